This design comes from an exercise in tuning for small area, a short achievable clock period and few clock cycles per item on the open sky130 flow, not from production work.
RTL that was checked went through simulation tests only; none was proved equivalent to the original.
Runs are listed by start time; runs that overlapped did not see each other's results, and the first one shown may already differ from the original design.
The series may have gaps, and a smaller design here may also do less where the tests do not look.
Only the layout flow was run in runs 2 and 3; the RTL was not checked for function there.

==> flow/design.v <==
module aes256_sbox (
    input  wire [7:0] a,
    output wire [7:0] y
);
    wire U0, U1, U2, U3, U4, U5, U6, U7;
    wire T1, T2, T3, T4, T5, T6, T7, T8, T9, T10;
    wire T11, T12, T13, T14, T15, T16, T17, T18, T19, T20;
    wire T21, T22, T23, T24, T25, T26, T27;
    wire M1, M2, M3, M4, M5, M6, M7, M8, M9, M10;
    wire M11, M12, M13, M14, M15, M16, M17, M18, M19, M20;
    wire M21, M22, M23, M24, M25, M26, M27, M28, M29, M30;
    wire M31, M32, M33, M34, M35, M36, M37, M38, M39, M40;
    wire M41, M42, M43, M44, M45, M46, M47, M48, M49, M50;
    wire M51, M52, M53, M54, M55, M56, M57, M58, M59, M60;
    wire M61, M62, M63;
    wire L0, L1, L2, L3, L4, L5, L6, L7, L8, L9;
    wire L10, L11, L12, L13, L14, L15, L16, L17, L18, L19;
    wire L20, L21, L22, L23, L24, L25, L26, L27, L28, L29;
    assign {U0, U1, U2, U3, U4, U5, U6, U7} = a;
    assign T1 = U0 ^ U3;
    assign T2 = U0 ^ U5;
    assign T3 = U0 ^ U6;
    assign T4 = U3 ^ U5;
    assign T5 = U4 ^ U6;
    assign T6 = T1 ^ T5;
    assign T7 = U1 ^ U2;
    assign T8 = U7 ^ T6;
    assign T9 = U7 ^ T7;
    assign T10 = T6 ^ T7;
    assign T11 = U1 ^ U5;
    assign T12 = U2 ^ U5;
    assign T13 = T3 ^ T4;
    assign T14 = T6 ^ T11;
    assign T15 = T5 ^ T11;
    assign T16 = T5 ^ T12;
    assign T17 = T9 ^ T16;
    assign T18 = U3 ^ U7;
    assign T19 = T7 ^ T18;
    assign T20 = T1 ^ T19;
    assign T21 = U6 ^ U7;
    assign T22 = T7 ^ T21;
    assign T23 = T2 ^ T22;
    assign T24 = T2 ^ T10;
    assign T25 = T20 ^ T17;
    assign T26 = T3 ^ T16;
    assign T27 = T1 ^ T12;
    assign M1 = T13 & T6;
    assign M2 = T23 & T8;
    assign M3 = T14 ^ M1;
    assign M4 = T19 & U7;
    assign M5 = M4 ^ M1;
    assign M6 = T3 & T16;
    assign M7 = T22 & T9;
    assign M8 = T26 ^ M6;
    assign M9 = T20 & T17;
    assign M10 = M9 ^ M6;
    assign M11 = T1 & T15;
    assign M12 = T4 & T27;
    assign M13 = M12 ^ M11;
    assign M14 = T2 & T10;
    assign M15 = M14 ^ M11;
    assign M16 = M3 ^ M2;
    assign M17 = M5 ^ T24;
    assign M18 = M8 ^ M7;
    assign M19 = M10 ^ M15;
    assign M20 = M16 ^ M13;
    assign M21 = M17 ^ M15;
    assign M22 = M18 ^ M13;
    assign M23 = M19 ^ T25;
    assign M24 = M22 ^ M23;
    assign M25 = M22 & M20;
    assign M26 = M21 ^ M25;
    assign M27 = M20 ^ M21;
    assign M28 = M23 ^ M25;
    assign M29 = M28 & M27;
    assign M30 = M26 & M24;
    assign M31 = M20 & M23;
    assign M32 = M27 & M31;
    assign M33 = M27 ^ M25;
    assign M34 = M21 & M22;
    assign M35 = M24 & M34;
    assign M36 = M24 ^ M25;
    assign M37 = M21 ^ M29;
    assign M38 = M32 ^ M33;
    assign M39 = M23 ^ M30;
    assign M40 = M35 ^ M36;
    assign M41 = M38 ^ M40;
    assign M42 = M37 ^ M39;
    assign M43 = M37 ^ M38;
    assign M44 = M39 ^ M40;
    assign M45 = M42 ^ M41;
    assign M46 = M44 & T6;
    assign M47 = M40 & T8;
    assign M48 = M39 & U7;
    assign M49 = M43 & T16;
    assign M50 = M38 & T9;
    assign M51 = M37 & T17;
    assign M52 = M42 & T15;
    assign M53 = M45 & T27;
    assign M54 = M41 & T10;
    assign M55 = M44 & T13;
    assign M56 = M40 & T23;
    assign M57 = M39 & T19;
    assign M58 = M43 & T3;
    assign M59 = M38 & T22;
    assign M60 = M37 & T20;
    assign M61 = M42 & T1;
    assign M62 = M45 & T4;
    assign M63 = M41 & T2;
    assign L0 = M61 ^ M62;
    assign L1 = M50 ^ M56;
    assign L2 = M46 ^ M48;
    assign L3 = M47 ^ M55;
    assign L4 = M54 ^ M58;
    assign L5 = M49 ^ M61;
    assign L6 = M62 ^ L5;
    assign L7 = M46 ^ L3;
    assign L8 = M51 ^ M59;
    assign L9 = M52 ^ M53;
    assign L10 = M53 ^ L4;
    assign L11 = M60 ^ L2;
    assign L12 = M48 ^ M51;
    assign L13 = M50 ^ L0;
    assign L14 = M52 ^ M61;
    assign L15 = M55 ^ L1;
    assign L16 = M56 ^ L0;
    assign L17 = M57 ^ L1;
    assign L18 = M58 ^ L8;
    assign L19 = M63 ^ L4;
    assign L20 = L0 ^ L1;
    assign L21 = L1 ^ L7;
    assign L22 = L3 ^ L12;
    assign L23 = L18 ^ L2;
    assign L24 = L15 ^ L9;
    assign L25 = L6 ^ L10;
    assign L26 = L7 ^ L9;
    assign L27 = L8 ^ L10;
    assign L28 = L11 ^ L14;
    assign L29 = L11 ^ L17;
    assign y[7] = L6 ^ L24;
    assign y[6] = ~(L16 ^ L26);
    assign y[5] = ~(L19 ^ L28);
    assign y[4] = L6 ^ L21;
    assign y[3] = L20 ^ L22;
    assign y[2] = L25 ^ L29;
    assign y[1] = ~(L13 ^ L27);
    assign y[0] = ~(L6 ^ L23);
endmodule
module aes256_core (
    input  wire         clk,
    input  wire         rst,       
    input  wire         start,     
    input  wire [255:0] key,
    input  wire [127:0] block,
    output wire         ready,
    output reg          done,      
    output wire [127:0] result     
);
    reg  [127:0] state;
    reg  [255:0] kwin;      
    reg  [3:0]   round;     
    reg          busy;
    assign ready  = !busy;
    assign result = state;
    wire [127:0] sub;
    genvar i;
    generate
        for (i = 0; i < 16; i = i + 1) begin : g_sbox
            aes256_sbox u_sbox (
                .a(state[127 - 8*i -: 8]),
                .y(sub[127 - 8*i -: 8])
            );
        end
    endgenerate
    wire [127:0] shifted;
    genvar c, r;
    generate
        for (c = 0; c < 4; c = c + 1) begin : g_col
            for (r = 0; r < 4; r = r + 1) begin : g_row
                assign shifted[127 - 8*(4*c + r) -: 8] =
                    sub[127 - 8*(4*((c + r) % 4) + r) -: 8];
            end
        end
    endgenerate
    function [7:0] xtime;
        input [7:0] v;
        xtime = {v[6:0], 1'b0} ^ (v[7] ? 8'h1b : 8'h00);
    endfunction
    function [31:0] mix_column;
        input [31:0] col;
        reg [7:0] a0, a1, a2, a3;
        begin
            a0 = col[31:24];
            a1 = col[23:16];
            a2 = col[15:8];
            a3 = col[7:0];
            mix_column[31:24] = xtime(a0 ^ a1) ^ a1 ^ a2 ^ a3;
            mix_column[23:16] = xtime(a1 ^ a2) ^ a0 ^ a2 ^ a3;
            mix_column[15:8]  = xtime(a2 ^ a3) ^ a0 ^ a1 ^ a3;
            mix_column[7:0]   = xtime(a3 ^ a0) ^ a0 ^ a1 ^ a2;
        end
    endfunction
    wire [127:0] mixed = {mix_column(shifted[127:96]), mix_column(shifted[95:64]),
                          mix_column(shifted[63:32]),  mix_column(shifted[31:0])};
    wire         last_round = (round == 4'd14);
    wire [127:0] round_key  = kwin[127:0];
    wire [127:0] next_state = (last_round ? shifted : mixed) ^ round_key;
    wire [31:0] last_word = kwin[31:0];
    wire [31:0] sw_in = round[0] ? {last_word[23:0], last_word[31:24]} : last_word;
    wire [31:0] sw_out;
    generate
        for (i = 0; i < 4; i = i + 1) begin : g_ksbox
            aes256_sbox u_sbox (
                .a(sw_in[31 - 8*i -: 8]),
                .y(sw_out[31 - 8*i -: 8])
            );
        end
    endgenerate
    wire [7:0]  rcon = round[0] ? (8'h01 << round[3:1]) : 8'h00;
    wire [31:0] temp = sw_out ^ {rcon, 24'h000000};
    wire [31:0] nw0 = kwin[255:224] ^ temp;
    wire [31:0] nw1 = kwin[223:192] ^ nw0;
    wire [31:0] nw2 = kwin[191:160] ^ nw1;
    wire [31:0] nw3 = kwin[159:128] ^ nw2;
    always @(posedge clk) begin
        if (busy) begin
            state <= next_state;
            kwin  <= {kwin[127:0], nw0, nw1, nw2, nw3};
            round <= round + 4'd1;
        end else begin
            state <= block ^ key[255:128];
            kwin  <= key;
            round <= 4'd1;
        end
    end
    always @(posedge clk) begin
        if (rst) begin
            busy <= 1'b0;
            done <= 1'b0;
        end else begin
            done <= busy && last_round;
            if (busy)
                busy <= !last_round;
            else
                busy <= start;
        end
    end
endmodule
==> flow/run.sh <==
#!/bin/bash
# synth_recipe.tcl (not shown) runs the flow's synth.tcl, then flattens the netlist and writes it again
# the make line also repeats each setting of config.mk as NAME=value (left out here)
make -C /OpenROAD-flow-scripts/flow DESIGN_CONFIG=/design/flow/config.mk WORK_HOME=/design/flow/orfs CLKGATE_MAP_FILE= SYNTH_SCRIPT=/design/flow/synth_recipe.tcl finish
==> flow/config.mk <==
export PLATFORM = sky130hd
export DESIGN_NAME = aes256_core
export DESIGN_NICKNAME = aes256_core
export VERILOG_FILES = /design/flow/design.v
export SDC_FILE = /design/flow/constraint.sdc
export NUM_CORES = 4
export LEC_CHECK = 0
export ABC_AREA = 1
export CAP_MARGIN = 20
export CORE_MARGIN = 2
export CORE_UTILIZATION = 30
export PLACE_DENSITY = 0.45
export SLEW_MARGIN = 20
==> flow/constraint.sdc <==
create_clock -name core_clock -period 7.0 [get_ports {clk}]
set_input_delay 1.4000 -clock core_clock [delete_from_list [all_inputs] [get_ports {clk}]]
set_output_delay 1.4000 -clock core_clock [all_outputs]
set_load 0.01 [all_outputs]
==> results.toml, run 1 <==
[timing]
period_share_pct = 91.1
hold_viol = 0
setup_viol = 0
slew_headroom_pct = 23.4
max_freq_ghz = 0.157
rsz0062_at_grt = "false"
worstMarginPinSlew_ps = 1140
slew_violations = 0
skew_ps = 51.9
finalCriticalPeriod_ps = 6380
final.setup.tns_ps = 0

[synthesis]
synth_flop_cell = "dfxtp_1"
ys.warnings.count = 1
synth_seq_cells = 390
syn_area_per_cell_sq_um = 5.10
synth_edf_count = 0
synth_area_sq_um = 58900
synthDistinctLibCells = 54
async_reset_ff_share_pct = 0
synth_nets = 12000
syn_inst = 11600
yosysSeqAreaShare_pct = 13.3

[floorplan]
initial_core_util_pct = 30.2
core_sq_um = 195000
dieArea_sq_um = 200000
die_y_um = 447
chipWidth_um = 447
ios = 517
fp-row-count = 162

[drt]
wirelength_um = 313000
via_per_inst = 4.98
drc_errors = 0
num_vias = 73200
postRouteAntennaNets = 0
first_pass_iters = 8
drt_first_iter_violations = 6140
avgRoutedWirePerCell_um = 21.3

[global_routing]
grt_max_degree = 172
antenna_found_initial = 54
first_global_vias = 66800
grt_usage_pct = 30.1
grt-ovfl-total = 0
grt_pass1_wl_um = 444000

[layout]
fin_nets = 12400
fillers = 22100
layout.area.seq_sq_um = 7820
drive_above_1_share_pct = 3.08
area_delta_synth_final_pct = 17.3
final_cell_mix = "6059 x nand2_1, 1607 x nand3_1, 1148 x inv_1, 516 x clkdlybuf4s50_1, 408 x xnor2_1"
multi_input_area_sq_um = 45700
layout_commonest_cell = "nand2_1"

[clocking]
htree_levels = 2
cts_sinks = 390
hold_buffers = 0
clockRootBuffer = "clkbuf_16"
clkTransAtPathRegs_ps = 60
cts_tree = "built"
clk_path_buf_depth = 3
insertion_delay_ps = 740
cts_made_buffers = 57

[critical_path]
r2r_cells = 28
endpoint_kind = "flip-flop"
rr_endpoint = "state[101]"
r2r_setup_slack_ps = 620
worstPathArrival_ps = 6900
cp-start-kind = "flip-flop"
r2r-start = "state[44]"
cpMostUsedCell = "nand2_1"
crit_path_max_fanout = 9
crit_required_ps = 7520
critPathMaxStageDelay_ps = 940
crit_slowest_cell = "dfxtp_1"
critPathKind = "flip-flop to flip-flop"

[worst_hold_path]
worstHoldEndpoint = "kwin[16]"
whs_path_depth = 1
hold_path_class = "flip-flop to flip-flop"
hold_start = "kwin[144]"

[run_status]
outcome = "no timing/DRC/antenna violations"

[place]
gp_congestion = 0.990
portBuffers = 516
dp_hpwl_um = 269000

[job]
drv_cap = 0
[per-layer routing]
layer / up-vias / part of all wire [%] / wire length (um) / GRT usage [%]
li1: 37000 / - / - / -
met1: 33500 / 43 / 136000 / 38.0
met2: 2161 / 46 / 143000 / 49.7
met3: 442 / 4.4 / 13600 / 2.53
met4: 12 / 6.5 / 20300 / 18.3
met5: - / 0.022 / 70 / 0
[cells in the mapped netlist, types with 13 or more instances]
master | n | area (sq um)
nand2_1 | 6059 | 22700
nand3_1 | 1608 | 8050
inv_1 | 1149 | 4310
xnor2_1 | 408 | 3570
nor2_1 | 406 | 1520
dfxtp_1 | 390 | 7810
xor2_1 | 366 | 3210
o21ai_0 | 320 | 1600
nand3b_1 | 127 | 953
nand4_1 | 116 | 726
clkbuf_1 | 103 | 387
nand2_2 | 78 | 488
buf_2 | 52 | 260
a31oi_1 | 49 | 307
a21oi_1 | 42 | 210
ha_1 | 42 | 526
o21ai_1 | 34 | 170
xor2_2 | 25 | 407
inv_2 | 23 | 86.3
buf_4 | 22 | 165
nor2_2 | 17 | 106
xnor2_2 | 13 | 211
[worst max-delay path by stage]
stage | start | end | slack, ps | depth (start not counted)
after floorplan | round[0] | kwin[18] | 2560 | 31
after global placement | state[44] | state[101] | 650 | 28
after detailed placement | round[0] | kwin[95] | 660 | 30
after CTS | round[0] | kwin[95] | 650 | 30
after global routing | round[0] | kwin[31] | 130 | 33
final | state[44] | state[101] | 620 | 28
[state kept, by name, indices dropped and copies added (netlist names)]
signal and cells:
kwin 256, state 128, round 4, busy 1
done 1
[worst max-delay path: cells and delay by family (launching register included)]
family	cells	cell delay (ps)
AND/OR/NAND/NOR	19	2350
AO/OA/AOI/OAI	2	1030
XOR/XNOR	3	1010
flip-flops	1	940
buffers and inverters	3	480
adder cells (fa/ha/maj)	1	340
[layout make-up]
type                    instances  area share [%]
multi-input cells            9791            66.2
flip-flops and latches        390            11.3
repair buffers                571            8.16
inverters                    1173            6.39
well taps                    2624            4.75
clock buffers                  75            2.35
clock inverters                32           0.667
diodes                         46           0.167
[repair_timing]
item	in CTS	in global routing
gates resized for setup	0	2
setup buffers	0	0
endpoints found under the setup margin	0	1
hold endpoints to repair	0	0
[metrics by stage]
step	instance area, sq um	instances	hold slack, ps	setup slack, ps	utilization, %
5_1_grt	69000	14700	468	126	35.4
6_report	69100	14700	437	624	35.4
3_5_place_dp	66800	14500	425	662	34.3
3_3_place_gp	66800	14500	428	652	34.3
2_1_floorplan	58900	11600	412	2560	-
4_1_cts	68900	14700	437	649	35.4
[kinds of logic (layout without fill, tap and decap cells)]
group | after synthesis | in the layout | share of synthesized area (%)
other | 0 | 46 | 0
and+or+nand+nor | 8451 | 8451 | 59.3
buffers and inverters | 1370 | 1851 | 9.16
AOI/OAI and AO/OA | 478 | 478 | 4.45
muxes | 1 | 1 | 0.0170
DFF | 390 | 390 | 13.3
adders and majority gates | 42 | 42 | 0.892
xor gates and xnor gates | 819 | 819 | 12.9
Testbench counts, summed over its fixed seeds: cycles 12,008, items 800.
Power of run 1 is not shown: default switching activity piles up to over one toggle a cycle in this logic, so the estimate is an artifact.
==> inputs of run 2 (changes only) <==
--- a/flow/design.v
+++ b/flow/design.v
@@ -153,22 +153,39 @@
     input  wire [255:0] key,
     input  wire [127:0] block,
     output wire         ready,
-    output reg          done,      
+    output wire         done,      
     output wire [127:0] result     
 );
-    reg  [127:0] state;
-    reg  [255:0] kwin;      
-    reg  [3:0]   round;     
-    reg          busy;
-    assign ready  = !busy;
-    assign result = state;
+    reg  [127:0] s1;
+    reg  [255:0] k1;
+    reg  [3:0]   r1;
+    reg          v1;
+    reg  [127:0] s2;
+    reg  [255:0] k2;
+    reg  [31:0]  t2;
+    reg  [3:0]   r2;
+    reg          v2;
+    wire last2 = (r2 == 4'd14);
+    assign ready = !(v2 && !last2);
+    assign done  = v2 && last2;
     wire [127:0] sub;
     genvar i;
     generate
         for (i = 0; i < 16; i = i + 1) begin : g_sbox
             aes256_sbox u_sbox (
-                .a(state[127 - 8*i -: 8]),
+                .a(s1[127 - 8*i -: 8]),
                 .y(sub[127 - 8*i -: 8])
+            );
+        end
+    endgenerate
+    wire [31:0] last_word = k1[31:0];
+    wire [31:0] sw_in = r1[0] ? {last_word[23:0], last_word[31:24]} : last_word;
+    wire [31:0] sw_out;
+    generate
+        for (i = 0; i < 4; i = i + 1) begin : g_ksbox
+            aes256_sbox u_sbox (
+                .a(sw_in[31 - 8*i -: 8]),
+                .y(sw_out[31 - 8*i -: 8])
             );
         end
     endgenerate
@@ -178,7 +195,7 @@
         for (c = 0; c < 4; c = c + 1) begin : g_col
             for (r = 0; r < 4; r = r + 1) begin : g_row
                 assign shifted[127 - 8*(4*c + r) -: 8] =
-                    sub[127 - 8*(4*((c + r) % 4) + r) -: 8];
+                    s2[127 - 8*(4*((c + r) % 4) + r) -: 8];
             end
         end
     endgenerate
@@ -202,47 +219,39 @@
     endfunction
     wire [127:0] mixed = {mix_column(shifted[127:96]), mix_column(shifted[95:64]),
                           mix_column(shifted[63:32]),  mix_column(shifted[31:0])};
-    wire         last_round = (round == 4'd14);
-    wire [127:0] round_key  = kwin[127:0];
-    wire [127:0] next_state = (last_round ? shifted : mixed) ^ round_key;
-    wire [31:0] last_word = kwin[31:0];
-    wire [31:0] sw_in = round[0] ? {last_word[23:0], last_word[31:24]} : last_word;
-    wire [31:0] sw_out;
-    generate
-        for (i = 0; i < 4; i = i + 1) begin : g_ksbox
-            aes256_sbox u_sbox (
-                .a(sw_in[31 - 8*i -: 8]),
-                .y(sw_out[31 - 8*i -: 8])
-            );
-        end
-    endgenerate
-    wire [7:0]  rcon = round[0] ? (8'h01 << round[3:1]) : 8'h00;
-    wire [31:0] temp = sw_out ^ {rcon, 24'h000000};
-    wire [31:0] nw0 = kwin[255:224] ^ temp;
-    wire [31:0] nw1 = kwin[223:192] ^ nw0;
-    wire [31:0] nw2 = kwin[191:160] ^ nw1;
-    wire [31:0] nw3 = kwin[159:128] ^ nw2;
+    wire [127:0] round_key = k2[127:0];
+    wire [127:0] round_out = mixed ^ round_key;
+    assign result = shifted ^ round_key;
+    wire [7:0]  rcon = r2[0] ? (8'h01 << r2[3:1]) : 8'h00;
+    wire [31:0] temp = t2 ^ {rcon, 24'h000000};
+    wire [31:0] nw0 = k2[255:224] ^ temp;
+    wire [31:0] nw1 = k2[223:192] ^ nw0;
+    wire [31:0] nw2 = k2[191:160] ^ nw1;
+    wire [31:0] nw3 = k2[159:128] ^ nw2;
+    wire cont = v2 && !last2;       
+    wire load = !cont && start;     
     always @(posedge clk) begin
-        if (busy) begin
-            state <= next_state;
-            kwin  <= {kwin[127:0], nw0, nw1, nw2, nw3};
-            round <= round + 4'd1;
+        s2 <= sub;
+        k2 <= k1;
+        t2 <= sw_out;
+        r2 <= r1;
+        if (cont) begin
+            s1 <= round_out;
+            k1 <= {k2[127:0], nw0, nw1, nw2, nw3};
+            r1 <= r2 + 4'd1;
         end else begin
-            state <= block ^ key[255:128];
-            kwin  <= key;
-            round <= 4'd1;
+            s1 <= block ^ key[255:128];
+            k1 <= key;
+            r1 <= 4'd1;
         end
     end
     always @(posedge clk) begin
         if (rst) begin
-            busy <= 1'b0;
-            done <= 1'b0;
+            v1 <= 1'b0;
+            v2 <= 1'b0;
         end else begin
-            done <= busy && last_round;
-            if (busy)
-                busy <= !last_round;
-            else
-                busy <= start;
+            v2 <= v1;
+            v1 <= cont || load;
         end
     end
 endmodule
--- a/flow/config.mk
+++ b/flow/config.mk
@@ -10,4 +10,5 @@
 export CORE_MARGIN = 2
 export CORE_UTILIZATION = 30
 export PLACE_DENSITY = 0.45
+export SETUP_SLACK_MARGIN = 3.5
 export SLEW_MARGIN = 20
==> results.toml, run 2 <==
[drt]
avgRoutedWirePerCell_um = 20.4
drc_errors = 0
postRouteAntennaNets = 0
wirelength_um = 260000
via_per_inst = 4.66
first_pass_iters = 6
drt_first_iter_violations = 3148
num_vias = 59400

[critical_path]
path_depth = 27
critPathMaxStageDelay_ps = 520
critPathKind = "flip-flop to flip-flop"
worst-path-buf-inv = 3
endpoint_kind = "flip-flop"
cpMostUsedCell = "nand2_1"
worstPathArrival_ps = 4480
crit_required_ps = 7600
cp-start-kind = "flip-flop"
crit_slowest_cell = "dfxtp_4"
r2r_cells = 27
cp_top_family = "simple AND/OR/NAND/NOR gates"
crit_path_max_fanout = 7

[place]
place_ws_ps = 2320
dp_hpwl_um = 210000
gp_congestion = 0.952
placed_area_sq_um = 67100
portBuffers = 516

[synthesis]
async_reset_ff_share_pct = 0
ys_top_cells_by_count = "3864 x nand2_1, 949 x xor2_1, 810 x dfxtp_1"
synth_top_area_share_pct = 27.4
syn_area_per_cell_sq_um = 6.50
synth_top_area_cell = "dfxtp_1"
yosysMostFrequentCell = "nand2_1"
synth_nets = 9518
yosysSeqAreaShare_pct = 27.4
synth_flop_cell = "dfxtp_1"
ys_top_cells_by_area = "dfxtp_1 27%, nand2_1 25%, xor2_1 14%"
syn_inst = 9089
synth_edf_count = 0
synthDistinctLibCells = 46
ys.warnings.count = 1
synth_area_sq_um = 59100
synth_seq_cells = 810

[clocking]
clk_path_buf_depth = 3
clockRootBuffer = "clkbuf_16"
cts_sinks = 810
cts_made_buffers = 95
htree_levels = 3
cts_tree = "built"
clkTransAtPathRegs_ps = 60
hold_buffers = 0
insertion_delay_ps = 740

[floorplan]
ios = 517
die_y_um = 448
fp-row-count = 162
dieArea_sq_um = 201000
core_sq_um = 195000
chipWidth_um = 448
initial_core_util_pct = 30.3

[layout]
multi_input_area_sq_um = 50000
fin_nets = 10500
final_cell_mix = "2983 x nand2_1, 765 x nand2_2, 715 x xor2_1, 590 x nand3_1, 589 x inv_1"
drive_above_1_share_pct = 30.3
design_area_sq_um = 85900
top_regs = "k1 x256, k2 x256"
area_delta_synth_final_pct = 45.2
layout.area.seq_sq_um = 16700
fillers = 19900
layout_commonest_cell = "nand2_1"

[global_routing]
grt_max_degree = 159
grt_pass1_wl_um = 359000
grt_usage_pct = 24.3
grt-ovfl-total = 0
antenna_found_initial = 14
first_global_vias = 55600

[run_status]
outcome = "no timing/DRC/antenna violations"

[timing]
final.setup.tns_ps = 0
slew_headroom_pct = 23.7
setup_viol = 0
slew_violations = 0
period_share_pct = 55.4
rsz0062_at_grt = "true"
hold_viol = 0
finalCriticalPeriod_ps = 3880
worstMarginPinSlew_ps = 1130
finalWorstSetupSlack_ps = 3120
max_freq_ghz = 0.258
skew_ps = 35.8

[worst_hold_path]
hold_path_class = "flip-flop to flip-flop"
whs_path_depth = 0

[job]
drv_cap = 0
-- run 2: cell types whose count changed after synthesis, sizes merged, moves of 50 or more --
cell    change
buf        -50
dfxtp     +420
inv       -389
nand2    -2108
nand3     -809
nand3b     -96
nand4      -61
nor2       -98
o21ai      -52
xnor2     +224
xor2      +586
-- run 2: what timing repair did --
| item | CTS | global route |
|---|---|---|
| pin swaps | 193 | 705 |
| setup buffers | 146 | 307 |
| gates cloned | 6 | 7 |
| hold endpoints to repair | 0 | 0 |
| setup endpoints to repair | 266 | 164 |
| gates resized for setup | 941 | 1823 |
-- run 2: kinds of logic after synthesis --
| kind of cell | synth area share, % |
|---|---|
| buffers and inverters | 6.18 |
| XOR/XNOR | 24.9 |
| AO/OA/AOI/OAI | 3.38 |
| flip-flops | 27.4 |
| AND/OR/NAND/NOR | 37.2 |
| adder cells (fa/ha/maj) | 0.889 |
-- run 2: worst paths after layout --
check            end  slack, ps    start
max            t2[6]       3120    r1[0]
min          k2[236]        310  k1[236]
max reg2reg    t2[6]       3120    r1[0]
min reg2reg  k2[236]        310  k1[236]
-- run 2: metrics by stage --
step                      util (%)  hold WS, ps  cells
final                         43.9          310  12700
after CTS                     38.7          306  12400
after global routing          43.9          314  12700
after detailed placement      34.3          312  12100
after floorplan                  -          310   9089
after global placement        34.3          310  12100
-- run 2: final cells by class --
type	instances	area share, %
inverter	789	3.55
sequential	810	19.5
clock inverter	58	0.976
multi-input combinational	7346	58.2
tap	2624	3.82
clock buffer	119	3.10
timing repair buffer	998	10.8
antenna	4	0.0117
-- run 2: metal layers --
| layer | track usage, % | wire (um) | vias to the layer above |
|---|---|---|---|
| met3 | 1.72 | 7670 | 350 |
| met4 | 11.4 | 13600 | 0 |
| met2 | 43.0 | 130000 | 1149 |
| met5 | 0 | 0 | - |
| met1 | 29.7 | 109000 | 28100 |
| li1 | - | - | 29800 |
Power of run 2 is left out for the same reason.
==> inputs of run 3 (changes only) <==
--- a/flow/design.v
+++ b/flow/design.v
@@ -178,8 +178,7 @@
             );
         end
     endgenerate
-    wire [31:0] last_word = k1[31:0];
-    wire [31:0] sw_in = r1[0] ? {last_word[23:0], last_word[31:24]} : last_word;
+    wire [31:0] sw_in = k1[31:0];
     wire [31:0] sw_out;
     generate
         for (i = 0; i < 4; i = i + 1) begin : g_ksbox
@@ -222,12 +221,16 @@
     wire [127:0] round_key = k2[127:0];
     wire [127:0] round_out = mixed ^ round_key;
     assign result = shifted ^ round_key;
-    wire [7:0]  rcon = r2[0] ? (8'h01 << r2[3:1]) : 8'h00;
-    wire [31:0] temp = t2 ^ {rcon, 24'h000000};
-    wire [31:0] nw0 = k2[255:224] ^ temp;
-    wire [31:0] nw1 = k2[223:192] ^ nw0;
-    wire [31:0] nw2 = k2[191:160] ^ nw1;
-    wire [31:0] nw3 = k2[159:128] ^ nw2;
+    wire [7:0]  rcon = 8'h01 << r2[3:1];
+    wire [31:0] temp = r2[0] ? ({t2[23:0], t2[31:24]} ^ {rcon, 24'h000000}) : t2;
+    wire [31:0] p0 = k2[255:224];
+    wire [31:0] p1 = p0 ^ k2[223:192];
+    wire [31:0] p2 = p1 ^ k2[191:160];
+    wire [31:0] p3 = p2 ^ k2[159:128];
+    wire [31:0] nw0 = p0 ^ temp;
+    wire [31:0] nw1 = p1 ^ temp;
+    wire [31:0] nw2 = p2 ^ temp;
+    wire [31:0] nw3 = p3 ^ temp;
     wire cont = v2 && !last2;       
     wire load = !cont && start;     
     always @(posedge clk) begin
==> results.toml, run 3 <==
[run_status]
outcome = "no timing/DRC/antenna violations"

[timing]
skew_ps = 51.0
slew_violations = 0
rsz0062_at_grt = "true"
slew_headroom_pct = 20.6
final.setup.tns_ps = 0
finalCriticalPeriod_ps = 3470
worstMarginPinSlew_ps = 1180
setup_viol = 0
hold_ws_ps = 288
period_share_pct = 49.5
max_freq_ghz = 0.288
hold_viol = 0

[synthesis]
ys_top_cells_by_count = "5006 x nand2_1, 1088 x nand3_1, 810 x dfxtp_1"
yosysMostFrequentCell = "nand2_1"
ys.warnings.count = 1
synth_top_area_cell = "nand2_1"
synth_nets = 10800
syn_inst = 10400
synth_edf_count = 0
async_reset_ff_share_pct = 0
synth_flop_cell = "dfxtp_1"
yosysSeqAreaShare_pct = 25.7
synth_top_area_share_pct = 29.7
synth_seq_cells = 810
syn_area_per_cell_sq_um = 6.07
ys_top_cells_by_area = "nand2_1 30%, dfxtp_1 26%, xor2_1 11%"
synth_area_sq_um = 63200
synthDistinctLibCells = 45

[critical_path]
r2r_setup_slack_ps = 3610
crit_required_ps = 5600
rr_endpoint = "s2[23]"
worstPathArrival_ps = 2070
cp_top_family = "buffers and inverters"
r2r_cells = 22
crit_chain = "xor2_2 -> clkdlybuf4s50_1"
crit_slowest_cell = "clkdlybuf4s50_1"
critPathMaxStageDelay_ps = 580
crit_path_max_fanout = 4
r2r-start = "s1[21]"
critPathKind = "flip-flop to primary output"
endpoint_kind = "primary output"
worst-path-buf-inv = 1
cp-start-kind = "flip-flop"

[floorplan]
dieArea_sq_um = 214000
initial_core_util_pct = 30.2
ios = 517
fp-row-count = 168
core_sq_um = 209000
chipWidth_um = 463
die_y_um = 463

[layout]
top_regs = "k1 x256, k2 x256"
drive_above_1_share_pct = 22.0
layout.area.seq_sq_um = 17000
fin_nets = 11600
fillers = 22200
final_core_util_pct = 40.6
layout_commonest_cell = "nand2_1"
multi_input_area_sq_um = 49900
final_cell_mix = "4423 x nand2_1, 939 x nand3_1, 662 x inv_1, 605 x nand2_2, 576 x xor2_1"
area_delta_synth_final_pct = 34.4

[place]
gp_congestion = 0.970
dp_hpwl_um = 238000
portBuffers = 516

[global_routing]
first_global_vias = 61700
grt_max_degree = 184
grt_usage_pct = 25.4
grt_pass1_wl_um = 407000
antenna_found_initial = 15
grt-ovfl-total = 0

[clocking]
clkTransAtPathRegs_ps = 60
clockRootBuffer = "clkbuf_16"
cts_tree = "built"
cts_sinks = 810
cts_made_buffers = 95
insertion_delay_ps = 760
htree_levels = 3
clk_path_buf_depth = 3

[drt]
num_vias = 67400
via_per_inst = 4.79
first_pass_iters = 6
wirelength_um = 288000
avgRoutedWirePerCell_um = 20.5
drt_first_iter_violations = 5018
postRouteAntennaNets = 0
drc_errors = 0

[job]
drv_cap = 0

[worst_hold_path]
whs_path_depth = 0
hold_start = "k1[183]"
worstHoldEndpoint = "k2[183]"
hold_path_class = "flip-flop to flip-flop"
[run 3: logic make-up (layout without fill, tap and decap cells)]
logic type / count (synthesis) / count (layout) / share of synthesized area (%)
AOI/OAI and AO/OA: 351 / 351 / 2.97
xor gates and xnor gates: 1348 / 1348 / 19.0
other: 0 / 19 / 0
adders and majority gates: 42 / 42 / 0.832
and+or+nand+nor: 6804 / 6805 / 44.9
buffers and inverters: 1049 / 1885 / 6.59
DFF: 810 / 810 / 25.7
[run 3: per-layer routing]
metal  GRT usage [%]  wire length [um]  up-vias  share of wire, %
met5               0                 0        -                 0
met4            10.3             13700        0               4.8
met3            2.78             13000      346               4.5
met2            41.5            131000     1770                45
met1            34.1            131000    31700                45
li1                -                 -    33600                 -
[run 3: layout make-up]
class	count	area share, %
sequential	810	20.0
antenna	19	0.0560
timing repair buffer	839	9.05
multi-input combinational	8546	58.8
inverter	867	3.96
timing repair inverter	1	0.00589
clock buffer	122	3.14
clock inverter	56	0.819
tap	2805	4.13
[run 3: what timing repair did]
| action | 4_1_cts | 5_1_grt |
|---|---|---|
| gates resized for setup | 800 | 1277 |
| cloned | 1 | 2 |
| pin swaps | 82 | 361 |
| setup buffers | 59 | 239 |
| endpoints found under the setup margin | 599 | 184 |
| hold buffers | 0 | 0 |
[run 3: worst max path at each step]
stage	start	to	slack [ps]	depth (start not counted)
after global placement	r2[0]	s1[1]	1890	8
after CTS	r2[0]	ready	3320	5
after detailed placement	r2[0]	k1[65]	2170	8
after global routing	k1[10]	t2[14]	3420	24
final	s2[80]	result[112]	3530	2
after floorplan	r2[0]	ready	3580	9
[run 3: metrics by stage]
stage	cell area, sq um	setup slack (ps)	instances
2_1_floorplan	63200	3580	10400
3_3_place_gp	71200	1890	13600
3_5_place_dp	71200	2170	13600
4_1_cts	78100	3320	13800
5_1_grt	84900	3420	14100
6_report	84900	3530	14100
Power of run 3 is left out for the same reason.
==> inputs of run 4 (changes only) <==
--- a/flow/design.v
+++ b/flow/design.v
@@ -1,22 +1,16 @@
-module aes256_sbox (
+module aes256_sbox_p1 (
     input  wire [7:0] a,
-    output wire [7:0] y
+    output wire [3:0] inv
 );
     wire U0, U1, U2, U3, U4, U5, U6, U7;
+    assign {U0, U1, U2, U3, U4, U5, U6, U7} = a;
     wire T1, T2, T3, T4, T5, T6, T7, T8, T9, T10;
     wire T11, T12, T13, T14, T15, T16, T17, T18, T19, T20;
-    wire T21, T22, T23, T24, T25, T26, T27;
-    wire M1, M2, M3, M4, M5, M6, M7, M8, M9, M10;
-    wire M11, M12, M13, M14, M15, M16, M17, M18, M19, M20;
-    wire M21, M22, M23, M24, M25, M26, M27, M28, M29, M30;
-    wire M31, M32, M33, M34, M35, M36, M37, M38, M39, M40;
-    wire M41, M42, M43, M44, M45, M46, M47, M48, M49, M50;
-    wire M51, M52, M53, M54, M55, M56, M57, M58, M59, M60;
-    wire M61, M62, M63;
-    wire L0, L1, L2, L3, L4, L5, L6, L7, L8, L9;
-    wire L10, L11, L12, L13, L14, L15, L16, L17, L18, L19;
-    wire L20, L21, L22, L23, L24, L25, L26, L27, L28, L29;
-    assign {U0, U1, U2, U3, U4, U5, U6, U7} = a;
+    wire T21, T22, T23, T24, T25, T26, T27, M1, M2, M3;
+    wire M4, M5, M6, M7, M8, M9, M10, M11, M12, M13;
+    wire M14, M15, M16, M17, M18, M19, M20, M21, M22, M23;
+    wire M24, M25, M26, M27, M28, M29, M30, M31, M32, M33;
+    wire M34, M35, M36, M37, M38, M39, M40;
     assign T1 = U0 ^ U3;
     assign T2 = U0 ^ U5;
     assign T3 = U0 ^ U6;
@@ -84,6 +78,48 @@
     assign M38 = M32 ^ M33;
     assign M39 = M23 ^ M30;
     assign M40 = M35 ^ M36;
+    assign inv = {M37, M38, M39, M40};
+endmodule
+module aes256_sbox_p2 (
+    input  wire [7:0] a,
+    input  wire [3:0] inv,
+    output wire [7:0] y
+);
+    wire U0, U1, U2, U3, U4, U5, U6, U7;
+    wire M37, M38, M39, M40;
+    assign {U0, U1, U2, U3, U4, U5, U6, U7} = a;
+    assign {M37, M38, M39, M40} = inv;
+    wire T1, T2, T3, T4, T5, T6, T7, T8, T9, T10;
+    wire T11, T12, T13, T15, T16, T17, T18, T19, T20, T21;
+    wire T22, T23, T27, M41, M42, M43, M44, M45, M46, M47;
+    wire M48, M49, M50, M51, M52, M53, M54, M55, M56, M57;
+    wire M58, M59, M60, M61, M62, M63, L0, L1, L2, L3;
+    wire L4, L5, L6, L7, L8, L9, L10, L11, L12, L13;
+    wire L14, L15, L16, L17, L18, L19, L20, L21, L22, L23;
+    wire L24, L25, L26, L27, L28, L29;
+    assign T1 = U0 ^ U3;
+    assign T2 = U0 ^ U5;
+    assign T3 = U0 ^ U6;
+    assign T4 = U3 ^ U5;
+    assign T5 = U4 ^ U6;
+    assign T6 = T1 ^ T5;
+    assign T7 = U1 ^ U2;
+    assign T8 = U7 ^ T6;
+    assign T9 = U7 ^ T7;
+    assign T10 = T6 ^ T7;
+    assign T11 = U1 ^ U5;
+    assign T12 = U2 ^ U5;
+    assign T13 = T3 ^ T4;
+    assign T15 = T5 ^ T11;
+    assign T16 = T5 ^ T12;
+    assign T17 = T9 ^ T16;
+    assign T18 = U3 ^ U7;
+    assign T19 = T7 ^ T18;
+    assign T20 = T1 ^ T19;
+    assign T21 = U6 ^ U7;
+    assign T22 = T7 ^ T21;
+    assign T23 = T2 ^ T22;
+    assign T27 = T1 ^ T12;
     assign M41 = M38 ^ M40;
     assign M42 = M37 ^ M39;
     assign M43 = M37 ^ M38;
@@ -153,38 +189,51 @@
     input  wire [255:0] key,
     input  wire [127:0] block,
     output wire         ready,
-    output wire         done,      
-    output wire [127:0] result     
+    output reg          done,      
+    output reg  [127:0] result     
 );
     reg  [127:0] s1;
     reg  [255:0] k1;
     reg  [3:0]   r1;
     reg          v1;
-    reg  [127:0] s2;
+    reg  [127:0] s2a;
+    reg  [63:0]  s2i;
+    reg  [31:0]  t2a;
+    reg  [15:0]  t2i;
     reg  [255:0] k2;
-    reg  [31:0]  t2;
     reg  [3:0]   r2;
     reg          v2;
     wire last2 = (r2 == 4'd14);
-    assign ready = !(v2 && !last2);
-    assign done  = v2 && last2;
+    wire cont  = v2 && !last2;      
+    assign ready = !cont;
+    wire [127:0] ark = s1 ^ k1[255:128];
+    wire [63:0]  inv;
+    genvar i;
+    generate
+        for (i = 0; i < 16; i = i + 1) begin : g_sbox1
+            aes256_sbox_p1 u_sbox (
+                .a(ark[127 - 8*i -: 8]),
+                .inv(inv[63 - 4*i -: 4])
+            );
+        end
+    endgenerate
+    wire [31:0] sw_in = k1[31:0];
+    wire [15:0] sw_inv;
+    generate
+        for (i = 0; i < 4; i = i + 1) begin : g_ksbox1
+            aes256_sbox_p1 u_sbox (
+                .a(sw_in[31 - 8*i -: 8]),
+                .inv(sw_inv[15 - 4*i -: 4])
+            );
+        end
+    endgenerate
     wire [127:0] sub;
-    genvar i;
-    generate
-        for (i = 0; i < 16; i = i + 1) begin : g_sbox
-            aes256_sbox u_sbox (
-                .a(s1[127 - 8*i -: 8]),
+    generate
+        for (i = 0; i < 16; i = i + 1) begin : g_sbox2
+            aes256_sbox_p2 u_sbox (
+                .a(s2a[127 - 8*i -: 8]),
+                .inv(s2i[63 - 4*i -: 4]),
                 .y(sub[127 - 8*i -: 8])
-            );
-        end
-    endgenerate
-    wire [31:0] sw_in = k1[31:0];
-    wire [31:0] sw_out;
-    generate
-        for (i = 0; i < 4; i = i + 1) begin : g_ksbox
-            aes256_sbox u_sbox (
-                .a(sw_in[31 - 8*i -: 8]),
-                .y(sw_out[31 - 8*i -: 8])
             );
         end
     endgenerate
@@ -194,7 +243,7 @@
         for (c = 0; c < 4; c = c + 1) begin : g_col
             for (r = 0; r < 4; r = r + 1) begin : g_row
                 assign shifted[127 - 8*(4*c + r) -: 8] =
-                    s2[127 - 8*(4*((c + r) % 4) + r) -: 8];
+                    sub[127 - 8*(4*((c + r) % 4) + r) -: 8];
             end
         end
     endgenerate
@@ -218,43 +267,49 @@
     endfunction
     wire [127:0] mixed = {mix_column(shifted[127:96]), mix_column(shifted[95:64]),
                           mix_column(shifted[63:32]),  mix_column(shifted[31:0])};
-    wire [127:0] round_key = k2[127:0];
-    wire [127:0] round_out = mixed ^ round_key;
-    assign result = shifted ^ round_key;
-    wire [7:0]  rcon = 8'h01 << r2[3:1];
-    wire [31:0] temp = r2[0] ? ({t2[23:0], t2[31:24]} ^ {rcon, 24'h000000}) : t2;
-    wire [31:0] p0 = k2[255:224];
+    wire [31:0] sw_out;
+    generate
+        for (i = 0; i < 4; i = i + 1) begin : g_ksbox2
+            aes256_sbox_p2 u_sbox (
+                .a(t2a[31 - 8*i -: 8]),
+                .inv(t2i[15 - 4*i -: 4]),
+                .y(sw_out[31 - 8*i -: 8])
+            );
+        end
+    endgenerate
+    wire [7:0]  rcon = r2[0] ? (8'h01 << r2[3:1]) : 8'h00;
+    wire [31:0] temp = r2[0] ? {sw_out[23:0], sw_out[31:24]} : sw_out;
+    wire [31:0] p0 = k2[255:224] ^ {rcon, 24'h000000};
     wire [31:0] p1 = p0 ^ k2[223:192];
     wire [31:0] p2 = p1 ^ k2[191:160];
     wire [31:0] p3 = p2 ^ k2[159:128];
-    wire [31:0] nw0 = p0 ^ temp;
-    wire [31:0] nw1 = p1 ^ temp;
-    wire [31:0] nw2 = p2 ^ temp;
-    wire [31:0] nw3 = p3 ^ temp;
-    wire cont = v2 && !last2;       
-    wire load = !cont && start;     
     always @(posedge clk) begin
-        s2 <= sub;
-        k2 <= k1;
-        t2 <= sw_out;
-        r2 <= r1;
+        s2a <= ark;
+        s2i <= inv;
+        t2a <= sw_in;
+        t2i <= sw_inv;
+        k2  <= k1;
+        r2  <= r1;
+        result <= shifted ^ k2[127:0];
         if (cont) begin
-            s1 <= round_out;
-            k1 <= {k2[127:0], nw0, nw1, nw2, nw3};
+            s1 <= mixed;
+            k1 <= {k2[127:0], p0 ^ temp, p1 ^ temp, p2 ^ temp, p3 ^ temp};
             r1 <= r2 + 4'd1;
         end else begin
-            s1 <= block ^ key[255:128];
+            s1 <= block;
             k1 <= key;
             r1 <= 4'd1;
         end
     end
     always @(posedge clk) begin
         if (rst) begin
-            v1 <= 1'b0;
-            v2 <= 1'b0;
+            v1   <= 1'b0;
+            v2   <= 1'b0;
+            done <= 1'b0;
         end else begin
-            v2 <= v1;
-            v1 <= cont || load;
+            v2   <= v1;
+            v1   <= cont || (start && !cont);
+            done <= v2 && last2;
         end
     end
 endmodule
--- a/flow/config.mk
+++ b/flow/config.mk
@@ -10,5 +10,5 @@
 export CORE_MARGIN = 2
 export CORE_UTILIZATION = 30
 export PLACE_DENSITY = 0.45
-export SETUP_SLACK_MARGIN = 3.5
+export SETUP_SLACK_MARGIN = 4.0
 export SLEW_MARGIN = 20
==> results.toml, run 4 <==
[timing]
hold_viol = 0
period_share_pct = 44.4
final.setup.tns_ps = 0
skew_ps = 41.9
finalCriticalPeriod_ps = 3110
setup_viol = 0
slew_violations = 0
max_freq_ghz = 0.322
rsz0062_at_grt = "true"
worstMarginPinSlew_ps = 881
slew_headroom_pct = 41.3

[synthesis]
synth_seq_cells = 987
ys_top_cells_by_area = "dfxtp_1 28%, nand2_1 27%, xor2_1 11%"
syn_inst = 11200
synth_area_sq_um = 70900
yosysSeqAreaShare_pct = 27.9
synthDistinctLibCells = 47
async_reset_ff_share_pct = 0
synth_edf_count = 0
synth_compound_area_share_pct = 1.44
yosysMostFrequentCell = "nand2_1"
synthAdderAreaFrac_pct = 0.742
synth_top_area_cell = "dfxtp_1"
syn_area_per_cell_sq_um = 6.33
ys.warnings.count = 1
synth_flop_cell = "dfxtp_1"
ys_top_cells_by_count = "5173 x nand2_1, 1309 x nand3_1, 1017 x inv_1"
synthMuxAreaShare_pct = 0
synth_comb_area_leader = "simple AND/OR/NAND/NOR gates"
synth_nets = 11600
synth_top_area_share_pct = 27.9
synth_simple_gate_area_share_pct = 42.1
synth-xor-area-share_pct = 20.7

[floorplan]
die_y_um = 490
initial_core_util_pct = 30.2
core_sq_um = 235000
chipWidth_um = 490
dieArea_sq_um = 240000
fp-row-count = 178
ios = 517

[critical_path]
crit_required_ps = 5600
rr_endpoint = "s1[31]"
critPathKind = "flip-flop to primary output"
endpoint_kind = "primary output"
r2r-start = "s2a[119]"
r2r_setup_slack_ps = 4060
worstPathArrival_ps = 1710
crit_path_max_fanout = 2
r2r_cells = 18
cp-start-kind = "flip-flop"

[place]
portBuffers = 516
dp_hpwl_um = 272000
gp_congestion = 0.977

[drt]
via_per_inst = 4.76
postRouteAntennaNets = 0
drc_errors = 0
drt_first_iter_violations = 5431
avgRoutedWirePerCell_um = 21.7
wirelength_um = 328000
num_vias = 72000
first_pass_iters = 6

[clocking]
htree_levels = 4
insertion_delay_ps = 820
cts_tree = "built"
clockRootBuffer = "clkbuf_16"
cts_sinks = 987
cts_made_buffers = 131
clkTransAtPathRegs_ps = 60
clk_path_buf_depth = 3

[global_routing]
grt_max_degree = 128
first_global_vias = 67100
antenna_found_initial = 23
grt_pass1_wl_um = 463000
grt_usage_pct = 26.3
grt-ovfl-total = 0

[worst_hold_path]
hold_path_class = "flip-flop to flip-flop"
whs_path_depth = 0
hold_start = "k1[66]"
worstHoldEndpoint = "k2[66]"

[layout]
drive_above_1_share_pct = 15.0
fillers = 24800
top_regs = "k1 x256, k2 x256"
final_cell_mix = "4918 x nand2_1, 1240 x nand3_1, 993 x inv_1, 683 x dfxtp_1, 651 x xor2_1"
final_core_util_pct = 39.1
layout_commonest_cell = "nand2_1"
fin_nets = 12300
area_delta_synth_final_pct = 29.6

[job]
drv_cap = 0

[run_status]
outcome = "no timing/DRC/antenna violations"
[run 4: worst max path at each step]
stage                     start      to  cells after the start
after global routing      r2[0]   ready                      5
after CTS                 r2[1]   ready                      4
final                     r2[0]   ready                      5
after detailed placement  r2[0]  s1[87]                      9
after global placement    r2[0]  s1[87]                      9
after floorplan           r2[0]   ready                      9
[run 4: metrics by stage]
stage               area, sq um  hold WS [ps]  cells  setup slack, ps
floorplan                 70900           310  11200             4010
finish                    91900           304  15100             3890
global placement          79100           310  14700             2760
detailed placement        79100           312  14700             2720
global route              91900           321  15100             3830
CTS                       86400           300  14900             3790
[run 4: critical path, stage by stage, from the launching register on]
cell and delay (ps):
dfxtp_4 380, clkinv_8 50, ha_4 150, nand3_4 110, nand2_8 80, buf_6 150
[run 4: per-layer routing]
layer	global-route usage (%)	vias to the layer above	wire, um	part of all wire [%]
met2	42.0	2117	147000	45
met4	12.1	20	17200	5.2
met3	3.17	454	15500	4.7
li1	-	35700	-	-
met5	0	-	124	0.038
met1	35.2	33600	149000	45
[run 4: repair_timing]
action,CTS,global route
pin swaps,34,156
gates resized for setup,574,928
hold buffers,0,0
cloned,5,0
setup buffers,41,173
endpoints found under the setup margin,567,331
[run 4: final cells by class]
| class | count | area, sq um | share of cell area [%] |
|---|---|---|---|
| timing repair buffer | 743 | 6920 | 7.54 |
| tap | 3150 | 3940 | 4.29 |
| timing repair inverter | 2 | 17.5 | 0.0191 |
| clock buffer | 170 | 3640 | 3.96 |
| antenna | 10 | 25.0 | 0.0272 |
| multi-input combinational | 8929 | 52000 | 56.6 |
| sequential | 987 | 20300 | 22.1 |
| clock inverter | 70 | 982 | 1.07 |
| inverter | 1065 | 4040 | 4.39 |
[run 4: cell families after synthesis]
group,count (synthesis)
fa+ha+maj,42
buf+inv,1282
compound gates,192
flops,987
xor+xnor,1524
simple gates,7168
Testbench counts for the RTL of run 4, summed over its fixed seeds: cycles 11,224, items 800.
Power of run 4 is left out for the same reason.
==> inputs of run 5 (changes only) <==
--- a/flow/design.v
+++ b/flow/design.v
@@ -188,7 +188,7 @@
     input  wire         start,     
     input  wire [255:0] key,
     input  wire [127:0] block,
-    output wire         ready,
+    output reg          ready,
     output reg          done,      
     output reg  [127:0] result     
 );
@@ -203,9 +203,7 @@
     reg  [255:0] k2;
     reg  [3:0]   r2;
     reg          v2;
-    wire last2 = (r2 == 4'd14);
-    wire cont  = v2 && !last2;      
-    assign ready = !cont;
+    reg  cont;
     wire [127:0] ark = s1 ^ k1[255:128];
     wire [63:0]  inv;
     genvar i;
@@ -303,13 +301,17 @@
     end
     always @(posedge clk) begin
         if (rst) begin
-            v1   <= 1'b0;
-            v2   <= 1'b0;
-            done <= 1'b0;
+            v1    <= 1'b0;
+            v2    <= 1'b0;
+            done  <= 1'b0;
+            cont  <= 1'b0;
+            ready <= 1'b1;
         end else begin
             v2   <= v1;
             v1   <= cont || (start && !cont);
-            done <= v2 && last2;
+            cont  <= v1 && r1 != 4'd14;
+            ready <= !(v1 && r1 != 4'd14);
+            done <= v2 && r2 == 4'd14;
         end
     end
 endmodule
==> flow/flow/run.sh (new file) <==
#!/bin/bash
# Layout: the standard flow (standard.sh, which runs the standard
# synthesis unchanged), except that the ports are buffered with
# sky130_fd_sc_hd__buf_1 cells instead of the cell buffer_ports picks
# by default. make's full output goes to flow.log; each ORFS step keeps
# its own log under orfs/logs/.
set -uo pipefail
bash standard.sh "BUFFER_PORTS_ARGS=-buffer_cell sky130_fd_sc_hd__buf_1" finish > flow.log 2>&1
status=$?
tail -n 20 flow.log
exit $status
==> flow/standard.sh (new file) <==
#!/bin/bash
# synth_recipe.tcl (not shown) runs the flow's synth.tcl, then flattens the netlist and writes it again
# the make line also repeats each setting of config.mk as NAME=value (left out here)
make -C /OpenROAD-flow-scripts/flow DESIGN_CONFIG=/design/flow/config.mk WORK_HOME=/design/flow/orfs CLKGATE_MAP_FILE= SYNTH_SCRIPT=/design/flow/synth_recipe.tcl "${@:-finish}"
--- a/flow/config.mk
+++ b/flow/config.mk
@@ -8,7 +8,7 @@
 export ABC_AREA = 1
 export CAP_MARGIN = 20
 export CORE_MARGIN = 2
-export CORE_UTILIZATION = 30
-export PLACE_DENSITY = 0.45
+export CORE_UTILIZATION = 50
+export PLACE_DENSITY = 0.65
 export SETUP_SLACK_MARGIN = 4.0
 export SLEW_MARGIN = 20
removed: flow/run.sh
==> results.toml, run 5 <==
[run_status]
outcome = "no timing/DRC/antenna violations"

[place]
portBuffers = 516
gp_congestion = 1.06
dp_hpwl_um = 233000
placed_area_sq_um = 74100
dp_cells = 13500

[job]
drv_cap = 0

[critical_path]
r2r_cells = 17
critPathMaxStageDelay_ps = 440
cp-start-kind = "flip-flop"
critPathKind = "flip-flop to flip-flop"
endpoint_kind = "flip-flop"
worstPathArrival_ps = 3630
crit_required_ps = 7690
crit_slowest_cell = "dfxtp_2"
crit_path_max_fanout = 5
crit_chain = "inv_1 -> nand2_1 -> nand2_2 -> xor2_4 -> xnor2_1 -> nand2_1 -> xor2_2 -> inv_1 -> nand2_1 -> nand2_1 -> nand2_1 -> nand3_1 -> nand2_2 -> nand2_1 -> nand2_1 -> nand2_1 -> nand2_1"
cpMostUsedCell = "nand2_1"

[layout]
area_delta_synth_final_pct = 21.1
layout_commonest_cell = "nand2_1"
design_area_sq_um = 85700
final_cell_mix = "5100 x nand2_1, 1265 x nand3_1, 1079 x inv_1, 738 x dfxtp_1, 649 x xor2_1"
fillers = 13400
fin_nets = 12400
top_regs = "k1 x256, k2 x256"
drive_above_1_share_pct = 12.8
instances_no_fill = 14000

[timing]
rsz0062_at_grt = "true"
worstMarginPinSlew_ps = 947
setup_viol = 0
hold_viol = 0
max_freq_ghz = 0.341
finalCriticalPeriod_ps = 2940
final.setup.tns_ps = 0
slew_violations = 0
skew_ps = 32.4
period_share_pct = 41.9
slew_headroom_pct = 36.9

[clocking]
cts_made_buffers = 109
cts_tree = "built"
htree_levels = 3
clockRootBuffer = "clkbuf_16"
insertion_delay_ps = 750
hold_buffers = 0
cts_sinks = 989
clk_path_buf_depth = 3
clkTransAtPathRegs_ps = 60

[drt]
avgRoutedWirePerCell_um = 20.5
postRouteAntennaNets = 0
via_per_inst = 5.34
num_vias = 74500
first_pass_iters = 8
drt_first_iter_violations = 7692
drc_errors = 0
wirelength_um = 286000

[synthesis]
ys_top_cells_by_count = "5348 x nand2_1, 1324 x nand3_1, 1095 x inv_1"
ys_top_cells_by_area = "nand2_1 28%, dfxtp_1 28%, xor2_1 10%"
async_reset_ff_share_pct = 0
synth_nets = 11800
yosysMostFrequentCell = "nand2_1"
synth_edf_count = 0
yosysSeqAreaShare_pct = 28.0
ys.warnings.count = 1
syn_area_per_cell_sq_um = 6.23
synth_top_area_share_pct = 28.4
synth_flop_cell = "dfxtp_1"
synth_top_area_cell = "nand2_1"
synth_area_sq_um = 70800
synthDistinctLibCells = 42
syn_inst = 11400
synth_seq_cells = 989

[worst_hold_path]
whs_path_depth = 0
hold_path_class = "flip-flop to flip-flop"

[global_routing]
grt_max_degree = 176
first_global_vias = 65500
grt_pass1_wl_um = 406000
antenna_found_initial = 34
grt_usage_pct = 37.3
grt-ovfl-total = 0

[floorplan]
die_y_um = 380
core_sq_um = 141000
chipWidth_um = 380
dieArea_sq_um = 145000
fp-row-count = 138
initial_core_util_pct = 50.2
ios = 517
==> run 5: changes by cell type after synthesis, sizes merged, moves of 9 or more <==
| cell | change |
|---|---|
| buf | +14 |
| o21ai | -9 |
| nand2 | +152 |
| a31oi | -10 |
| nor2 | -14 |
| xnor2 | +29 |
| nand3 | +16 |
| inv | +57 |
| xor2 | -46 |
==> run 5: final timing paths <==
kind,start,endpoint,slack [ps]
setup / recovery,k2[5],k1[9],4060
hold / removal,k1[107],k2[107],320
setup reg to reg,k2[5],k1[9],4060
hold reg to reg,k1[107],k2[107],320
==> run 5: final cells by class <==
class	instances	area, sq um	area share, %
well taps	1890	2360	2.76
diodes	13	32.5	0.0380
repair buffers	717	3600	4.20
inverters	1121	4220	4.92
multi-input cells	9020	51200	59.8
clock inverters	65	955	1.11
flip-flops and latches	989	20200	23.6
clock buffers	140	3090	3.60
==> run 5: layer usage <==
| metal | up-vias | track usage (%) | part of all wire (%) |
|---|---|---|---|
| met4 | 20 | 20.1 | 6.5 |
| met1 | 34400 | 51.1 | 42 |
| met3 | 638 | 5.72 | 8.9 |
| li1 | 36000 | - | - |
| met5 | - | 0 | 0.046 |
| met2 | 3385 | 56.3 | 42 |
==> run 5: worst max-delay path: cells and delay by family, from the launching register on <==
| family | cells | cell delay (ps) |
|---|---|---|
| buffers and inverters | 2 | 200 |
| flip-flops | 1 | 440 |
| XOR/XNOR | 3 | 660 |
| AND/OR/NAND/NOR | 12 | 1580 |
==> run 5: timing repair <==
item,CTS,global route
setup buffers,30,160
setup endpoints to repair,260,329
endpoints found under the hold margin,0,0
pin swaps,34,136
resized for setup,321,877
==> run 5: metrics by stage <==
step	setup slack, ps	utilization (%)	hold WS, ps
floorplan	4140	-	310
global placement	3480	52.5	310
detailed placement	3430	52.5	312
CTS	3970	57.0	317
global route	3870	60.7	323
finish	4060	60.8	320
==> run 5: kinds of logic (layout without fill, tap and decap cells) <==
family,after synthesis,after routing,synth area share (%)
compound gates,163,163,1.19
fa+ha+maj,42,42,0.742
flops,989,989,28.0
buf+inv,1346,2043,7.46
other cells,0,13,0
simple gates,7308,7308,42.8
xor+xnor,1507,1507,19.8
Testbench counts for the RTL of run 5, summed over its fixed seeds: cycles 11,224, items 800.
Power of run 5 is left out for the same reason.
==> inputs of run 6 (changes only) <==
--- a/flow/design.v
+++ b/flow/design.v
@@ -1,6 +1,7 @@
 module aes256_sbox_p1 (
     input  wire [7:0] a,
-    output wire [3:0] inv
+    output wire [3:0] inv,
+    output wire [7:0] t       
 );
     wire U0, U1, U2, U3, U4, U5, U6, U7;
     assign {U0, U1, U2, U3, U4, U5, U6, U7} = a;
@@ -79,6 +80,7 @@
     assign M39 = M23 ^ M30;
     assign M40 = M35 ^ M36;
     assign inv = {M37, M38, M39, M40};
+    assign t = {T1, T2, T10, T13, T15, T16, T17, T19};
 endmodule
 module aes256_sbox_p2 (
     input  wire [7:0] a,
@@ -182,6 +184,94 @@
     assign y[1] = ~(L13 ^ L27);
     assign y[0] = ~(L6 ^ L23);
 endmodule
+module aes256_sbox_p2t (
+    input  wire [7:0] t,
+    input  wire [3:0] inv,
+    output wire [7:0] y
+);
+    wire T1, T2, T10, T13, T15, T16, T17, T19;
+    wire T20, T23, T27, T4, T9, U7, T22, T3, T6, T8;
+    wire M37, M38, M39, M40;
+    assign {T1, T2, T10, T13, T15, T16, T17, T19} = t;
+    assign {M37, M38, M39, M40} = inv;
+    assign T20 = T1 ^ T19;
+    assign T23 = T13 ^ T19;
+    assign T27 = T10 ^ T15;
+    assign T4 = T1 ^ T2;
+    assign T9 = T16 ^ T17;
+    assign U7 = T15 ^ T17;
+    assign T22 = T2 ^ T23;
+    assign T3 = T13 ^ T4;
+    assign T6 = T16 ^ T27;
+    assign T8 = T10 ^ T9;
+    wire M41, M42, M43, M44, M45, M46, M47, M48, M49, M50;
+    wire M51, M52, M53, M54, M55, M56, M57, M58, M59, M60;
+    wire M61, M62, M63, L0, L1, L2, L3, L4, L5, L6;
+    wire L7, L8, L9, L10, L11, L12, L13, L14, L15, L16;
+    wire L17, L18, L19, L20, L21, L22, L23, L24, L25, L26;
+    wire L27, L28, L29;
+    assign M41 = M38 ^ M40;
+    assign M42 = M37 ^ M39;
+    assign M43 = M37 ^ M38;
+    assign M44 = M39 ^ M40;
+    assign M45 = M42 ^ M41;
+    assign M46 = M44 & T6;
+    assign M47 = M40 & T8;
+    assign M48 = M39 & U7;
+    assign M49 = M43 & T16;
+    assign M50 = M38 & T9;
+    assign M51 = M37 & T17;
+    assign M52 = M42 & T15;
+    assign M53 = M45 & T27;
+    assign M54 = M41 & T10;
+    assign M55 = M44 & T13;
+    assign M56 = M40 & T23;
+    assign M57 = M39 & T19;
+    assign M58 = M43 & T3;
+    assign M59 = M38 & T22;
+    assign M60 = M37 & T20;
+    assign M61 = M42 & T1;
+    assign M62 = M45 & T4;
+    assign M63 = M41 & T2;
+    assign L0 = M61 ^ M62;
+    assign L1 = M50 ^ M56;
+    assign L2 = M46 ^ M48;
+    assign L3 = M47 ^ M55;
+    assign L4 = M54 ^ M58;
+    assign L5 = M49 ^ M61;
+    assign L6 = M62 ^ L5;
+    assign L7 = M46 ^ L3;
+    assign L8 = M51 ^ M59;
+    assign L9 = M52 ^ M53;
+    assign L10 = M53 ^ L4;
+    assign L11 = M60 ^ L2;
+    assign L12 = M48 ^ M51;
+    assign L13 = M50 ^ L0;
+    assign L14 = M52 ^ M61;
+    assign L15 = M55 ^ L1;
+    assign L16 = M56 ^ L0;
+    assign L17 = M57 ^ L1;
+    assign L18 = M58 ^ L8;
+    assign L19 = M63 ^ L4;
+    assign L20 = L0 ^ L1;
+    assign L21 = L1 ^ L7;
+    assign L22 = L3 ^ L12;
+    assign L23 = L18 ^ L2;
+    assign L24 = L15 ^ L9;
+    assign L25 = L6 ^ L10;
+    assign L26 = L7 ^ L9;
+    assign L27 = L8 ^ L10;
+    assign L28 = L11 ^ L14;
+    assign L29 = L11 ^ L17;
+    assign y[7] = L6 ^ L24;
+    assign y[6] = ~(L16 ^ L26);
+    assign y[5] = ~(L19 ^ L28);
+    assign y[4] = L6 ^ L21;
+    assign y[3] = L20 ^ L22;
+    assign y[2] = L25 ^ L29;
+    assign y[1] = ~(L13 ^ L27);
+    assign y[0] = ~(L6 ^ L23);
+endmodule
 module aes256_core (
     input  wire         clk,
     input  wire         rst,       
@@ -196,7 +286,7 @@
     reg  [255:0] k1;
     reg  [3:0]   r1;
     reg          v1;
-    reg  [127:0] s2a;
+    reg  [127:0] s2t;
     reg  [63:0]  s2i;
     reg  [31:0]  t2a;
     reg  [15:0]  t2i;
@@ -206,12 +296,14 @@
     reg  cont;
     wire [127:0] ark = s1 ^ k1[255:128];
     wire [63:0]  inv;
+    wire [127:0] tf;
     genvar i;
     generate
         for (i = 0; i < 16; i = i + 1) begin : g_sbox1
             aes256_sbox_p1 u_sbox (
                 .a(ark[127 - 8*i -: 8]),
-                .inv(inv[63 - 4*i -: 4])
+                .inv(inv[63 - 4*i -: 4]),
+                .t(tf[127 - 8*i -: 8])
             );
         end
     endgenerate
@@ -221,15 +313,16 @@
         for (i = 0; i < 4; i = i + 1) begin : g_ksbox1
             aes256_sbox_p1 u_sbox (
                 .a(sw_in[31 - 8*i -: 8]),
-                .inv(sw_inv[15 - 4*i -: 4])
+                .inv(sw_inv[15 - 4*i -: 4]),
+                .t()
             );
         end
     endgenerate
     wire [127:0] sub;
     generate
         for (i = 0; i < 16; i = i + 1) begin : g_sbox2
-            aes256_sbox_p2 u_sbox (
-                .a(s2a[127 - 8*i -: 8]),
+            aes256_sbox_p2t u_sbox (
+                .t(s2t[127 - 8*i -: 8]),
                 .inv(s2i[63 - 4*i -: 4]),
                 .y(sub[127 - 8*i -: 8])
             );
@@ -282,7 +375,7 @@
     wire [31:0] p2 = p1 ^ k2[191:160];
     wire [31:0] p3 = p2 ^ k2[159:128];
     always @(posedge clk) begin
-        s2a <= ark;
+        s2t <= tf;
         s2i <= inv;
         t2a <= sw_in;
         t2i <= sw_inv;
==> results.toml, run 6 <==
[run_status]
outcome = "no timing/DRC/antenna violations"

[synthesis]
async_reset_ff_share_pct = 0
ys.warnings.count = 1
synth_simple_gate_area_share_pct = 46.4
synth_seq_cells = 989
syn_area_per_cell_sq_um = 6.12
ys_top_cells_by_count = "5635 x nand2_1, 1668 x nand3_1, 1118 x inv_1"
synth-xor-area-share_pct = 16.5
synth_comb_area_leader = "simple AND/OR/NAND/NOR gates"
yosysMostFrequentCell = "nand2_1"
synth_top_area_cell = "nand2_1"
synth_compound_area_share_pct = 1.67
synthAdderAreaFrac_pct = 0.730
synth_edf_count = 0
syn_inst = 11800
synthDistinctLibCells = 51
synth_area_sq_um = 72000
synth_top_area_share_pct = 29.4
yosysSeqAreaShare_pct = 27.5
synth_nets = 12200
ys_top_cells_by_area = "nand2_1 29%, dfxtp_1 27%, nand3_1 12%"
synthMuxAreaShare_pct = 0
synth_flop_cell = "dfxtp_1"

[floorplan]
chipWidth_um = 383
core_sq_um = 143000
initial_core_util_pct = 50.2
ios = 517
fp-row-count = 139
dieArea_sq_um = 147000
die_y_um = 383

[layout]
area_delta_synth_final_pct = 15.9
fillers = 13900
drive_above_1_share_pct = 9.49
final_cell_mix = "5507 x nand2_1, 1607 x nand3_1, 1106 x inv_1, 839 x dfxtp_1, 557 x xor2_1"
layout_commonest_cell = "nand2_1"
top_regs = "k1 x256, k2 x256"
fin_nets = 12800

[drt]
wl_met3_um = 26200
via_per_inst = 5.40
first_pass_iters = 8
postRouteAntennaNets = 0
wl_met2_um = 127000
met1_length_um = 121000
wirelength_um = 293000
drt_first_iter_violations = 7890
num_vias = 77600
avgRoutedWirePerCell_um = 20.4
maxUsedRoutingLayer = "met5"
drc_errors = 0

[timing]
final.setup.tns_ps = 0
rsz0062_at_grt = "true"
skew_ps = 38.5
setup_viol = 0
worstMarginPinSlew_ps = 1000
max_freq_ghz = 0.346
finalCriticalPeriod_ps = 2890
period_share_pct = 41.3
slew_headroom_pct = 33.2
hold_viol = 0
slew_violations = 0

[critical_path]
crit_path_start = "k1[182]"
r2r-start = "k1[182]"
endpoint_kind = "flip-flop"
crit_required_ps = 7630
worstPathArrival_ps = 3520
cp-start-kind = "flip-flop"
crit_path_max_fanout = 7
critPathKind = "flip-flop to flip-flop"

[place]
dp_hpwl_um = 242000
portBuffers = 516
gp_congestion = 1.05

[global_routing]
antenna_found_initial = 35
grt_usage_pct = 37.9
grt_max_degree = 150
first_global_vias = 68700
grt-ovfl-total = 0
grt_pass1_wl_um = 419000

[clocking]
clockRootBuffer = "clkbuf_16"
cts_made_buffers = 108
cts_tree = "built"
htree_levels = 3
insertion_delay_ps = 760
cts_sinks = 989
clk_path_buf_depth = 3
clkTransAtPathRegs_ps = 60

[job]
drv_cap = 0

[worst_hold_path]
hold_start = "k1[42]"
hold_path_class = "flip-flop to flip-flop"
## run 6: cell count changes in the layout (fill, tap and decap cells not counted), moves of 29 or more
cell     previous run  this run
buf_4             187       119
dfxtp_1           738       839
dfxtp_2           207       135
dfxtp_4            44        15
nand2_1          5100      5507
nand2_4            52        17
nand3_1          1265      1607
nand4_1           137       106
o21ai_0            99       140
xnor2_1           439       347
xnor2_4            35        70
xor2_1            649       557
xor2_2            158        92
xor2_4            128        28
## run 6: layer usage
layer  global-route usage (%)  vias to the layer above
met4                     22.3                       16
li1                         -                    37800
met3                     6.24                      607
met2                     58.6                     3342
met5                        0                        -
met1                     49.8                    35900
## run 6: kinds of logic after synthesis
family,count (synthesis)
compound gates,225
flops,989
buf+inv,1326
simple gates,7978
xor+xnor,1205
fa+ha+maj,42
## run 6: layout make-up
type	instances	area, sq um	area share, %
Sequential cell	989	20000	24.0
Timing Repair Buffer	648	3080	3.69
Antenna cell	21	52.6	0.0630
Tap cell	1903	2380	2.85
Clock buffer	140	2980	3.57
Clock inverter	58	691	0.828
Inverter	1162	4390	5.25
Multi-Input combinational cell	9450	49900	59.7
## run 6: metrics by stage
| step | hold WS (ps) | area (sq um) | util (%) | setup slack, ps | instances |
|---|---|---|---|---|---|
| after floorplan | 310 | 72000 | - | 4240 | 11800 |
| final | 320 | 83500 | 58.2 | 4110 | 14400 |
| after detailed placement | 312 | 75700 | 52.8 | 3080 | 14000 |
| after global placement | 310 | 75700 | 52.8 | 3180 | 14000 |
| after global routing | 321 | 83400 | 58.2 | 3900 | 14400 |
| after CTS | 317 | 79900 | 55.7 | 3900 | 14200 |
## run 6: worst max-delay path: stages (launching register included)
cell,delay [ps]
dfxtp_1,350
xnor2_2,190
xnor2_2,300
xor2_2,280
xor2_2,240
xor2_1,170
ha_1,260
xnor2_1,170
xor2_1,220
inv_1,70
nand2_1,70
nand2_2,100
nor2_1,170
nand2_1,70
nand2_1,70
nor2_1,40
## run 6: timing repair
action	in CTS	in global routing
resized for setup	90	546
hold buffers	0	0
pin swaps	6	83
setup buffers	5	117
gates cloned	0	1
endpoints found under the setup margin	141	313
## run 6: final timing paths
kind | depth (start not counted) | end | slack, ps
hold / removal | 0 | k2[42] | 320
hold reg to reg | 0 | k2[42] | 320
setup / recovery | 15 | s2i[27] | 4110
setup reg to reg | 15 | s2i[27] | 4110
Testbench counts for the RTL of run 6, summed over its fixed seeds: cycles 11,224, items 800.
Power of run 6 is left out for the same reason.
==> inputs of run 7 (changes only) <==
==> flow/flow/run.sh (replaced) <==
#!/bin/bash
# Layout: the standard flow (standard.sh) with three changes:
#  - synthesis maps with flow/abc_area.script (ABC's &nf mapper) in place of
#    ORFS's abc_area.script; everything else in synthesis is unchanged, so
#    the registers and their names are those of the standard synthesis;
#  - the ports are buffered with sky130_fd_sc_hd__buf_1 cells;
#  - CTS inserts no dummy loads.
# make's full output goes to flow.log; each ORFS step keeps its own log
# under orfs/logs/.
set -uo pipefail
here=$(pwd)
rm -rf "$here/scripts"
cp -r "$FLOW_HOME/scripts" "$here/scripts"
cp "$here/flow/abc_area.script" "$here/scripts/abc_area.script"
bash standard.sh \
    "SCRIPTS_DIR=$here/scripts" \
    "BUFFER_PORTS_ARGS=-buffer_cell sky130_fd_sc_hd__buf_1" \
    "CTS_ARGS=-sink_clustering_enable -repair_clock_nets -dont_use_dummy_load" \
    finish > flow.log 2>&1
status=$?
tail -n 20 flow.log
exit $status
==> flow/flow/abc_area.script (new file) <==
strash
&get -n
&st
&dch
&nf
&put
buffer -c
topo
stime -c
upsize -c
dnsize -c
--- a/flow/config.mk
+++ b/flow/config.mk
@@ -10,5 +10,5 @@
 export CORE_MARGIN = 2
 export CORE_UTILIZATION = 50
 export PLACE_DENSITY = 0.65
-export SETUP_SLACK_MARGIN = 4.0
+export SETUP_SLACK_MARGIN = 3.7
 export SLEW_MARGIN = 20
==> results.toml, run 7 <==
[synthesis]
syn_inst = 5180
async_reset_ff_share_pct = 0
ys.warnings.count = 1
synth_area_sq_um = 56400
ys_top_cells_by_count = "1358 x xnor2_1, 989 x dfxtp_1, 831 x xor2_1"
synthDistinctLibCells = 56
ys_top_cells_by_area = "dfxtp_1 35%, xnor2_1 21%, xor2_1 13%"
synth_flop_cell = "dfxtp_1"
synth_nets = 5609
synth_top_area_cell = "dfxtp_1"
synthMuxAreaShare_pct = 3.74
synth_seq_cells = 989
synthAdderAreaFrac_pct = 0.931
synth_simple_gate_area_share_pct = 7.06
yosysSeqAreaShare_pct = 35.1
synth_compound_area_share_pct = 3.10
synth_top_area_share_pct = 35.1
synth_comb_area_leader = "XOR/XNOR gates"
yosysMostFrequentCell = "xnor2_1"
synth_edf_count = 0
synth-xor-area-share_pct = 49.2
syn_area_per_cell_sq_um = 10.9

[drt]
drt_first_iter_violations = 2680
first_pass_iters = 5
avgRoutedWirePerCell_um = 24.5
postRouteAntennaNets = 0
via_per_inst = 5.11
drc_errors = 0
num_vias = 37300
wirelength_um = 179000

[global_routing]
grt_pass1_wl_um = 250000
first_global_vias = 36900
grt_max_degree = 172
grt-ovfl-total = 0
grt_usage_pct = 30.1
antenna_found_initial = 9

[clocking]
insertion_delay_ps = 700
cts_sinks = 989
clockRootBuffer = "clkbuf_16"
cts_tree = "built"
cts_made_buffers = 106
clk_path_buf_depth = 3
htree_levels = 3
clkTransAtPathRegs_ps = 60

[critical_path]
worstPathArrival_ps = 3770
endpoint_kind = "flip-flop"
r2r_setup_slack_ps = 3730
crit_required_ps = 7490
cp-start-kind = "flip-flop"
crit_path_max_fanout = 6
r2r_cells = 9
r2r-start = "k2[8]"
rr_endpoint = "k1[17]"
critPathCapture = "k1[17]"
crit_path_start = "k2[8]"
critPathKind = "flip-flop to flip-flop"

[place]
place_ws_ps = 3000
gp_congestion = 1.00
portBuffers = 516
dp_hpwl_um = 147000

[floorplan]
initial_core_util_pct = 50.3
core_sq_um = 112000
chipWidth_um = 340
ios = 517
die_y_um = 340
fp-row-count = 123
dieArea_sq_um = 116000

[timing]
hold_ws_ps = 310
final.setup.tns_ps = 0
hold_viol = 0
rsz0062_at_grt = "true"
skew_ps = 81.7
slew_violations = 0
setup_viol = 0
finalWorstSetupSlack_ps = 3730
period_share_pct = 46.8
worstMarginPinSlew_ps = 1150
max_freq_ghz = 0.305
slew_headroom_pct = 22.6
finalCriticalPeriod_ps = 3270

[layout]
drive_above_1_share_pct = 13.3
top_regs = "k1 x256, k2 x256"
area_delta_synth_final_pct = 16.4
layout_commonest_cell = "xnor2_1"
final_cell_mix = "1247 x xnor2_1, 957 x dfxtp_1, 748 x xor2_1, 516 x buf_1, 419 x nor2_1"
fin_nets = 6232

[run_status]
outcome = "no timing/DRC/antenna violations"

[job]
drv_cap = 0

[worst_hold_path]
hold_path_class = "flip-flop to flip-flop"
[run 7: logic make-up (layout without fill, tap and decap cells)]
group,count (synthesis),after routing
XOR/XNOR,2582,2582
AO/OA/AOI/OAI,332,332
flip-flops,989,989
AND/OR/NAND/NOR,922,922
buffers and inverters,128,749
adder cells (fa/ha/maj),42,42
multiplexers,185,185
other,0,1
[run 7: final cells by class]
| type | instances | area [sq um] |
|---|---|---|
| diodes | 1 | 2.50 |
| clock buffers | 106 | 2650 |
| fillers | 9554 | 46500 |
| inverters | 22 | 82.6 |
| multi-input cells | 4063 | 38400 |
| flip-flops and latches | 989 | 19800 |
| well taps | 1500 | 1880 |
| repair buffers | 621 | 2890 |
[run 7: how the worst min path moves through the flow]
stage / start / to / cells after the start
floorplan: k1[100] / k2[100] / 0
global placement: k1[91] / k2[91] / 0
detailed placement: k1[101] / k2[101] / 0
CTS: k1[82] / k2[82] / 0
global route: k1[149] / k2[149] / 0
finish: k1[88] / k2[88] / 0
[run 7: critical path, cell delays in order (launching register included)]
cell	delay, ps
dfxtp_2	410
xnor3_2	530
buf_4	170
nor2b_2	220
xnor3_1	260
xnor3_1	440
mux2_2	400
xnor2_4	280
xor2_2	270
a21oi_1	100
[run 7: repair_timing]
action,4_1_cts,5_1_grt
hold buffers,0,0
cloned,0,0
setup endpoints to repair,142,214
setup buffers,13,72
resized for setup,130,228
pin swaps,13,49
[run 7: stage by stage]
step	utilization, %	area, sq um	std cells
3_3_place_gp	53.5	60000	7110
5_1_grt	58.6	65700	7301
4_1_cts	56.8	63700	7229
6_report	58.6	65700	7302
2_1_floorplan	-	56400	5180
3_5_place_dp	53.5	60000	7110
[run 7: routing by layer]
metal / part of all wire, % / wire length (um) / GRT usage (%) / up-vias
met3: 6.9 / 12300 / 4.90 / 273
met1: 44 / 78900 / 41.4 / 18200
met2: 45 / 80300 / 47.1 / 1242
li1: - / - / - / 17700
met5: 0.023 / 42 / 0 / -
met4: 4.3 / 7700 / 12.0 / 6
Power of run 7 is left out for the same reason.

==> re-timing with driven ports <==
No port has a modelled driver above. Below, the same layouts with a new extraction and two added sets of constraints.
Step 1 assumes that a clkbuf_16 drives the clock port and a buf_2 every other input.
Step 2 adds t to the input delays and takes it off the output delays; t is the mean of the earliest and latest rising clock arrival at the registers after step 1. Input paths then give back, and output paths get back, about the clock's delay inside the block.
a / b / c = ideal / step 1 / step 2; a / b = the first two.
run | shift t [ns] | slack for setup (ns) | worst setup path at the end
run 1 | 0.797 | 0.624 / 0.624 / 0.624 | register to register
run 2 | 0.806 | 3.125 / 3.125 / 3.125 | register to register
run 3 | 0.811 | 3.533 / 3.454 / 3.606 | register to register
run 4 | 0.897 | 3.893 / 3.798 / 4.062 | register to register
run 5 | 0.824 | 4.064 / 4.064 / 4.064 | register to register
run 6 | 0.828 | 4.111 / 4.094 / 4.111 | register to register
run 7 | 0.740 | 3.726 / 3.726 / 3.726 | register to register
After both steps every run listed still meets setup and hold.
